What follows belongs to an exercise in optimizing a design on an open flow for a short achievable clock period and few clock cycles; a production flow would make more cautious choices. Only simulation tests tie the RTL to the original design; equivalence was not proved. Runs are listed by start time; runs that overlapped did not see each other's results, and the first one shown may already differ from the original design. Not every run is shown, and edits may drop behaviour that the tests do not exercise. Power and IR drop assume default switching activity.

$ cat flow/run.sh
#!/bin/bash
# synth_recipe.tcl (not shown) runs the flow's synth.tcl, then flattens the netlist and writes it again
# the make line also repeats each setting of config.mk as NAME=value (left out here)
make -C /OpenROAD-flow-scripts/flow DESIGN_CONFIG=/design/flow/config.mk WORK_HOME=/design/flow/orfs CLKGATE_MAP_FILE= SYNTH_SCRIPT=/design/flow/synth_recipe.tcl finish
$ cat flow/config.mk
export PLATFORM = sky130hd
export DESIGN_NAME = mill_core
export DESIGN_NICKNAME = mill_core
export VERILOG_FILES = /design/flow/design.v
export SDC_FILE = /design/flow/constraint.sdc
export NUM_CORES = 4
export LEC_CHECK = 0
export CAP_MARGIN = 20
export CORE_MARGIN = 2
export CORE_UTILIZATION = 30
export PLACE_DENSITY = 0.5
export SLEW_MARGIN = 20
$ cat flow/constraint.sdc
create_clock -name core_clock -period 17.0 [get_ports {clk}]
set_input_delay 3.4000 -clock core_clock [delete_from_list [all_inputs] [get_ports {clk}]]
set_output_delay 3.4000 -clock core_clock [all_outputs]
set_load 0.01 [all_outputs]
$ cat flow/design.v
module mill_core (
    input  wire        clk,
    input  wire        rst,
    input  wire        start,
    input  wire [10:0] entry,
    input  wire        stop,
    output reg         busy,
    output reg         done,
    output wire [23:0] status,
    output reg  [10:0] end_pc,
    output wire [10:0] imem_addr,
    input  wire [23:0] imem_rdata,
    output reg  [14:0] dm_addr_a,
    output reg  [14:0] dm_addr_b,
    input  wire [23:0] dm_rdata_a,
    input  wire [23:0] dm_rdata_b,
    output reg         dm_we,
    output reg  [14:0] dm_waddr,
    output reg  [23:0] dm_wdata,
    output reg         cap_valid,
    output reg  [23:0] cap_data,
    output reg         trig
);
    localparam OP_NOP   = 5'h01, OP_MAC   = 5'h02, OP_MSU   = 5'h03,
               OP_MPY   = 5'h04, OP_AADD  = 5'h05, OP_ALD   = 5'h06,
               OP_ARD   = 5'h07, OP_ALDM  = 5'h08, OP_ASAV  = 5'h09,
               OP_VLD   = 5'h0A, OP_VST   = 5'h0B, OP_VSET  = 5'h0C,
               OP_VSETH = 5'h0D, OP_VALU  = 5'h0E, OP_VADDI = 5'h0F,
               OP_AGSET = 5'h10, OP_AGMOD = 5'h11, OP_AGMOV = 5'h12,
               OP_AGSTEP= 5'h13, OP_JMP   = 5'h14, OP_LOOP  = 5'h15,
               OP_TRIG  = 5'h1B, OP_HALT  = 5'h1C;
    localparam S_IDLE  = 4'd0,  S_FETCH = 4'd1,  S_DEC   = 4'd2,
               S_EXE   = 4'd3,  S_RD    = 4'd4,  S_PRE   = 4'd5,
               S_AL1   = 4'd6,  S_AL2   = 4'd7,  S_AL3   = 4'd8,
               S_AS1   = 4'd9,  S_AS2   = 4'd10, S_AS3   = 4'd11,
               S_UPD   = 4'd12, S_SLOW  = 4'd13;
    reg [3:0]  state;
    reg [3:0]  slow_ret;      
    reg [10:0] pc;
    reg [23:0] ir;
    reg signed [55:0] acc;
    reg [23:0] v [0:7];
    reg        flag_z, flag_n;
    reg [14:0] ag_base [0:3];
    reg [15:0] ag_len  [0:3];    
    reg [14:0] ag_idx  [0:3];
    reg [15:0] ag_step [0:3];
    reg [15:0] ag_mod  [0:3];
    reg        lp_act   [0:1];
    reg [23:0] lp_cnt   [0:1];
    reg [10:0] lp_start [0:1];
    reg [10:0] lp_end   [0:1];
    reg        st_sat, st_acc_sat;
    reg [3:0]  st_cause;
    reg [7:0]  st_code;
    reg        stop_req;
    reg [14:0] off1, off2;       
    reg [23:0] w0, w1;           
    reg        job;              
    reg [16:0] sl_rem;
    reg        sl_neg;
    reg [4:0]  sl_bit;
    reg [15:0] sl_len;
    assign imem_addr = pc;
    assign status    = {st_code, 10'd0, st_acc_sat, st_sat, st_cause};
    wire [4:0]  op      = ir[23:19];
    wire [1:0]  f_ga    = ir[18:17];
    wire [1:0]  f_upda  = ir[16:15];
    wire        f_bsel  = ir[14];
    wire [2:0]  f_b     = ir[13:11];
    wire [1:0]  f_updb  = ir[10:9];
    wire [2:0]  f_s3    = ir[18:16];
    wire [4:0]  f_sh5   = ir[15:11];
    wire [4:0]  ard_sh  = ir[18:14];
    wire        ard_rnd = ir[13];
    wire [1:0]  ard_dst = ir[12:11];
    wire [2:0]  ard_v   = ir[10:8];
    wire [1:0]  ard_g   = ir[9:8];
    wire [1:0]  ard_upd = ir[7:6];
    wire        ard_clr = ir[5];
    wire [1:0]  vm_g    = ir[15:14];
    wire [1:0]  vm_upd  = ir[13:12];
    reg illegal;
    always @(*) begin
        illegal = 1'b0;
        case (op)
            OP_NOP, OP_TRIG: illegal = (ir[18:0] != 0);
            OP_MAC, OP_MSU, OP_MPY: begin
                illegal = (ir[8:0] != 0) || (f_upda == 2'd3);
                if (f_bsel == 1'b0)
                    illegal = illegal || ir[13] || (f_updb == 2'd3);
                else
                    illegal = illegal || (f_updb != 2'd0);
            end
            OP_AADD, OP_ALD: illegal = (ir[10:0] != 0);
            OP_ARD: begin
                illegal = (ir[4:0] != 0);
                case (ard_dst)
                    2'd0: illegal = illegal || (ard_upd != 2'd0);
                    2'd1: illegal = illegal || ir[10] || (ard_upd == 2'd3);
                    2'd2: illegal = illegal || (ir[10:6] != 0);
                    2'd3: illegal = 1'b1;
                endcase
            end
            OP_ALDM, OP_ASAV: illegal = (ir[14:0] != 0) || (f_upda == 2'd3);
            OP_VLD, OP_VST:   illegal = (ir[11:0] != 0) || (vm_upd == 2'd3);
            OP_VSET, OP_VADDI, OP_AGSET: illegal = 1'b0;
            OP_VSETH:  illegal = (ir[15:8] != 0);
            OP_VALU:   illegal = (ir[8:0] != 0) || (ir[12:9] > 4'd10);
            OP_AGMOD:  illegal = (ir[16:15] != 0);
            OP_AGMOV:  illegal = (ir[10:0] != 0) || (ir[16:14] > 3'd4);
            OP_AGSTEP: illegal = (ir[14:0] != 0) || (ir[16:15] == 2'd0) ||
                                 (ir[16:15] == 2'd3);
            OP_JMP:    illegal = (ir[15:11] != 0);
            OP_LOOP:   illegal = (ir[17] && ir[9:3] != 0);
            OP_HALT:   illegal = (ir[18:8] != 0);
            default:   illegal = 1'b1;
        endcase
    end
    wire        lp_lvl   = ir[18];
    wire [10:0] lp_body  = {4'd0, ir[16:10]} + 11'd1;
    wire [11:0] lp_newend = {1'b0, pc} + {1'b0, lp_body};
    wire [23:0] lp_count = ir[17] ? v[ir[2:0]] : {14'd0, ir[9:0]};
    wire        loop_bad = lp_act[lp_lvl] ||
                           (lp_act[~lp_lvl] && (lp_newend > {1'b0, lp_end[~lp_lvl]}));
    function [14:0] ag_addr;
        input [14:0] base;
        input [14:0] idx;
        begin
            ag_addr = base + idx;
        end
    endfunction
    function signed [17:0] upd_x;
        input [14:0] idx;
        input [15:0] step;
        input [15:0] md;
        input [1:0]  upd;
        begin
            if (upd == 2'd2)
                upd_x = $signed({3'd0, idx}) + $signed({{2{md[15]}}, md});
            else
                upd_x = $signed({3'd0, idx}) + $signed({{2{step[15]}}, step});
        end
    endfunction
    reg        jb_valid;
    reg [1:0]  jb_g;
    reg signed [17:0] jb_x;
    always @(*) begin
        jb_valid = 1'b0;
        jb_g     = 2'd0;
        jb_x     = 18'sd0;
        if (state == S_PRE) begin
            jb_valid = 1'b1;
            jb_g     = f_ga;
            jb_x     = {3'd0, ag_idx[f_ga]} + (job ? 18'sd2 : 18'sd1);
        end else begin
            case (op)
                OP_MAC, OP_MSU, OP_MPY: begin
                    if (job == 1'b0) begin
                        jb_g     = f_ga;
                        jb_valid = (f_upda != 2'd0);
                        jb_x     = upd_x(ag_idx[f_ga], ag_step[f_ga], ag_mod[f_ga], f_upda);
                    end else begin
                        jb_g     = f_b[1:0];
                        jb_valid = (f_bsel == 1'b0) && (f_updb != 2'd0);
                        jb_x     = upd_x(ag_idx[f_b[1:0]], ag_step[f_b[1:0]], ag_mod[f_b[1:0]], f_updb);
                    end
                end
                OP_ALDM, OP_ASAV, OP_AGSTEP: begin
                    jb_g     = f_ga;
                    jb_valid = (job == 1'b0) && (f_upda != 2'd0);
                    jb_x     = upd_x(ag_idx[f_ga], ag_step[f_ga], ag_mod[f_ga], f_upda);
                end
                OP_VLD, OP_VST: begin
                    jb_g     = vm_g;
                    jb_valid = (job == 1'b0) && (vm_upd != 2'd0);
                    jb_x     = upd_x(ag_idx[vm_g], ag_step[vm_g], ag_mod[vm_g], vm_upd);
                end
                OP_ARD: begin
                    jb_g     = ard_g;
                    jb_valid = (job == 1'b0) && (ard_dst == 2'd1) && (ard_upd != 2'd0);
                    jb_x     = upd_x(ag_idx[ard_g], ag_step[ard_g], ag_mod[ard_g], ard_upd);
                end
                OP_AGSET: begin
                    jb_g     = f_ga;
                    jb_valid = (job == 1'b0);
                    jb_x     = {3'd0, ir[14:0]};
                end
                OP_AGMOV: begin
                    jb_g     = f_ga;
                    jb_valid = (job == 1'b0);
                    jb_x     = {3'd0, v[ir[13:11]][14:0]};
                end
                default: ;
            endcase
        end
    end
    wire [15:0] jb_len = ag_len[jb_g];
    wire signed [17:0] jb_len_s = {2'b00, jb_len};
    wire        jb_fast = (jb_x >= -jb_len_s) && (jb_x < (jb_len_s <<< 1));
    wire signed [17:0] jb_fast_val = (jb_x < 0)        ? jb_x + jb_len_s :
                                     (jb_x >= jb_len_s) ? jb_x - jb_len_s : jb_x;
    wire [32:0] sl_sub   = {17'd0, sl_len} << sl_bit;
    wire        sl_ge    = {16'd0, sl_rem} >= sl_sub;
    wire [16:0] sl_next  = sl_ge ? (sl_rem - sl_sub[16:0]) : sl_rem;
    wire [16:0] sl_final = (sl_neg && sl_next != 0) ? ({1'b0, sl_len} - sl_next) : sl_next;
    localparam signed [57:0] ACC_MAX = 58'sd36028797018963967;    
    localparam signed [57:0] ACC_MIN = -58'sd36028797018963968;   
    wire signed [23:0] mul_a = dm_rdata_a;
    wire signed [23:0] mul_b = f_bsel ? v[f_b] : dm_rdata_b;
    wire signed [47:0] prod  = mul_a * mul_b;
    wire signed [57:0] acc_w  = {{2{acc[55]}}, acc};
    wire signed [57:0] prod_w = {{10{prod[47]}}, prod};
    wire signed [57:0] mac_sum = (op == OP_MSU) ? acc_w - prod_w : acc_w + prod_w;
    wire               mac_ovf = (mac_sum > ACC_MAX) || (mac_sum < ACC_MIN);
    wire signed [55:0] mac_sat = (mac_sum > ACC_MAX) ? ACC_MAX[55:0] :
                                 (mac_sum < ACC_MIN) ? ACC_MIN[55:0] : mac_sum[55:0];
    wire signed [23:0] vs_val   = v[f_s3];
    wire signed [57:0] vs_shift = {{34{vs_val[23]}}, vs_val} <<< f_sh5;
    wire signed [57:0] aadd_sum = acc_w + vs_shift;
    wire               aadd_ovf = (aadd_sum > ACC_MAX) || (aadd_sum < ACC_MIN);
    wire signed [55:0] aadd_sat = (aadd_sum > ACC_MAX) ? ACC_MAX[55:0] :
                                  (aadd_sum < ACC_MIN) ? ACC_MIN[55:0] : aadd_sum[55:0];
    wire signed [57:0] ard_half = (ard_rnd && ard_sh != 0) ? (58'sd1 <<< (ard_sh - 5'd1)) : 58'sd0;
    wire signed [57:0] ard_bias = (ard_rnd && ard_sh != 0 && acc[55]) ? 58'sd1 : 58'sd0;
    wire signed [57:0] ard_q    = (acc_w + ard_half - ard_bias) >>> ard_sh;
    wire               ard_ovf  = (ard_q > 58'sd8388607) || (ard_q < -58'sd8388608);
    wire [23:0]        ard_y    = (ard_q > 58'sd8388607)  ? 24'h7FFFFF :
                                  (ard_q < -58'sd8388608) ? 24'h800000 : ard_q[23:0];
    wire [2:0]  va_d = ir[18:16];
    wire [2:0]  va_s = ir[15:13];
    wire [3:0]  va_f = ir[12:9];
    wire [23:0] va_x = v[va_d];
    wire [23:0] va_y = v[va_s];
    reg  [23:0] va_r;
    always @(*) begin
        case (va_f)
            4'd0:  va_r = va_x + va_y;
            4'd1:  va_r = va_x - va_y;
            4'd2:  va_r = va_x & va_y;
            4'd3:  va_r = va_x | va_y;
            4'd4:  va_r = va_x ^ va_y;
            4'd5:  va_r = va_y;
            4'd6:  va_r = ($signed(va_x) < $signed(va_y)) ? va_x : va_y;
            4'd7:  va_r = ($signed(va_x) > $signed(va_y)) ? va_x : va_y;
            4'd8:  va_r = va_x - va_y;
            4'd9:  va_r = (va_y[4:0] >= 5'd24) ? 24'd0 : (va_x << va_y[4:0]);
            default: va_r = (va_y[4:0] >= 5'd24) ? {24{va_x[23]}} :
                            ($signed(va_x) >>> va_y[4:0]);
        endcase
    end
    wire [23:0] vaddi_r = v[ir[18:16]] + {{8{ir[15]}}, ir[15:0]};
    reg jmp_take;
    always @(*) begin
        case (ir[18:16])
            3'd0: jmp_take = 1'b1;
            3'd1: jmp_take = flag_z;
            3'd2: jmp_take = ~flag_z;
            3'd3: jmp_take = flag_n;
            3'd4: jmp_take = ~flag_n;
            3'd5: jmp_take = acc[55];
            3'd6: jmp_take = ~acc[55] && (acc != 0);
            default: jmp_take = (acc == 0);
        endcase
    end
    reg [11:0] npc;
    reg        n_act0, n_act1;
    reg [23:0] n_cnt0, n_cnt1;
    reg        inner;         
    reg        at_end0, at_end1;
    always @(*) begin
        npc    = {1'b0, pc} + 12'd1;
        n_act0 = lp_act[0];
        n_act1 = lp_act[1];
        n_cnt0 = lp_cnt[0];
        n_cnt1 = lp_cnt[1];
        at_end0 = lp_act[0] && (lp_end[0] == pc);
        at_end1 = lp_act[1] && (lp_end[1] == pc);
        inner  = (at_end0 && at_end1) ? (lp_start[1] > lp_start[0]) : at_end1;
        if (op == OP_JMP && jmp_take) begin
            npc = {1'b0, ir[10:0]};
            if (lp_act[0] && (ir[10:0] < lp_start[0] || ir[10:0] > lp_end[0]))
                n_act0 = 1'b0;
            if (lp_act[1] && (ir[10:0] < lp_start[1] || ir[10:0] > lp_end[1]))
                n_act1 = 1'b0;
        end else begin
            if (inner == 1'b0) begin
                if (at_end0) begin
                    if (lp_cnt[0] > 24'd1) begin
                        n_cnt0 = lp_cnt[0] - 24'd1;
                        npc    = {1'b0, lp_start[0]};
                    end else begin
                        n_act0 = 1'b0;
                        if (at_end1) begin
                            if (lp_cnt[1] > 24'd1) begin
                                n_cnt1 = lp_cnt[1] - 24'd1;
                                npc    = {1'b0, lp_start[1]};
                            end else
                                n_act1 = 1'b0;
                        end
                    end
                end
            end else begin
                if (at_end1) begin
                    if (lp_cnt[1] > 24'd1) begin
                        n_cnt1 = lp_cnt[1] - 24'd1;
                        npc    = {1'b0, lp_start[1]};
                    end else begin
                        n_act1 = 1'b0;
                        if (at_end0) begin
                            if (lp_cnt[0] > 24'd1) begin
                                n_cnt0 = lp_cnt[0] - 24'd1;
                                npc    = {1'b0, lp_start[0]};
                            end else
                                n_act0 = 1'b0;
                        end
                    end
                end
            end
        end
    end
    always @(*) begin
        dm_addr_a = 15'd0;
        dm_addr_b = 15'd0;
        case (state)
            S_EXE: begin
                if (op == OP_VLD)
                    dm_addr_a = ag_addr(ag_base[vm_g], ag_idx[vm_g]);
                else
                    dm_addr_a = ag_addr(ag_base[f_ga], ag_idx[f_ga]);
                dm_addr_b = ag_addr(ag_base[f_b[1:0]], ag_idx[f_b[1:0]]);
            end
            S_AL1: begin
                dm_addr_a = ag_addr(ag_base[f_ga], ag_idx[f_ga]);
                dm_addr_b = ag_addr(ag_base[f_ga], off1);
            end
            S_AL2: begin
                dm_addr_a = ag_addr(ag_base[f_ga], off2);
            end
            default: ;
        endcase
    end
    integer i;
    task end_kernel;
        input [3:0]  cause;
        input [7:0]  code;
        input [10:0] at_pc;
        begin
            st_cause <= cause;
            st_code  <= code;
            end_pc <= at_pc;
            busy   <= 1'b0;
            done   <= 1'b1;
            state  <= S_IDLE;
        end
    endtask
    task next_op;
        begin
            if (npc[11]) begin
                end_kernel(4'd2, 8'd0, pc);
            end else begin
                pc        <= npc[10:0];
                lp_act[0] <= n_act0;
                lp_act[1] <= n_act1;
                lp_cnt[0] <= n_cnt0;
                lp_cnt[1] <= n_cnt1;
                state     <= S_FETCH;
            end
        end
    endtask
    task write_job;
        input [14:0] val;
        begin
            if (state == S_PRE || (state == S_SLOW && slow_ret == S_PRE)) begin
                if (job == 1'b0) off1 <= val;
                else             off2 <= val;
            end else begin
                ag_idx[jb_g] <= val;
            end
        end
    endtask
    always @(posedge clk) begin
        done      <= 1'b0;
        dm_we     <= 1'b0;
        cap_valid <= 1'b0;
        trig      <= 1'b0;
        if (rst) begin
            state     <= S_IDLE;
            busy      <= 1'b0;
            st_cause  <= 4'd0;
            st_code   <= 8'd0;
            st_sat    <= 1'b0;
            st_acc_sat <= 1'b0;
            end_pc    <= 11'd0;
            pc        <= 11'd0;
            stop_req  <= 1'b0;
            lp_act[0] <= 1'b0;
            lp_act[1] <= 1'b0;
        end else begin
            if (state != S_IDLE && stop)
                stop_req <= 1'b1;
            case (state)
                S_IDLE: begin
                    if (start) begin
                        acc        <= 56'sd0;
                        for (i = 0; i < 8; i = i + 1) v[i] <= 24'd0;
                        flag_z     <= 1'b0;
                        flag_n     <= 1'b0;
                        for (i = 0; i < 4; i = i + 1) begin
                            ag_base[i] <= 15'd0;
                            ag_len[i]  <= 16'd32768;
                            ag_idx[i]  <= 15'd0;
                            ag_step[i] <= 16'd1;
                            ag_mod[i]  <= 16'd0;
                        end
                        lp_act[0]  <= 1'b0;
                        lp_act[1]  <= 1'b0;
                        st_sat     <= 1'b0;
                        st_acc_sat <= 1'b0;
                        stop_req   <= 1'b0;
                        st_code    <= 8'd0;
                        pc         <= entry;
                        if (stop) begin
                            st_cause <= 4'd1;
                            end_pc <= entry;
                            done   <= 1'b1;
                        end else begin
                            st_cause <= 4'd0;
                            busy   <= 1'b1;
                            state  <= S_FETCH;
                        end
                    end
                end
                S_FETCH: begin
                    if (stop_req || stop) begin
                        st_cause <= 4'd1;
                        end_pc <= pc;
                        busy   <= 1'b0;
                        done   <= 1'b1;
                        state  <= S_IDLE;
                    end else
                        state <= S_DEC;
                end
                S_DEC: begin
                    ir    <= imem_rdata;
                    state <= S_EXE;
                end
                S_EXE: begin
                    job <= 1'b0;
                    if (illegal || (op == OP_LOOP && loop_bad)) begin
                        end_kernel(4'd2, 8'd0, pc);
                    end else begin
                        case (op)
                            OP_NOP: next_op;
                            OP_MAC, OP_MSU, OP_MPY, OP_VLD: state <= S_RD;
                            OP_AADD: begin
                                acc <= aadd_sat;
                                if (aadd_ovf) st_acc_sat <= 1'b1;
                                next_op;
                            end
                            OP_ALD: begin
                                acc <= vs_shift[55:0];
                                next_op;
                            end
                            OP_ARD: begin
                                if (ard_ovf) st_sat <= 1'b1;
                                if (ard_clr) acc <= 56'sd0;
                                case (ard_dst)
                                    2'd0: begin
                                        v[ard_v] <= ard_y;
                                        next_op;
                                    end
                                    2'd1: begin
                                        dm_we    <= 1'b1;
                                        dm_waddr <= ag_addr(ag_base[ard_g], ag_idx[ard_g]);
                                        dm_wdata <= ard_y;
                                        state    <= S_UPD;
                                    end
                                    default: begin
                                        cap_valid <= 1'b1;
                                        cap_data  <= ard_y;
                                        next_op;
                                    end
                                endcase
                            end
                            OP_ALDM, OP_ASAV: state <= S_PRE;
                            OP_VST: begin
                                dm_we    <= 1'b1;
                                dm_waddr <= ag_addr(ag_base[vm_g], ag_idx[vm_g]);
                                dm_wdata <= v[ir[18:16]];
                                state    <= S_UPD;
                            end
                            OP_VSET: begin
                                v[ir[18:16]] <= {{8{ir[15]}}, ir[15:0]};
                                flag_z <= (ir[15:0] == 16'd0);
                                flag_n <= ir[15];
                                next_op;
                            end
                            OP_VSETH: begin
                                v[ir[18:16]][23:16] <= ir[7:0];
                                next_op;
                            end
                            OP_VALU: begin
                                if (va_f != 4'd8) v[va_d] <= va_r;
                                flag_z <= (va_r == 24'd0);
                                flag_n <= va_r[23];
                                next_op;
                            end
                            OP_VADDI: begin
                                v[ir[18:16]] <= vaddi_r;
                                flag_z <= (vaddi_r == 24'd0);
                                flag_n <= vaddi_r[23];
                                next_op;
                            end
                            OP_AGSET: begin
                                case (ir[16:15])
                                    2'd0: begin ag_base[f_ga] <= ir[14:0]; next_op; end
                                    2'd1: begin ag_len[f_ga]  <= {1'b0, ir[14:0]} + 16'd1; next_op; end
                                    2'd2: state <= S_UPD;
                                    default: begin ag_step[f_ga] <= {ir[14], ir[14:0]}; next_op; end
                                endcase
                            end
                            OP_AGMOD: begin
                                ag_mod[f_ga] <= {ir[14], ir[14:0]};
                                next_op;
                            end
                            OP_AGMOV: begin
                                case (ir[16:14])
                                    3'd0: begin ag_base[f_ga] <= v[ir[13:11]][14:0]; next_op; end
                                    3'd1: begin ag_len[f_ga]  <= {1'b0, v[ir[13:11]][14:0]} + 16'd1; next_op; end
                                    3'd2: state <= S_UPD;
                                    3'd3: begin ag_step[f_ga] <= {v[ir[13:11]][14], v[ir[13:11]][14:0]}; next_op; end
                                    default: begin ag_mod[f_ga] <= v[ir[13:11]][15:0]; next_op; end
                                endcase
                            end
                            OP_AGSTEP: state <= S_UPD;
                            OP_JMP: next_op;
                            OP_LOOP: begin
                                lp_act[lp_lvl]   <= 1'b1;
                                lp_cnt[lp_lvl]   <= (lp_count == 24'd0) ? 24'd1 : lp_count;
                                lp_start[lp_lvl] <= pc + 11'd1;
                                lp_end[lp_lvl]   <= lp_newend[10:0];
                                if (pc == 11'd2047)
                                    end_kernel(4'd2, 8'd0, pc);
                                else begin
                                    pc    <= pc + 11'd1;
                                    state <= S_FETCH;
                                end
                            end
                            OP_TRIG: begin
                                trig <= 1'b1;
                                next_op;
                            end
                            default: begin
                                end_kernel(4'd0, ir[7:0], pc);
                            end
                        endcase
                    end
                end
                S_RD: begin
                    if (op == OP_VLD) begin
                        v[ir[18:16]] <= dm_rdata_a;
                        flag_z <= (dm_rdata_a == 24'd0);
                        flag_n <= dm_rdata_a[23];
                    end else if (op == OP_MPY) begin
                        acc <= {{8{prod[47]}}, prod};
                    end else begin
                        acc <= mac_sat;
                        if (mac_ovf) st_acc_sat <= 1'b1;
                    end
                    state <= S_UPD;
                end
                S_PRE: begin
                    if (jb_fast) begin
                        write_job(jb_fast_val[14:0]);
                        if (job == 1'b1) begin
                            job   <= 1'b0;
                            state <= (op == OP_ALDM) ? S_AL1 : S_AS1;
                        end else
                            job <= 1'b1;
                    end else begin
                        sl_neg   <= jb_x[17];
                        sl_rem   <= jb_x[17] ? (-jb_x[16:0]) : jb_x[16:0];
                        sl_len   <= jb_len;
                        sl_bit   <= 5'd16;
                        slow_ret <= S_PRE;
                        state    <= S_SLOW;
                    end
                end
                S_AL1: state <= S_AL2;           
                S_AL2: begin                      
                    w0    <= dm_rdata_a;
                    w1    <= dm_rdata_b;
                    state <= S_AL3;
                end
                S_AL3: begin
                    acc   <= {dm_rdata_a[7:0], w1, w0};
                    state <= S_UPD;
                end
                S_AS1: begin
                    dm_we    <= 1'b1;
                    dm_waddr <= ag_addr(ag_base[f_ga], ag_idx[f_ga]);
                    dm_wdata <= acc[23:0];
                    state    <= S_AS2;
                end
                S_AS2: begin
                    dm_we    <= 1'b1;
                    dm_waddr <= ag_addr(ag_base[f_ga], off1);
                    dm_wdata <= acc[47:24];
                    state    <= S_AS3;
                end
                S_AS3: begin
                    dm_we    <= 1'b1;
                    dm_waddr <= ag_addr(ag_base[f_ga], off2);
                    dm_wdata <= {{16{acc[55]}}, acc[55:48]};
                    state    <= S_UPD;
                end
                S_UPD: begin
                    if (!jb_valid) begin
                        if (job == 1'b1) begin
                            next_op;
                        end else
                            job <= 1'b1;
                    end else if (jb_fast) begin
                        write_job(jb_fast_val[14:0]);
                        if (job == 1'b1)
                            next_op;
                        else
                            job <= 1'b1;
                    end else begin
                        sl_neg   <= jb_x[17];
                        sl_rem   <= jb_x[17] ? (-jb_x[16:0]) : jb_x[16:0];
                        sl_len   <= jb_len;
                        sl_bit   <= 5'd16;
                        slow_ret <= S_UPD;
                        state    <= S_SLOW;
                    end
                end
                S_SLOW: begin
                    sl_rem <= sl_next;
                    if (sl_bit == 5'd0) begin
                        write_job(sl_final[14:0]);
                        state <= slow_ret;
                        if (slow_ret == S_PRE) begin
                            if (job == 1'b1) begin
                                job   <= 1'b0;
                                state <= (op == OP_ALDM) ? S_AL1 : S_AS1;
                            end else
                                job <= 1'b1;
                        end else begin
                            if (job == 1'b1)
                                next_op;
                            else
                                job <= 1'b1;
                        end
                    end else
                        sl_bit <= sl_bit - 5'd1;
                end
                default: state <= S_IDLE;
            endcase
        end
    end
endmodule
==> results.toml, run 1 <==
[synthesis]
syn-cell-area_mm2 = 0.117
postSynthCellCount = 13100
synth_enable_flop_cells = 857
avgSynthCellArea_um2 = 8.94
synthesis.yosys.warnings = 1
synth_seq_cells = 918
synthDistinctLibCells = 121
synth_seq_area_share_pct = 23.0
synth-main-ff-cell = "sky130_fd_sc_hd__edfxtp_1"
async_reset_ff_share_pct = 0

[sta]
actual_slew_at_the_worst_max_slew_pin_ns = 1.27
slew_violations = 0
peak_freq_mhz = 62.1
clock_skew_ns = 0.105
hold_viol_final = 0
max-slew-margin-rel_pct = 14.3
setup-violations-final = 0
rsz0062_at_grt = "no"
finalHoldWorstSlack_ns = 0.471
period_share_pct = 94.7
final_period_minus_worst_setup_slack_ns = 16.10

[floorplan]
floorplan.initialDensity_pct = 30.1
rows = 229
dieArea_mm2 = 0.396
fp.dieW_um = 629
coreArea_mm2 = 0.389
io_pins = 231
die_h_um = 629

[worst_setup_path]
critPathArrivalTime_ns = 16.75
worstSetupStartpoint = "dm_rdata_b[0]"
timing.critical_path.slowest_cell_delay_ns = 0.93
critical_path_required_ns = 17.66
setup.worst_path.class = "input port to register"
critical-path-top-cell-by-count = "sky130_fd_sc_hd__fa_1"
crit-reg2reg-capture = "acc[33]$_SDFFCE_PN0P_"
path_buf_inv = 7
crit_path_depth = 50
endpoint = "acc[33]$_SDFFCE_PN0P_"
rrSetupSlack_ns = 1.56
cp-end-kind = "register"
critical-path-slowest-cell = "sky130_fd_sc_hd__a21oi_1"
crit_path_max_fanout = 14
timing.critical_path.max_delay_family = "compound AO/OA/AOI/OAI gates"
reg2reg_depth = 50
startpoint_type = "input port"

[routing]
drt-initial-drc-count = 12700
drt-total-wl_mm = 553
route.met3.wl_mm = 48.9
wl_met1_mm = 218
dr.max_layer_used = "met5"
drcViolationCount = 0
avgRoutedWirePerCell_um = 30.0
detail_route.vias_per_cell = 5.85
dr_wl_met2_mm = 244
vias = 108000
antenna_left = 0
drt-pass1-iter-count = 9

[grt]
grt.overflow.total = 0
vias_in_the_first_global_route = 104000
grt.total_usage_pct = 27.0
grt_start_max_net_pins = 118
antenna_found_initial = 40
wire_length_of_the_first_global_routing_pass_mm = 779

[clocking]
clkTransAtPathRegs_ns = 0.06
clock-root-buffer = "sky130_fd_sc_hd__clkbuf_16"
tritoncts = "done"
post_cts.repair.setup_buffers = 0
numClockSinks = 918
htree_levels = 3
clk_latency_ns = 0.95
cts_buffers = 122
clockBufferDepth = 4
post_cts_hold_buffer_count = 0
post_cts.resized_instances = 0

[final_layout]
post_layout_nonfiller_instances = 18500
fillCellCount = 40400
finalNetCount = 14600
multi_input_area_mm2 = 0.0832
area_growth_syn_to_layout_pct = 11.9
layout.area.seq_mm2 = 0.0270
layout-drive-gt1-share_pct = 11.9

[flow_run]
cap_viol_max_count = 0

[placed_design]
place_congestion = 1.00
numPlacedInstances = 18200
buffer_ports.inserted = 220
hpwlAfterDp_mm = 431

[min_path]
hold_path_class = "register to register"

[run_status]
status = "no timing/DRC/antenna violations"
final cells by class:
class | instances | share of cell area (%)
clock buffers | 137 | 2.40
flip-flops and latches | 918 | 20.6
inverters | 1192 | 3.42
well taps | 5197 | 4.96
repair buffers | 691 | 4.41
multi-input cells | 10200 | 63.5
clock inverters | 82 | 0.691
diodes | 30 | 0.0573
cells in the mapped netlist (all sizes together) (50+ instances only):
cell type / count / area share, %
nand2: 1408 / 4.5
inv: 1185 / 3.8
nor2: 1180 / 3.8
a21oi: 931 / 4.0
edfxtp: 857 / 22
ha: 763 / 8.1
o21ai: 705 / 3.0
fa: 629 / 11
clkbuf: 620 / 2.0
mux4: 460 / 8.8
xnor2: 348 / 2.6
nor3: 321 / 1.4
mux2i: 319 / 2.7
a21o: 208 / 1.3
and2: 208 / 1.1
nor2b: 202 / 1.1
xor2: 186 / 1.4
buf: 177 / 0.68
mux2: 173 / 1.7
nand3: 163 / 0.70
a211oi: 156 / 1.2
o21bai: 120 / 0.77
o211ai: 111 / 0.72
nand4: 110 / 0.59
a31oi: 103 / 0.62
a22oi: 102 / 0.65
nand2b: 93 / 0.50
o21a: 87 / 0.56
a221oi: 81 / 0.63
or3: 79 / 0.43
o22ai: 72 / 0.38
nor4: 66 / 0.37
dfxtp: 61 / 1.0
and3: 57 / 0.30
or2: 54 / 0.29
o221ai: 50 / 0.37
flip-flops by register name, indices dropped and copies added, names as in the netlist, 22 cells and up, named ones only:
| name | cells |
|---|---|
| lp_end | 22 |
| acc | 56 |
| w1 | 24 |
| dm_wdata | 24 |
| ag_base | 60 |
| ag_idx | 60 |
| ir | 24 |
| lp_start | 22 |
| ag_mod | 64 |
| ag_step | 60 |
| ag_len | 64 |
| cap_data | 24 |
| w0 | 24 |
| v | 192 |
| lp_cnt | 48 |
through the flow:
stage / utilization, % / TNS [ns] / worst slack (ns) / instance area [µm²]
floorplan: - / 0 / 1.48 / 117000
global placement: 32.6 / 0 / 0.0586 / 127000
detailed placement: 32.6 / -0.214 / -0.0671 / 127000
CTS: 33.7 / 0 / 0.811 / 131000
global route: 33.7 / 0 / 0.0872 / 131000
finish: 33.7 / 0 / 0.904 / 131000
routing by layer:
layer,up-vias,GRT usage (%)
li1,47400,-
met1,53700,34.2
met2,5592,42.1
met3,1278,5.20
met4,20,17.3
met5,-,0
kinds of logic after synthesis:
kind of cell | share of synthesized area (%)
flops | 23.0
mux | 13.2
simple gates | 16.0
compound gates | 18.2
fa+ha+maj | 19.0
buf+inv | 6.49
xor+xnor | 4.00
other cells | 0.00320
cell usage in the layout (no fill, tap or decap), drive strengths merged, types with 57 or more instances in the layout:
cell              n
fa              629
clkbuf          138
clkinv           57
inv            1190
buf             476
mux2i           319
or3              79
o21bai          120
mux4            460
mux2            173
nand3           163
xnor2           348
nand2          1408
o21ai           705
a211oi          156
a31oi           103
nor4             66
dfxtp            61
o211ai          111
a221oi           81
clkdlybuf4s50   214
o22ai            72
nor2b           202
and3             57
nor2           1180
a22oi           102
and2            208
xor2            186
edfxtp          857
nand4           110
a21o            208
a21oi           931
ha              763
nor3            321
o21a             87
nand2b           93
worst min path at each step:
| stage | startpoint | endpoint | slack, ns | cells after the start |
|---|---|---|---|---|
| 2_1_floorplan | st_sat$_SDFFE_PP0P_ | st_sat$_SDFFE_PP0P_ | 0.44 | 1 |
| 3_3_place_gp | st_sat$_SDFFE_PP0P_ | st_sat$_SDFFE_PP0P_ | 0.45 | 1 |
| 3_5_place_dp | st_sat$_SDFFE_PP0P_ | st_sat$_SDFFE_PP0P_ | 0.46 | 1 |
| 4_1_cts | st_cause[2]$_SDFFE_PP0P_ | st_cause[2]$_SDFFE_PP0P_ | 0.47 | 1 |
| 5_1_grt | st_cause[3]$_SDFFE_PP0P_ | st_cause[3]$_SDFFE_PP0P_ | 0.48 | 1 |
| 6_report | st_cause[3]$_SDFFE_PP0P_ | st_cause[3]$_SDFFE_PP0P_ | 0.47 | 1 |
Testbench counts, summed over its fixed seeds: cycles 170,433.
Power of run 1 is not shown: default switching activity piles up to over one toggle a cycle in this logic, so the estimate is an artifact.
==> run 2, diff against run 1 <==
==> flow/design.v (replaced) <==
module mill_core (
    input  wire        clk,
    input  wire        rst,
    input  wire        start,
    input  wire [10:0] entry,
    input  wire        stop,
    output reg         busy,
    output reg         done,
    output wire [23:0] status,
    output reg  [10:0] end_pc,
    output wire [10:0] imem_addr,
    input  wire [23:0] imem_rdata,
    output reg  [14:0] dm_addr_a,
    output reg  [14:0] dm_addr_b,
    input  wire [23:0] dm_rdata_a,
    input  wire [23:0] dm_rdata_b,
    output reg         dm_we,
    output reg  [14:0] dm_waddr,
    output reg  [23:0] dm_wdata,
    output reg         cap_valid,
    output reg  [23:0] cap_data,
    output reg         trig
);
    localparam OP_NOP   = 5'h01, OP_MAC   = 5'h02, OP_MSU   = 5'h03,
               OP_MPY   = 5'h04, OP_AADD  = 5'h05, OP_ALD   = 5'h06,
               OP_ARD   = 5'h07, OP_ALDM  = 5'h08, OP_ASAV  = 5'h09,
               OP_VLD   = 5'h0A, OP_VST   = 5'h0B, OP_VSET  = 5'h0C,
               OP_VSETH = 5'h0D, OP_VALU  = 5'h0E, OP_VADDI = 5'h0F,
               OP_AGSET = 5'h10, OP_AGMOD = 5'h11, OP_AGMOV = 5'h12,
               OP_AGSTEP= 5'h13, OP_JMP   = 5'h14, OP_LOOP  = 5'h15,
               OP_TRIG  = 5'h1B, OP_HALT  = 5'h1C;
    localparam [55:0] ACC_MAX = 56'h7FFFFFFFFFFFFF;    
    localparam [55:0] ACC_MIN = 56'h80000000000000;    
    integer i;
    reg        running;       
    reg        ending;        
    reg        stop_req;
    reg [10:0] arch_pc;       
    reg        st_sat, st_acc_sat;
    reg [3:0]  st_cause;
    reg [7:0]  st_code;
    assign status = {st_code, 10'd0, st_acc_sat, st_sat, st_cause};
    reg [55:0] acc_r;
    reg        acc_ov, acc_ovn;
    wire [55:0] acc = acc_ov ? (acc_ovn ? 56'h80000000000000 : 56'h7FFFFFFFFFFFFF) : acc_r;
    reg [23:0] v [0:7];
    reg        flag_z, flag_n;
    reg        fl_pend;           
    reg [23:0] fl_q;
    reg [14:0] ag_base [0:3];
    reg [15:0] ag_len  [0:3];    
    reg [14:0] ag_idx  [0:3];
    reg [15:0] ag_step [0:3];
    reg [15:0] ag_mod  [0:3];
    reg [10:0] lp_start0, lp_start1, lp_end0, lp_end1;
    reg        li_act0, li_act1;
    reg [23:0] li_cnt0, li_cnt1;
    reg        lf_act0, lf_act1;
    reg [23:0] lf_cnt0, lf_cnt1;
    function [61:0] lstep;    
        input [10:0] pc;
        input        a0, a1;
        input [23:0] c0, c1;
        input [10:0] s0, s1, e0, e1;
        reg [11:0] np;
        reg        na0, na1, h0, h1, inner, g0, g1;
        reg [23:0] nc0, nc1;
        begin
            np  = {1'b0, pc} + 12'd1;
            na0 = a0; na1 = a1; nc0 = c0; nc1 = c1;
            h0  = a0 && (e0 == pc);
            h1  = a1 && (e1 == pc);
            g0  = (c0[23:1] != 23'd0);
            g1  = (c1[23:1] != 23'd0);
            inner = (h0 && h1) ? (s1 > s0) : h1;
            if (!inner) begin
                if (h0) begin
                    if (g0) begin
                        nc0 = c0 - 24'd1; np = {1'b0, s0};
                    end else begin
                        na0 = 1'b0;
                        if (h1) begin
                            if (g1) begin
                                nc1 = c1 - 24'd1; np = {1'b0, s1};
                            end else
                                na1 = 1'b0;
                        end
                    end
                end
            end else begin
                if (h1) begin
                    if (g1) begin
                        nc1 = c1 - 24'd1; np = {1'b0, s1};
                    end else begin
                        na1 = 1'b0;
                        if (h0) begin
                            if (g0) begin
                                nc0 = c0 - 24'd1; np = {1'b0, s0};
                            end else
                                na0 = 1'b0;
                        end
                    end
                end
            end
            lstep = {np, na0, na1, nc0, nc1};
        end
    endfunction
    localparam C_MUL = 0, C_AADD = 1, C_ALD = 2, C_ARD = 3, C_ALDM = 4,
               C_ASAV = 5, C_VLD = 6, C_VST = 7, C_VSET = 8, C_VSETH = 9,
               C_VALU = 10, C_VADDI = 11, C_AGSET = 12, C_AGMOD = 13,
               C_AGMOV = 14, C_AGSTP = 15, C_JMP = 16, C_LOOP = 17,
               C_TRIG = 18, C_HALT = 19, C_NOP = 20;
    localparam NC = 21;
    localparam PD_W = NC + 1 + 2 + 2 + 2 + 2 + 1 + 1 + 2 + 1 + 1 + 3 + 1 + 1 + 1 + 1 + 1 + 3 + 12;
    reg [10:0] fpc;           
    reg        fpc_ok;        
    reg        fv;            
    reg        a_v;           
    reg [10:0] a_pc;
    reg        d_v;           
    reg [23:0] d_w;
    reg [10:0] d_pc;
    localparam E_W = PD_W + 11 + 24;
    reg            hv;
    reg [E_W-1:0]  H;
    reg [E_W-1:0]  B [0:3];
    reg [1:0]      b_rp, b_wp;
    reg [1:0]      bc;            
    assign imem_addr = fpc;
    wire [61:0] fstep = lstep(fpc, lf_act0, lf_act1, lf_cnt0, lf_cnt1,
                              lp_start0, lp_start1, lp_end0, lp_end1);
    reg        m_v, r_v, p_v, x_v;
    reg [23:0] m_ir, r_ir, p_ir, x_ir;
    reg [1:0]  m_part, r_part, p_part, x_part;
    reg        m_wv, r_wv, p_wv, x_wv;           
    reg [14:0] m_wa, r_wa, p_wa, x_wa;
    reg        m_vw, r_vw, p_vw, x_vw;           
    reg [2:0]  m_vd, r_vd, p_vd, x_vd;
    reg        m_fw, r_fw, p_fw, x_fw;           
    reg        m_aw, r_aw, p_aw, x_aw;           
    reg        m_e, r_e, p_e, x_e;               
    reg        m_op, r_op, p_op, x_op;           
    reg [3:0]  m_ec, r_ec, p_ec, x_ec;
    reg [7:0]  m_ecode, r_ecode, p_ecode, x_ecode;
    reg [10:0] m_epc, r_epc, p_epc, x_epc;
    wire        i_v  = hv;
    wire [23:0] ir   = H[23:0];
    wire [10:0] ipc  = H[34:24];
    wire [PD_W-1:0] hd = H[E_W-1:35];
    wire [NC-1:0] cl   = hd[PD_W-1 -: NC];
    wire        h_ill   = hd[PD_W-NC-1];
    wire [1:0]  gp      = hd[PD_W-NC-2 -: 2];
    wire [1:0]  gb      = hd[PD_W-NC-4 -: 2];
    wire [1:0]  h_upd1  = hd[PD_W-NC-6 -: 2];
    wire [1:0]  h_upd2  = hd[PD_W-NC-8 -: 2];
    wire        h_chain = hd[PD_W-NC-10];
    wire        h_setix = hd[PD_W-NC-11];
    wire [1:0]  h_nph   = hd[PD_W-NC-12 -: 2];
    wire        h_hu    = hd[PD_W-NC-14];
    wire        h_wv    = hd[PD_W-NC-15];
    wire [2:0]  h_vd    = hd[PD_W-NC-16 -: 3];
    wire        h_vw    = hd[PD_W-NC-19];
    wire        h_fw    = hd[PD_W-NC-20];
    wire        h_aw    = hd[PD_W-NC-21];
    wire        h_rb0   = hd[PD_W-NC-22];
    wire        h_ev    = hd[PD_W-NC-23];
    wire [2:0]  h_er    = hd[PD_W-NC-24 -: 3];
    wire [11:0] h_ne    = hd[11:0];
    wire o_mul   = cl[C_MUL],   o_aadd  = cl[C_AADD],  o_ald   = cl[C_ALD];
    wire o_ard   = cl[C_ARD],   o_aldm  = cl[C_ALDM],  o_asav  = cl[C_ASAV];
    wire o_vld   = cl[C_VLD],   o_vst   = cl[C_VST];
    wire o_agset = cl[C_AGSET], o_agmod = cl[C_AGMOD], o_agmov = cl[C_AGMOV];
    wire o_jmp   = cl[C_JMP],   o_loop  = cl[C_LOOP],  o_halt  = cl[C_HALT];
    wire [1:0] f_ga = ir[18:17];
    wire        lp_lvl   = ir[18];
    wire [23:0] lp_count = ir[17] ? v[ir[2:0]] : {14'd0, ir[9:0]};
    wire        loop_bad = lp_lvl ? (li_act1 || (li_act0 && (h_ne > {1'b0, lp_end0})))
                                  : (li_act0 || (li_act1 && (h_ne > {1'b0, lp_end1})));
    wire acc_zero = (acc == 56'd0);
    reg jmp_take;
    always @(*) begin
        case (ir[18:16])
            3'd0: jmp_take = 1'b1;
            3'd1: jmp_take = flag_z;
            3'd2: jmp_take = ~flag_z;
            3'd3: jmp_take = flag_n;
            3'd4: jmp_take = ~flag_n;
            3'd5: jmp_take = acc[55];
            3'd6: jmp_take = ~acc[55] && !acc_zero;
            default: jmp_take = acc_zero;
        endcase
    end
    wire [10:0] jt = ir[10:0];
    wire jmp_go = o_jmp && jmp_take;
    wire [61:0] istep = lstep(ipc, li_act0, li_act1, li_cnt0, li_cnt1,
                              lp_start0, lp_start1, lp_end0, lp_end1);
    reg  [1:0] iphase;         
    reg        ag_red [0:3];
    reg        ag_sok [0:3];
    reg        ag_mok [0:3];
    reg        ag_l1  [0:3];
    reg [15:0] ag_sabs [0:3];   
    reg [15:0] ag_mabs [0:3];   
    reg [14:0] g_addr [0:3];   
    reg [14:0] g_ao1  [0:3];   
    reg [14:0] g_ao2  [0:3];   
    reg [14:0] g_vs   [0:3];   
    reg [14:0] g_vm   [0:3];   
    reg [17:0] g_xs   [0:3];   
    reg [17:0] g_xm   [0:3];   
    reg        g_rw   [0:3];   
    reg        g_rw1  [0:3];
    reg        g_rw2  [0:3];
    function sum_eq;
        input [14:0] a, b, k;
        reg [14:0] c;
        begin
            c = {(a[13:0] & b[13:0]) | ((a[13:0] ^ b[13:0]) & ~k[13:0]), 1'b0};
            sum_eq = ((a ^ b ^ c) == k);
        end
    endfunction
    reg signed [17:0] tx, tl;
    reg [16:0] t1, t2;
    reg        wr1, wr2;
    reg [14:0] cs_s, cs_c;
    wire [14:0] m_wa1 = m_wa - 15'd1, m_wa2 = m_wa - 15'd2, m_wa3 = m_wa - 15'd3;
    wire [14:0] r_wa1 = r_wa - 15'd1, r_wa2 = r_wa - 15'd2, r_wa3 = r_wa - 15'd3;
    wire [14:0] p_wa1 = p_wa - 15'd1, p_wa2 = p_wa - 15'd2, p_wa3 = p_wa - 15'd3;
    wire [14:0] x_wa1 = x_wa - 15'd1, x_wa2 = x_wa - 15'd2, x_wa3 = x_wa - 15'd3;
    integer g;
    always @(*) begin
        for (g = 0; g < 4; g = g + 1) begin
            g_addr[g] = ag_base[g] + ag_idx[g];
            tl = {2'b00, ag_len[g]};
            t1 = {2'b00, ag_idx[g]} + 17'd1;
            t2 = {2'b00, ag_idx[g]} + 17'd2;
            g_ao1[g] = (t1 >= {1'b0, ag_len[g]}) ? (g_addr[g] + 15'd1 - ag_len[g][14:0])
                                                 : (g_addr[g] + 15'd1);
            g_ao2[g] = (t2 >= {1'b0, ag_len[g]}) ? (g_addr[g] + 15'd2 - ag_len[g][14:0])
                                                 : (g_addr[g] + 15'd2);
            tx = $signed({3'd0, ag_idx[g]}) + $signed({{2{ag_step[g][15]}}, ag_step[g]});
            g_vs[g] = (tx < 0) ? tx[14:0] + tl[14:0] : (tx >= tl) ? tx[14:0] - tl[14:0] : tx[14:0];
            g_xs[g] = tx;
            tx = $signed({3'd0, ag_idx[g]}) + $signed({{2{ag_mod[g][15]}}, ag_mod[g]});
            g_vm[g] = (tx < 0) ? tx[14:0] + tl[14:0] : (tx >= tl) ? tx[14:0] - tl[14:0] : tx[14:0];
            g_xm[g] = tx;
            g_rw[g]  = (m_v && m_wv && sum_eq(ag_base[g], ag_idx[g], m_wa)) ||
                       (r_v && r_wv && sum_eq(ag_base[g], ag_idx[g], r_wa)) ||
                       (p_v && p_wv && sum_eq(ag_base[g], ag_idx[g], p_wa)) ||
                       (x_v && x_wv && sum_eq(ag_base[g], ag_idx[g], x_wa));
            wr1 = t1 >= {1'b0, ag_len[g]};
            wr2 = t2 >= {1'b0, ag_len[g]};
            cs_s = ag_base[g] ^ ag_idx[g] ^ ~ag_len[g][14:0];
            cs_c = {(ag_base[g][13:0] & ag_idx[g][13:0]) | (ag_base[g][13:0] & ~ag_len[g][13:0]) |
                    (ag_idx[g][13:0] & ~ag_len[g][13:0]), 1'b0};
            g_rw1[g] = (m_v && m_wv && (wr1 ? sum_eq(cs_s, cs_c, m_wa2) : sum_eq(ag_base[g], ag_idx[g], m_wa1))) ||
                       (r_v && r_wv && (wr1 ? sum_eq(cs_s, cs_c, r_wa2) : sum_eq(ag_base[g], ag_idx[g], r_wa1))) ||
                       (p_v && p_wv && (wr1 ? sum_eq(cs_s, cs_c, p_wa2) : sum_eq(ag_base[g], ag_idx[g], p_wa1))) ||
                       (x_v && x_wv && (wr1 ? sum_eq(cs_s, cs_c, x_wa2) : sum_eq(ag_base[g], ag_idx[g], x_wa1)));
            g_rw2[g] = (m_v && m_wv && (wr2 ? sum_eq(cs_s, cs_c, m_wa3) : sum_eq(ag_base[g], ag_idx[g], m_wa2))) ||
                       (r_v && r_wv && (wr2 ? sum_eq(cs_s, cs_c, r_wa3) : sum_eq(ag_base[g], ag_idx[g], r_wa2))) ||
                       (p_v && p_wv && (wr2 ? sum_eq(cs_s, cs_c, p_wa3) : sum_eq(ag_base[g], ag_idx[g], p_wa2))) ||
                       (x_v && x_wv && (wr2 ? sum_eq(cs_s, cs_c, x_wa3) : sum_eq(ag_base[g], ag_idx[g], x_wa2)));
        end
    end
    wire mul2    = o_mul && (iphase != 2'd0);            
    wire [1:0] u1_g   = mul2 ? gb : gp;
    wire [1:0] u1_t   = mul2 ? ir[10:9] : h_upd1;        
    wire       u1_en  = (u1_t != 2'd0) && (o_mul || iphase == h_nph);
    wire       u2_en  = (h_upd2 != 2'd0) && !h_chain && (iphase == 2'd0);
    wire       off_en = o_aldm || (o_asav && iphase != 2'd0);
    wire       off_k2 = (o_aldm && iphase == 2'd1) || (o_asav && iphase == 2'd2);
    reg         so_v, su1_v, su2_v;           
    reg  [14:0] so_val, su1_val, su2_val;
    wire        u1_f   = ag_red[u1_g] && ((u1_t == 2'd2) ? ag_mok[u1_g] : ag_sok[u1_g]);
    wire [14:0] u1_val = su1_v ? su1_val : (u1_t == 2'd2) ? g_vm[u1_g] : g_vs[u1_g];
    wire        u2_f   = ag_red[gb] && ((h_upd2 == 2'd2) ? ag_mok[gb] : ag_sok[gb]);
    wire [14:0] u2_val = su2_v ? su2_val : (h_upd2 == 2'd2) ? g_vm[gb] : g_vs[gb];
    wire        off_f  = ag_red[gp] && !(off_k2 && ag_l1[gp]);
    wire [14:0] off_addr = so_v ? (ag_base[gp] + so_val) : off_k2 ? g_ao2[gp] : g_ao1[gp];
    wire u1_ok  = !u1_en || su1_v || u1_f;
    wire u2_ok  = !u2_en || su2_v || u2_f;
    wire off_ok = !off_en || so_v || off_f;
    wire set_ok = !h_setix || su1_v;
    wire jobs_ok = u1_ok && u2_ok && off_ok && set_ok;
    wire [14:0] set_x  = o_agmov ? v[ir[13:11]][14:0] : ir[14:0];
    wire [15:0] set_l  = ag_len[gp];
    wire        set_f  = {1'b0, set_x} < {set_l[14:0], 1'b0} || set_l[15];
    wire [14:0] set_v  = ({1'b0, set_x} >= set_l) ? set_x - set_l[14:0] : set_x;
    reg        sl_busy;
    reg [1:0]  sl_dst;        
    reg [16:0] sl_rem;
    reg        sl_neg;
    reg [3:0]  sl_cnt;
    reg [15:0] sl_len;
    reg [33:0] sl_sh;         
    wire [33:0] sl_sh0  = sl_sh >> 1;
    wire [16:0] sl_r1   = ({17'd0, sl_rem} >= sl_sh) ? (sl_rem - sl_sh[16:0]) : sl_rem;
    wire [16:0] sl_r0   = ({17'd0, sl_r1} >= sl_sh0) ? (sl_r1 - sl_sh0[16:0]) : sl_r1;
    wire [16:0] sl_fin  = (sl_neg && sl_rem != 0) ? ({1'b0, sl_len} - sl_rem) : sl_rem;
    wire [17:0] u1_x = (u1_t == 2'd2) ? g_xm[u1_g] : g_xs[u1_g];
    wire [17:0] u2_x = (h_upd2 == 2'd2) ? g_xm[gb] : g_xs[gb];
    wire [16:0] off_x = {2'b00, ag_idx[gp]} + (off_k2 ? 17'd2 : 17'd1);
    wire uses_ra = (o_mul && !mul2) || o_vld || o_aldm;
    wire uses_rb = h_rb0 && iphase == 2'd0;
    wire [14:0] rd_a = (o_aldm && iphase == 2'd1) ? off_addr : g_addr[gp];
    wire [14:0] rd_b = o_aldm ? off_addr : g_addr[gb];
    wire any_wv = (m_v && m_wv) || (r_v && r_wv) || (p_v && p_wv) || (x_v && x_wv);
    wire raw_a  = (o_aldm && iphase == 2'd1) ? (so_v ? any_wv : g_rw2[gp]) : g_rw[gp];
    wire raw_b  = o_aldm ? (so_v ? any_wv : g_rw1[gp]) : g_rw[gb];
    wire hz_raw = (uses_ra && raw_a) || (uses_rb && raw_b);
    wire hz_early = h_ev && !mul2 && ((m_v && m_vw && m_vd == h_er) ||
                                      (r_v && r_vw && r_vd == h_er));
    wire any_vw = (m_v && m_vw) || (r_v && r_vw) || (p_v && p_vw) || (x_v && x_vw);
    wire any_fw = (m_v && m_fw) || (r_v && r_fw) || (p_v && p_fw) || (x_v && x_fw) || fl_pend;
    wire any_aw = (m_v && m_aw) || (r_v && r_aw) || (p_v && p_aw) || (x_v && x_aw);
    wire hz_v   = (o_agmov || (o_loop && ir[17])) && any_vw;
    wire hz_j   = o_jmp && (((ir[18:16] != 3'd0) && (ir[18:16] <= 3'd4) && any_fw) ||
                            ((ir[18:16] >= 3'd5) && any_aw));
    wire hazard = hz_raw || hz_early || hz_v || hz_j;
    wire op_started = (iphase != 2'd0) || sl_busy || so_v || su1_v || su2_v;
    wire can_issue  = running && !ending;
    wire do_stop    = can_issue && stop_req && !op_started;
    wire bad        = h_ill || (o_loop && loop_bad);
    wire do_bad     = can_issue && !do_stop && i_v && bad;
    wire do_halt    = can_issue && !do_stop && i_v && !bad && o_halt;
    wire try        = can_issue && !do_stop && i_v && !bad && !o_halt;
    wire go         = try && !hazard && jobs_ok && !sl_busy;
    wire last_phase = (iphase == h_nph);
    wire op_done = go && last_phase;
    wire [11:0] succ = jmp_go ? {1'b0, jt} : (o_loop ? {1'b0, ipc} + 12'd1 : istep[61:50]);
    wire        pass_end = succ[11];
    wire        redirect = op_done && !pass_end && (jmp_go || o_loop);
    reg        ni_act0, ni_act1;
    reg [23:0] ni_cnt0, ni_cnt1;
    always @(*) begin
        ni_act0 = istep[49]; ni_act1 = istep[48];
        ni_cnt0 = istep[47:24]; ni_cnt1 = istep[23:0];
        if (jmp_go) begin
            ni_act0 = li_act0 && !(jt < lp_start0 || jt > lp_end0);
            ni_act1 = li_act1 && !(jt < lp_start1 || jt > lp_end1);
            ni_cnt0 = li_cnt0; ni_cnt1 = li_cnt1;
        end else if (o_loop) begin
            ni_act0 = li_act0; ni_act1 = li_act1;
            ni_cnt0 = li_cnt0; ni_cnt1 = li_cnt1;
            if (lp_lvl) begin
                ni_act1 = 1'b1; ni_cnt1 = (lp_count == 24'd0) ? 24'd1 : lp_count;
            end else begin
                ni_act0 = 1'b1; ni_cnt0 = (lp_count == 24'd0) ? 24'd1 : lp_count;
            end
        end
    end
    wire iss_op  = go && h_hu && !mul2;
    wire iss_end = do_stop || do_bad || do_halt || (op_done && pass_end);
    wire iss     = iss_op || iss_end;
    wire [14:0] u_wa = (o_asav && iphase != 2'd0) ? off_addr : g_addr[gp];
    wire       pop      = op_done;
    wire       flush    = redirect || iss_end;
    reg [4:0] pd_op;
    reg [NC-1:0] pd_c;
    reg pd_ill;
    reg [1:0] pd_gp, pd_gb, pd_upd1, pd_upd2, pd_nph;
    reg pd_chain, pd_setidx, pd_hu, pd_wv, pd_vw, pd_fw, pd_aw, pd_rb0, pd_ev;
    reg [2:0] pd_vd, pd_er;
    reg [11:0] pd_ne;
    reg [PD_W-1:0] d_pd;
    always @(*) begin
            pd_op = d_w[23:19];
            pd_c = {NC{1'b0}};
            case (pd_op)
                OP_MAC, OP_MSU, OP_MPY: pd_c[C_MUL] = 1'b1;
                OP_AADD:  pd_c[C_AADD]  = 1'b1;
                OP_ALD:   pd_c[C_ALD]   = 1'b1;
                OP_ARD:   pd_c[C_ARD]   = 1'b1;
                OP_ALDM:  pd_c[C_ALDM]  = 1'b1;
                OP_ASAV:  pd_c[C_ASAV]  = 1'b1;
                OP_VLD:   pd_c[C_VLD]   = 1'b1;
                OP_VST:   pd_c[C_VST]   = 1'b1;
                OP_VSET:  pd_c[C_VSET]  = 1'b1;
                OP_VSETH: pd_c[C_VSETH] = 1'b1;
                OP_VALU:  pd_c[C_VALU]  = 1'b1;
                OP_VADDI: pd_c[C_VADDI] = 1'b1;
                OP_AGSET: pd_c[C_AGSET] = 1'b1;
                OP_AGMOD: pd_c[C_AGMOD] = 1'b1;
                OP_AGMOV: pd_c[C_AGMOV] = 1'b1;
                OP_AGSTEP:pd_c[C_AGSTP] = 1'b1;
                OP_JMP:   pd_c[C_JMP]   = 1'b1;
                OP_LOOP:  pd_c[C_LOOP]  = 1'b1;
                OP_TRIG:  pd_c[C_TRIG]  = 1'b1;
                OP_HALT:  pd_c[C_HALT]  = 1'b1;
                OP_NOP:   pd_c[C_NOP]   = 1'b1;
                default: ;
            endcase
            pd_ill = 1'b0;
            case (pd_op)
                OP_NOP, OP_TRIG: pd_ill = (d_w[18:0] != 0);
                OP_MAC, OP_MSU, OP_MPY: begin
                    pd_ill = (d_w[8:0] != 0) || (d_w[16:15] == 2'd3);
                    if (d_w[14] == 1'b0)
                        pd_ill = pd_ill || d_w[13] || (d_w[10:9] == 2'd3);
                    else
                        pd_ill = pd_ill || (d_w[10:9] != 2'd0);
                end
                OP_AADD, OP_ALD: pd_ill = (d_w[10:0] != 0);
                OP_ARD: begin
                    pd_ill = (d_w[4:0] != 0);
                    case (d_w[12:11])
                        2'd0: pd_ill = pd_ill || (d_w[7:6] != 2'd0);
                        2'd1: pd_ill = pd_ill || d_w[10] || (d_w[7:6] == 2'd3);
                        2'd2: pd_ill = pd_ill || (d_w[10:6] != 0);
                        2'd3: pd_ill = 1'b1;
                    endcase
                end
                OP_ALDM, OP_ASAV: pd_ill = (d_w[14:0] != 0) || (d_w[16:15] == 2'd3);
                OP_VLD, OP_VST:   pd_ill = (d_w[11:0] != 0) || (d_w[13:12] == 2'd3);
                OP_VSET, OP_VADDI, OP_AGSET: pd_ill = 1'b0;
                OP_VSETH:  pd_ill = (d_w[15:8] != 0);
                OP_VALU:   pd_ill = (d_w[8:0] != 0) || (d_w[12:9] > 4'd10);
                OP_AGMOD:  pd_ill = (d_w[16:15] != 0);
                OP_AGMOV:  pd_ill = (d_w[10:0] != 0) || (d_w[16:14] > 3'd4);
                OP_AGSTEP: pd_ill = (d_w[14:0] != 0) || (d_w[16:15] == 2'd0) ||
                                 (d_w[16:15] == 2'd3);
                OP_JMP:    pd_ill = (d_w[15:11] != 0);
                OP_LOOP:   pd_ill = (d_w[17] && d_w[9:3] != 0);
                OP_HALT:   pd_ill = (d_w[18:8] != 0);
                default:   pd_ill = 1'b1;
            endcase
            pd_gb = d_w[12:11];
            if (pd_c[C_VLD] || pd_c[C_VST]) pd_gp = d_w[15:14];
            else if (pd_c[C_ARD])        pd_gp = d_w[9:8];
            else                      pd_gp = d_w[18:17];
            pd_upd1 = 2'd0; pd_upd2 = 2'd0;
            if (pd_c[C_MUL] || pd_c[C_ALDM] || pd_c[C_ASAV] || pd_c[C_AGSTP]) pd_upd1 = d_w[16:15];
            if (pd_c[C_VLD] || pd_c[C_VST]) pd_upd1 = d_w[13:12];
            if (pd_c[C_ARD] && d_w[12:11] == 2'd1) pd_upd1 = d_w[7:6];
            if (pd_c[C_MUL] && !d_w[14]) pd_upd2 = d_w[10:9];
            pd_chain  = pd_c[C_MUL] && !d_w[14] && (d_w[10:9] != 2'd0) && (d_w[16:15] != 2'd0) &&
                     (d_w[12:11] == d_w[18:17]);
            pd_setidx = (pd_c[C_AGSET] && d_w[16:15] == 2'd2) || (pd_c[C_AGMOV] && d_w[16:14] == 3'd2);
            pd_nph    = pd_chain ? 2'd1 : pd_c[C_ALDM] ? 2'd1 : pd_c[C_ASAV] ? 2'd2 : 2'd0;
            pd_hu     = pd_c[C_MUL] || pd_c[C_AADD] || pd_c[C_ALD] || pd_c[C_ARD] || pd_c[C_ALDM] ||
                     pd_c[C_ASAV] || pd_c[C_VLD] || pd_c[C_VST] || pd_c[C_VSET] || pd_c[C_VSETH] ||
                     pd_c[C_VALU] || pd_c[C_VADDI] || pd_c[C_TRIG];
            pd_wv = pd_c[C_VST] || (pd_c[C_ARD] && d_w[12:11] == 2'd1) || pd_c[C_ASAV];
            pd_vw = pd_c[C_VLD] || pd_c[C_VSET] || pd_c[C_VSETH] || (pd_c[C_VALU] && d_w[12:9] != 4'd8) ||
                 pd_c[C_VADDI] || (pd_c[C_ARD] && d_w[12:11] == 2'd0);
            pd_vd = pd_c[C_ARD] ? d_w[10:8] : d_w[18:16];
            pd_fw = pd_c[C_VLD] || pd_c[C_VSET] || pd_c[C_VALU] || pd_c[C_VADDI];
            pd_aw = pd_c[C_MUL] || pd_c[C_AADD] || pd_c[C_ALD] || pd_c[C_ALDM] || (pd_c[C_ARD] && d_w[5]);
            pd_rb0 = (pd_c[C_MUL] && !d_w[14]) || pd_c[C_ALDM];
            pd_ev = (pd_c[C_MUL] && d_w[14]) || pd_c[C_AADD] || pd_c[C_ALD];
            pd_er = pd_c[C_MUL] ? d_w[13:11] : d_w[18:16];
            pd_ne = {1'b0, d_pc} + {5'd0, d_w[16:10]} + 12'd1;
            d_pd = {pd_c, pd_ill, pd_gp, pd_gb, pd_upd1, pd_upd2, pd_chain, pd_setidx, pd_nph, pd_hu, pd_wv, pd_vd, pd_vw, pd_fw, pd_aw,
                      pd_rb0, pd_ev, pd_er, pd_ne};
        end
    wire       take     = !hv || pop;                
    wire       push     = d_v && !(take && bc == 2'd0);
    wire [1:0] bc_nt    = bc + {1'b0, d_v};                             
    wire [1:0] bc_t     = (bc == 2'd0) ? 2'd0 : bc - 2'd1 + {1'b0, d_v};  
    wire [E_W-1:0] d_ent = {d_pd, d_pc, d_w};
    wire [2:0] q_np     = {2'd0, hv} + {1'b0, bc} + {2'd0, d_v};
    wire       fok_np   = q_np + {2'd0, a_v} + {2'd0, fv} <= 3'd3;
    wire       fok_p    = q_np + {2'd0, a_v} + {2'd0, fv} <= 3'd4;
    wire       f_room   = pop ? fok_p : fok_np;
    wire       kend     = x_v && x_e;         
    wire       kstart   = !running && start && !stop;
    reg        start_q;                       
    always @(posedge clk) begin
        m_ir    <= ir;
        m_part  <= iphase;
        m_op    <= iss_op;
        m_wv    <= iss_op && h_wv;
        m_wa    <= u_wa;
        m_vw    <= iss_op && h_vw;
        m_vd    <= h_vd;
        m_fw    <= iss_op && h_fw;
        m_aw    <= iss_op && h_aw;
        m_e     <= iss_end;
        m_ec    <= do_stop ? 4'd1 : do_halt ? 4'd0 : 4'd2;
        m_ecode <= do_halt ? ir[7:0] : 8'd0;
        m_epc   <= do_stop ? arch_pc : ipc;
        dm_addr_a <= rd_a;
        dm_addr_b <= rd_b;
        if (d_v) B[b_wp] <= d_ent;      
        if (take) H <= (bc != 2'd0) ? B[b_rp] : d_ent;
        d_w  <= imem_rdata;
        d_pc <= a_pc;
        a_pc <= fpc;
    end
    always @(posedge clk) begin
        if (rst) begin
            running  <= 1'b0;
            ending   <= 1'b0;
            stop_req <= 1'b0;
            start_q  <= 1'b0;
            fv       <= 1'b0;
            a_v      <= 1'b0;
            d_v      <= 1'b0;
            hv       <= 1'b0;
            bc       <= 2'd0;
            fpc_ok   <= 1'b0;
            iphase   <= 2'd0;
            sl_busy  <= 1'b0;
            so_v     <= 1'b0;
            su1_v    <= 1'b0;
            su2_v    <= 1'b0;
            m_v      <= 1'b0;
            li_act0  <= 1'b0;
            li_act1  <= 1'b0;
            lf_act0  <= 1'b0;
            lf_act1  <= 1'b0;
        end else begin
            start_q <= kstart;
            if (!running) begin
                m_v     <= 1'b0;
                fv      <= 1'b0;
                a_v     <= 1'b0;
                d_v     <= 1'b0;
                hv      <= 1'b0;
                bc      <= 2'd0;
                iphase  <= 2'd0;
                sl_busy <= 1'b0;
                so_v    <= 1'b0;
                su1_v   <= 1'b0;
                su2_v   <= 1'b0;
                if (kstart) begin
                    running  <= 1'b1;
                    ending   <= 1'b0;
                    stop_req <= 1'b0;
                    fpc_ok   <= 1'b1;
                    fv       <= 1'b1;
                    li_act0  <= 1'b0; li_act1 <= 1'b0;
                    lf_act0  <= 1'b0; lf_act1 <= 1'b0;
                end
            end else begin
                if (stop) stop_req <= 1'b1;
                m_v <= iss;
                if (iss_end) ending <= 1'b1;
                if (go) begin
                    so_v  <= 1'b0;
                    su1_v <= 1'b0;
                    su2_v <= 1'b0;
                    iphase <= last_phase ? 2'd0 : iphase + 2'd1;
                end
                if (op_done) begin
                    li_act0 <= ni_act0; li_act1 <= ni_act1;
                end
                if (sl_busy) begin
                    if (sl_cnt == 4'd0) begin
                        sl_busy <= 1'b0;
                        case (sl_dst)
                            2'd0:    so_v  <= 1'b1;
                            2'd1:    su1_v <= 1'b1;
                            default: su2_v <= 1'b1;
                        endcase
                    end
                end else if (try && !hazard && !jobs_ok) begin
                    if (h_setix && !su1_v && set_f)
                        su1_v <= 1'b1;
                    else
                        sl_busy <= 1'b1;
                end
                if (flush) begin
                    hv  <= 1'b0;
                    bc  <= 2'd0;
                    a_v <= 1'b0;
                    d_v <= 1'b0;
                    if (redirect) begin
                        fpc_ok  <= 1'b1;
                        fv      <= 1'b1;
                        lf_act0 <= ni_act0; lf_act1 <= ni_act1;
                    end else begin
                        fv      <= 1'b0;
                        fpc_ok  <= 1'b0;
                    end
                end else begin
                    if (take) hv <= (bc != 2'd0) || d_v;
                    bc  <= take ? bc_t : bc_nt;
                    d_v <= a_v;
                    a_v <= fv;
                    if (fv) begin
                        lf_act0 <= fstep[49]; lf_act1 <= fstep[48];
                    end
                    fv <= (fv ? !fstep[61] : fpc_ok) && f_room;
                    if (fv && fstep[61]) fpc_ok <= 1'b0;
                end
                if (kend) begin
                    running <= 1'b0;
                    fv      <= 1'b0;
                    a_v     <= 1'b0;
                    d_v     <= 1'b0;
                    hv      <= 1'b0;
                    bc      <= 2'd0;
                    m_v     <= 1'b0;
                end
            end
        end
    end
    always @(posedge clk) begin
        if (!running) begin
            if (start) begin
                fpc     <= entry;
                arch_pc <= entry;
                b_rp    <= 2'd0;
                b_wp    <= 2'd0;
            end
        end else begin
            if (op_done) begin
                arch_pc <= succ[10:0];
                li_cnt0 <= ni_cnt0; li_cnt1 <= ni_cnt1;
                if (o_loop) begin
                    if (lp_lvl) begin
                        lp_start1 <= ipc + 11'd1; lp_end1 <= h_ne[10:0];
                    end else begin
                        lp_start0 <= ipc + 11'd1; lp_end0 <= h_ne[10:0];
                    end
                end
            end
            if (take && bc != 2'd0) b_rp <= b_rp + 2'd1;
            if (flush) begin
                b_rp <= b_wp;
                if (redirect) begin
                    fpc     <= succ[10:0];
                    lf_cnt0 <= ni_cnt0; lf_cnt1 <= ni_cnt1;
                end
            end else begin
                if (push) b_wp <= b_wp + 2'd1;
                if (fv) begin
                    fpc     <= fstep[60:50];
                    lf_cnt0 <= fstep[47:24]; lf_cnt1 <= fstep[23:0];
                end
            end
        end
        if (sl_busy && sl_cnt == 4'd10) begin
            sl_rem <= sl_neg ? (~sl_rem + 17'd1) : sl_rem;    
            sl_cnt <= 4'd9;
        end else if (sl_busy) begin
            sl_rem <= sl_r0;
            sl_sh  <= sl_sh >> 2;
            sl_cnt <= sl_cnt - 4'd1;
            if (sl_cnt == 4'd0) begin
                case (sl_dst)
                    2'd0:    so_val  <= sl_fin[14:0];
                    2'd1:    su1_val <= sl_fin[14:0];
                    default: su2_val <= sl_fin[14:0];
                endcase
            end
        end else begin
            sl_cnt <= 4'd10;
            if (h_setix && !su1_v) begin
                su1_val <= set_v;
                sl_dst <= 2'd1;
                sl_neg <= 1'b0;
                sl_rem <= {2'b00, set_x};
                sl_len <= set_l;
                sl_sh  <= {1'b0, set_l, 17'd0};
            end else if (!off_ok) begin
                sl_dst <= 2'd0;
                sl_neg <= 1'b0;
                sl_rem <= off_x;
                sl_len <= ag_len[gp];
                sl_sh  <= {1'b0, ag_len[gp], 17'd0};
            end else if (!u1_ok) begin
                sl_dst <= 2'd1;
                sl_neg <= u1_x[17];
                sl_rem <= u1_x[16:0];
                sl_len <= ag_len[u1_g];
                sl_sh  <= {1'b0, ag_len[u1_g], 17'd0};
            end else begin
                sl_dst <= 2'd2;
                sl_neg <= u2_x[17];
                sl_rem <= u2_x[16:0];
                sl_len <= ag_len[gb];
                sl_sh  <= {1'b0, ag_len[gb], 17'd0};
            end
        end
    end
    wire [15:0] w_len  = o_agmov ? {1'b0, v[ir[13:11]][14:0]} + 16'd1 : {1'b0, ir[14:0]} + 16'd1;
    wire [15:0] w_step = o_agmov ? {v[ir[13:11]][14], v[ir[13:11]][14:0]} : {ir[14], ir[14:0]};
    wire [15:0] w_mod  = o_agmov ? v[ir[13:11]][15:0] : {ir[14], ir[14:0]};
    wire [15:0] w_sabs = w_step[15] ? (~w_step + 16'd1) : w_step;
    wire [15:0] w_mabs = w_mod[15] ? (~w_mod + 16'd1) : w_mod;
    wire        w_base = (o_agset && ir[16:15] == 2'd0) || (o_agmov && ir[16:14] == 3'd0);
    wire        w_lenf = (o_agset && ir[16:15] == 2'd1) || (o_agmov && ir[16:14] == 3'd1);
    wire        w_stpf = (o_agset && ir[16:15] == 2'd3) || (o_agmov && ir[16:14] == 3'd3);
    wire        w_modf = o_agmod || (o_agmov && ir[16:14] == 3'd4);
    wire [14:0] w_bval = o_agmov ? v[ir[13:11]][14:0] : ir[14:0];
    wire        ag_fw  = try && !sl_busy && !(o_agmov && any_vw);
    always @(posedge clk) begin
        if (start_q) begin
            for (i = 0; i < 4; i = i + 1) begin
                ag_base[i] <= 15'd0;
                ag_len[i]  <= 16'd32768;
                ag_idx[i]  <= 15'd0;
                ag_step[i] <= 16'd1;
                ag_mod[i]  <= 16'd0;
                ag_red[i]  <= 1'b1;
                ag_sok[i]  <= 1'b1;
                ag_mok[i]  <= 1'b1;
                ag_l1[i]   <= 1'b0;
                ag_sabs[i] <= 16'd1;
                ag_mabs[i] <= 16'd0;
            end
        end else begin
          if (go) begin
            if (u1_en) begin
                ag_idx[u1_g] <= u1_val;
                ag_red[u1_g] <= 1'b1;
            end
            if (u2_en) begin
                ag_idx[gb] <= u2_val;
                ag_red[gb] <= 1'b1;
            end
            if (h_setix) begin
                ag_idx[gp] <= su1_val;
                ag_red[gp] <= 1'b1;
            end
          end
          if (ag_fw) begin
            if (w_base) ag_base[gp] <= w_bval;
            if (w_lenf) begin
                ag_len[gp] <= w_len;
                ag_red[gp] <= {1'b0, ag_idx[gp]} < w_len;
                ag_sok[gp] <= ag_sabs[gp] <= w_len;
                ag_mok[gp] <= ag_mabs[gp] <= w_len;
                ag_l1[gp]  <= (w_len == 16'd1);
            end
            if (w_stpf) begin
                ag_step[gp] <= w_step;
                ag_sabs[gp] <= w_sabs;
                ag_sok[gp]  <= w_sabs <= ag_len[gp];
            end
            if (w_modf) begin
                ag_mod[gp]  <= w_mod;
                ag_mabs[gp] <= w_mabs;
                ag_mok[gp]  <= w_mabs <= ag_len[gp];
            end
          end
        end
    end
    always @(posedge clk) begin
        if (rst) begin
            r_v <= 1'b0; p_v <= 1'b0; x_v <= 1'b0;
        end else begin
            r_v <= m_v && !(x_v && x_e);
            p_v <= r_v && !(x_v && x_e);
            x_v <= p_v && !(x_v && x_e);
        end
        r_ir <= m_ir; r_part <= m_part; r_op <= m_op; r_wv <= m_wv; r_wa <= m_wa;
        r_vw <= m_vw; r_vd <= m_vd; r_fw <= m_fw; r_aw <= m_aw;
        r_e <= m_e; r_ec <= m_ec; r_ecode <= m_ecode; r_epc <= m_epc;
        p_ir <= r_ir; p_part <= r_part; p_op <= r_op; p_wv <= r_wv; p_wa <= r_wa;
        p_vw <= r_vw; p_vd <= r_vd; p_fw <= r_fw; p_aw <= r_aw;
        p_e <= r_e; p_ec <= r_ec; p_ecode <= r_ecode; p_epc <= r_epc;
        x_ir <= p_ir; x_part <= p_part; x_op <= p_op; x_wv <= p_wv; x_wa <= p_wa;
        x_vw <= p_vw; x_vd <= p_vd; x_fw <= p_fw; x_aw <= p_aw;
        x_e <= p_e; x_ec <= p_ec; x_ecode <= p_ecode; x_epc <= p_epc;
    end
    reg [23:0] p_a, p_b;
    wire [4:0] r_opc = r_ir[23:19];
    wire       r_usev = ((r_opc == OP_MAC || r_opc == OP_MSU || r_opc == OP_MPY) && r_ir[14]) ||
                        r_opc == OP_AADD || r_opc == OP_ALD;
    wire [2:0] r_vsel = (r_opc == OP_AADD || r_opc == OP_ALD) ? r_ir[18:16] : r_ir[13:11];
    always @(posedge clk) begin
        p_a <= dm_rdata_a;
        p_b <= r_usev ? v[r_vsel] : dm_rdata_b;
    end
    wire [4:0]  p_opc = p_ir[23:19];
    wire        p_mul = (p_opc == OP_MAC || p_opc == OP_MSU || p_opc == OP_MPY);
    wire        p_sub = (p_opc == OP_MSU);
    wire [57:0] pa58 = {{34{p_a[23]}}, p_a};
    reg  [57:0] pp [0:24];
    always @(*) begin
        for (i = 0; i < 23; i = i + 1)
            pp[i] = p_b[i] ? (pa58 << i) : 58'd0;
        pp[23] = p_b[23] ? ((~pa58) << 23) : 58'd0;      
        pp[24] = {34'd0, p_b[23], 23'd0};                
    end
    function [115:0] csa;     
        input [57:0] a, b, c;
        begin
            csa = {{(a[56:0] & b[56:0]) | (a[56:0] & c[56:0]) | (b[56:0] & c[56:0]), 1'b0},
                   a ^ b ^ c};
        end
    endfunction
    reg [57:0] l1 [0:16];
    reg [57:0] l2 [0:11];
    reg [57:0] l3 [0:7];
    reg [57:0] l4 [0:5];
    reg [57:0] l5 [0:3];
    reg [57:0] l6 [0:2];
    reg [57:0] l7 [0:1];
    reg [115:0] t;
    always @(*) begin
        for (i = 0; i < 8; i = i + 1) begin
            t = csa(pp[3*i], pp[3*i+1], pp[3*i+2]);
            l1[2*i] = t[57:0]; l1[2*i+1] = t[115:58];
        end
        l1[16] = pp[24];
        for (i = 0; i < 5; i = i + 1) begin
            t = csa(l1[3*i], l1[3*i+1], l1[3*i+2]);
            l2[2*i] = t[57:0]; l2[2*i+1] = t[115:58];
        end
        l2[10] = l1[15]; l2[11] = l1[16];
        for (i = 0; i < 4; i = i + 1) begin
            t = csa(l2[3*i], l2[3*i+1], l2[3*i+2]);
            l3[2*i] = t[57:0]; l3[2*i+1] = t[115:58];
        end
        for (i = 0; i < 2; i = i + 1) begin
            t = csa(l3[3*i], l3[3*i+1], l3[3*i+2]);
            l4[2*i] = t[57:0]; l4[2*i+1] = t[115:58];
        end
        l4[4] = l3[6]; l4[5] = l3[7];
        for (i = 0; i < 2; i = i + 1) begin
            t = csa(l4[3*i], l4[3*i+1], l4[3*i+2]);
            l5[2*i] = t[57:0]; l5[2*i+1] = t[115:58];
        end
        t = csa(l5[0], l5[1], l5[2]);
        l6[0] = t[57:0]; l6[1] = t[115:58]; l6[2] = l5[3];
        t = csa(l6[0], l6[1], l6[2]);
        l7[0] = t[57:0]; l7[1] = t[115:58];
    end
    wire [57:0] p_vsh = {{34{p_b[23]}}, p_b} << p_ir[15:11];
    reg [57:0] x_o1, x_o2;          
    reg        x_c1, x_c2;          
    reg        x_nacc;              
    reg        x_satok;             
    reg [23:0] x_d0, x_d1;          
    reg [23:0] w0, w1;              
    always @(posedge clk) begin
        x_o1    <= p_mul ? (p_sub ? ~l7[0] : l7[0]) : p_vsh;
        x_o2    <= p_mul ? (p_sub ? ~l7[1] : l7[1]) : 58'd0;
        x_c1    <= p_mul && p_sub;
        x_c2    <= p_mul && p_sub;
        x_nacc  <= (p_opc == OP_MPY) || (p_opc == OP_ALD);
        x_satok <= (p_opc == OP_MAC) || (p_opc == OP_MSU) || (p_opc == OP_AADD);
        x_d0    <= p_a;
        x_d1    <= p_b;
    end
    wire [57:0] x_ain = x_nacc ? 58'd0 : {{2{acc[55]}}, acc};
    wire [57:0] x_s   = x_ain ^ x_o1 ^ x_o2;
    wire [57:0] x_cy  = {(x_ain[56:0] & x_o1[56:0]) | (x_ain[56:0] & x_o2[56:0]) |
                         (x_o1[56:0] & x_o2[56:0]), x_c1};
    wire [57:0] x_sum;
    mill_pfx_add #(.W(58)) u_xadd (.a(x_s), .b(x_cy), .cin(x_c2), .s(x_sum));
    wire        x_ovf = x_satok && (x_sum[57:55] != 3'b000) && (x_sum[57:55] != 3'b111);
    wire [4:0]  pa_sh = p_ir[18:14];
    reg  [31:0] xa_oh;
    reg  [55:0] xa_hbm, xa_lom, xa_bgm;
    reg         xa_rok;
    always @(posedge clk) begin
        xa_oh  <= 32'd1 << pa_sh;
        xa_hbm <= (pa_sh == 5'd0) ? 56'd0 : (56'd1 << (pa_sh - 5'd1));
        xa_lom <= (pa_sh <= 5'd1) ? 56'd0 : ((56'd1 << (pa_sh - 5'd1)) - 56'd1);
        xa_bgm <= ~((56'd1 << (pa_sh + 6'd23)) - 56'd1);
        xa_rok <= p_ir[13] && (pa_sh != 5'd0);
    end
    reg [23:0] xa_q;                          
    integer k;
    always @(*) begin
        for (k = 0; k < 24; k = k + 1)
            xa_q[k] = |(xa_oh & acc[k +: 32]);
    end
    wire        xa_hb  = |(acc & xa_hbm);
    wire        xa_lnz = |(acc & xa_lom);
    wire        xa_inc = xa_rok && xa_hb && (!acc[55] || xa_lnz);
    wire        xa_big = |((acc ^ {56{acc[55]}}) & xa_bgm);
    wire        xa_top = xa_inc && (xa_q == 24'h7FFFFF);
    wire        xa_ovf = xa_big || xa_top;
    wire [23:0] xa_y   = xa_big ? (acc[55] ? 24'h800000 : 24'h7FFFFF) :
                         xa_top ? 24'h7FFFFF : (xa_q + {23'd0, xa_inc});
    wire [2:0]  p_rd = p_ir[18:16];
    wire [2:0]  p_rs = p_ir[15:13];
    reg  [23:0] va_x, va_y;
    reg        vw_en;
    reg [23:0] vw_val;
    always @(posedge clk) begin
        va_x <= (vw_en && x_vd == p_rd) ? vw_val : v[p_rd];
        va_y <= (vw_en && x_vd == p_rs) ? vw_val : v[p_rs];
    end
    wire [4:0]  x_opc = x_ir[23:19];
    wire [4:0]  p_opc5 = p_ir[23:19];
    wire [3:0]  p_f = p_ir[12:9];
    reg         f_add, f_sub, f_and, f_or, f_xor, f_mov, f_min, f_max, f_shl, f_sar;
    reg         s_vld, s_vset, s_vseth, s_valu, s_vaddi, s_ard;
    reg         s_cap, s_trig, s_vst, s_asav, s_accld, s_aldm0, s_aldm1, s_aclr;
    reg  [23:0] x_imm;                        
    always @(posedge clk) begin
        f_add <= (p_f == 4'd0);
        f_sub <= (p_f == 4'd1) || (p_f == 4'd8);
        f_and <= (p_f == 4'd2);
        f_or  <= (p_f == 4'd3);
        f_xor <= (p_f == 4'd4);
        f_mov <= (p_f == 4'd5);
        f_min <= (p_f == 4'd6);
        f_max <= (p_f == 4'd7);
        f_shl <= (p_f == 4'd9);
        f_sar <= (p_f == 4'd10);
        s_vld   <= (p_opc5 == OP_VLD);
        s_vset  <= (p_opc5 == OP_VSET);
        s_vseth <= (p_opc5 == OP_VSETH);
        s_valu  <= (p_opc5 == OP_VALU);
        s_vaddi <= (p_opc5 == OP_VADDI);
        s_ard   <= (p_opc5 == OP_ARD);
        s_cap   <= (p_opc5 == OP_ARD) && (p_ir[12:11] == 2'd2);
        s_trig  <= (p_opc5 == OP_TRIG);
        s_vst   <= (p_opc5 == OP_VST);
        s_asav  <= (p_opc5 == OP_ASAV);
        s_accld <= (p_opc5 == OP_MAC) || (p_opc5 == OP_MSU) || (p_opc5 == OP_MPY) ||
                   (p_opc5 == OP_AADD) || (p_opc5 == OP_ALD);
        s_aldm0 <= (p_opc5 == OP_ALDM) && (p_part == 2'd0);
        s_aldm1 <= (p_opc5 == OP_ALDM) && (p_part != 2'd0);
        s_aclr  <= (p_opc5 == OP_ARD) && p_ir[5];
        x_imm   <= {{8{p_ir[15]}}, p_ir[15:0]};
    end
    wire [23:0] va_sum = va_x + va_y;
    wire [23:0] va_dif = va_x - va_y;
    wire        va_lt  = (va_x[23] != va_y[23]) ? va_x[23] : va_dif[23];
    wire        va_big = (va_y[4:0] >= 5'd24);
    wire [23:0] va_shl = va_big ? 24'd0 : (va_x << va_y[4:0]);
    wire [23:0] va_sar = va_big ? {24{va_x[23]}} : ($signed(va_x) >>> va_y[4:0]);
    wire [23:0] va_r   = ({24{f_add}} & va_sum) | ({24{f_sub}} & va_dif) |
                         ({24{f_and}} & (va_x & va_y)) | ({24{f_or}} & (va_x | va_y)) |
                         ({24{f_xor}} & (va_x ^ va_y)) | ({24{f_mov}} & va_y) |
                         ({24{f_min}} & (va_lt ? va_x : va_y)) |
                         ({24{f_max}} & (va_lt ? va_y : va_x)) |
                         ({24{f_shl}} & va_shl) | ({24{f_sar}} & va_sar);
    wire [23:0] vaddi_r = va_x + x_imm;
    always @(*) begin
        vw_en  = x_v && x_vw;
        vw_val = ({24{s_vld}} & x_d0) | ({24{s_vset}} & x_imm) |
                 ({24{s_vseth}} & {x_ir[7:0], va_x[15:0]}) | ({24{s_valu}} & va_r) |
                 ({24{s_vaddi}} & vaddi_r) | ({24{s_ard}} & xa_y);
    end
    wire [23:0] fl_val = vw_val;    
    wire x_do = x_v && x_op;
    always @(posedge clk) begin
        done      <= 1'b0;
        dm_we     <= 1'b0;
        cap_valid <= 1'b0;
        trig      <= 1'b0;
        if (rst) begin
            busy       <= 1'b0;
            st_cause   <= 4'd0;
            st_code    <= 8'd0;
            st_sat     <= 1'b0;
            st_acc_sat <= 1'b0;
            end_pc     <= 11'd0;
        end else if (!running) begin
            if (start) begin
                st_sat     <= 1'b0;
                st_acc_sat <= 1'b0;
                st_code    <= 8'd0;
                if (stop) begin
                    st_cause <= 4'd1;
                    end_pc   <= entry;
                    done     <= 1'b1;
                end else begin
                    st_cause <= 4'd0;
                    busy     <= 1'b1;
                end
            end
        end else if (x_v) begin
            if (x_op) begin
                if (x_satok && x_ovf) st_acc_sat <= 1'b1;
                if (s_ard && xa_ovf) st_sat <= 1'b1;
                if (x_wv) dm_we <= 1'b1;
                if (s_cap) cap_valid <= 1'b1;
                if (s_trig) trig <= 1'b1;
            end
            if (x_e) begin
                st_cause <= x_ec;
                st_code  <= x_ecode;
                end_pc   <= x_epc;
                done     <= 1'b1;
                busy     <= 1'b0;
            end
        end
    end
    always @(posedge clk) begin
        dm_waddr <= x_wa;
        if (s_vst)
            dm_wdata <= va_x;
        else if (s_asav)
            dm_wdata <= (x_part == 2'd0) ? acc[23:0] :
                        (x_part == 2'd1) ? acc[47:24] : {{16{acc[55]}}, acc[55:48]};
        else
            dm_wdata <= xa_y;
        cap_data <= xa_y;
    end
    always @(posedge clk) begin
        if (start_q) begin
            acc_r  <= 56'd0;
            acc_ov <= 1'b0;
            for (i = 0; i < 8; i = i + 1) v[i] <= 24'd0;
            flag_z  <= 1'b0;
            flag_n  <= 1'b0;
            fl_pend <= 1'b0;
        end else begin
            if (x_do) begin
                if (s_accld) begin
                    acc_r   <= x_sum[55:0];
                    acc_ov  <= x_ovf;
                    acc_ovn <= x_sum[57];
                end else if (s_aldm1) begin
                    acc_r   <= {x_d0[7:0], w1, w0};
                    acc_ov  <= 1'b0;
                end else if (s_aclr) begin
                    acc_r   <= 56'd0;
                    acc_ov  <= 1'b0;
                end
                if (vw_en) v[x_vd] <= vw_val;
            end
            fl_pend <= x_do && x_fw;
            fl_q    <= fl_val;
            if (fl_pend) begin
                flag_z <= (fl_q == 24'd0);
                flag_n <= fl_q[23];
            end
        end
        if (s_aldm0) begin
            w0 <= x_d0;
            w1 <= x_d1;
        end
    end
endmodule
module mill_pfx_add #(parameter W = 58) (
    input  wire [W-1:0] a,
    input  wire [W-1:0] b,
    input  wire         cin,
    output wire [W-1:0] s
);
    localparam L = 6;    
    wire [W-1:0] g0 = a & b;
    wire [W-1:0] p0 = a ^ b;
    wire [W-1:0] gg [0:L];
    wire [W-1:0] pp [0:L];
    assign gg[0] = {g0[W-1:1], g0[0] | (p0[0] & cin)};
    assign pp[0] = p0;
    genvar l, k;
    generate
        for (l = 0; l < L; l = l + 1) begin : lv
            for (k = 0; k < W; k = k + 1) begin : bt
                if (k >= (1 << l)) begin : c
                    assign gg[l+1][k] = gg[l][k] | (pp[l][k] & gg[l][k - (1 << l)]);
                    assign pp[l+1][k] = pp[l][k] & pp[l][k - (1 << l)];
                end else begin : n
                    assign gg[l+1][k] = gg[l][k];
                    assign pp[l+1][k] = pp[l][k];
                end
            end
        end
    endgenerate
    assign s = p0 ^ {gg[L][W-2:0], cin};
endmodule
==> flow/flow/run.sh (new file) <==
#!/bin/bash
set -euo pipefail
bash standard.sh SETUP_SLACK_MARGIN=12 TNS_END_PERCENT=10 finish > make.log 2>&1
==> flow/standard.sh (new file) <==
#!/bin/bash
# synth_recipe.tcl (not shown) runs the flow's synth.tcl, then flattens the netlist and writes it again
# the make line also repeats each setting of config.mk as NAME=value (left out here)
make -C /OpenROAD-flow-scripts/flow DESIGN_CONFIG=/design/flow/config.mk WORK_HOME=/design/flow/orfs CLKGATE_MAP_FILE= SYNTH_SCRIPT=/design/flow/synth_recipe.tcl "${@:-finish}"
removed: flow/run.sh
==> results.toml, run 2 <==
[final_layout]
final_common_cell = "sky130_fd_sc_hd__nor2_1"
reg_top3 = "B x324, v x192, H x81"
finalNetCount = 29300
largest-register = "B"
layout-drive-gt1-share_pct = 18.2
post_layout_nonfiller_instances = 37600
fillCellCount = 78200
largest_register_ff_count = 324
area_growth_syn_to_layout_pct = 21.0
layout_common_cells = "sky130_fd_sc_hd__nor2_1, sky130_fd_sc_hd__nand2_1, sky130_fd_sc_hd__xnor2_1"

[sta]
period_share_pct = 42.8
slew_violations = 0
hold_viol_final = 0
rsz0062_at_grt = "yes"
finalHoldWorstSlack_ns = 0.308
setup-violations-final = 0
max-slew-margin-rel_pct = 5.35
clock_skew_ns = 0.110
actual_slew_at_the_worst_max_slew_pin_ns = 1.41
peak_freq_mhz = 137
setup_tns_ns = 0
final_period_minus_worst_setup_slack_ns = 7.28

[worst_setup_path]
crit_path_max_fanout = 14
cp-end-kind = "register"
critPathArrivalTime_ns = 8.01
critical_path_required_ns = 17.74
setup.worst_path.class = "register to register"
startpoint_type = "register"

[floorplan]
io_pins = 231
floorplan.initialDensity_pct = 30.1
coreArea_mm2 = 0.765
rows = 321
dieArea_mm2 = 0.775
die_h_um = 880
fp.dieW_um = 880

[clocking]
htree_levels = 5
cts_buffers = 303
post_cts_hold_buffer_count = 0
clockBufferDepth = 4
clk_latency_ns = 1.09
numClockSinks = 2401
clock-root-buffer = "sky130_fd_sc_hd__clkbuf_16"
clkTransAtPathRegs_ns = 0.06
tritoncts = "done"

[synthesis]
synth_seq_cells = 2401
avgSynthCellArea_um2 = 8.75
synthDistinctLibCells = 122
yosysMostFrequentCell = "sky130_fd_sc_hd__nor2_1"
postSynthCellCount = 26300
top_cell_type_s_share_of_synthesized_area_pct = 18.0
syn-cell-area_mm2 = 0.230
biggest_area_consumer_among_synthesized_cells = "sky130_fd_sc_hd__edfxtp_1"
synth.top_cells.by_area = "sky130_fd_sc_hd__edfxtp_1, sky130_fd_sc_hd__dfxtp_1, sky130_fd_sc_hd__xnor2_1, sky130_fd_sc_hd__ha_1, sky130_fd_sc_hd__fa_1"
synth_enable_flop_cells = 1383
async_reset_ff_share_pct = 0
synth-main-ff-cell = "sky130_fd_sc_hd__edfxtp_1"
synthesis.yosys.warnings = 20
synth_top_cells_by_count = "sky130_fd_sc_hd__nor2_1, sky130_fd_sc_hd__nand2_1, sky130_fd_sc_hd__xnor2_1"
synth_seq_area_share_pct = 26.9

[routing]
avgRoutedWirePerCell_um = 40.1
antenna_left = 0
detail_route.vias_per_cell = 6.26
vias = 236000
drt-total-wl_mm = 1510
drt-initial-drc-count = 34500
drcViolationCount = 0
drt-pass1-iter-count = 11

[placed_design]
hpwlAfterDp_mm = 1130
buffer_ports.inserted = 218
place_congestion = 1.09
numPlacedInstances = 36100

[grt]
antenna_found_initial = 217
grt.overflow.total = 0
vias_in_the_first_global_route = 218000
grt_start_max_net_pins = 98
grt.total_usage_pct = 37.0
wire_length_of_the_first_global_routing_pass_mm = 1980

[power]
powerDensity_mw_per_mm2 = 107
vdd_ir_drop_max_uv = 208
p_leak_nw = 107

[flow_run]
cap_viol_max_count = 0

[run_status]
status = "no timing/DRC/antenna violations"

[min_path]
hold_path_class = "register to register"
## run 2: path summary, 6_finish.rpt
kind,from,to,slack (ns),cells after the start
worst max-delay path,ag_idx[1][12]$_DFFE_PP_,lf_cnt1[14]$_DFFE_PP_,9.72,22
worst max register to register,ag_idx[1][12]$_DFFE_PP_,lf_cnt1[14]$_DFFE_PP_,9.72,22
worst min-delay path,m_ir[21]$_DFF_P_,r_ir[21]$_DFF_P_,0.31,0
worst min register to register,m_ir[21]$_DFF_P_,r_ir[21]$_DFF_P_,0.31,0
## run 2: layer usage
layer | vias up | GRT usage [%] | share of wire [%]
met2 | 16300 | 53.3 | 41
met3 | 4478 | 11.2 | 11
met5 | - | 0.0246 | 0.041
met1 | 118000 | 47.1 | 39
met4 | 68 | 26.2 | 9.0
li1 | 96700 | - | -
## run 2: final cells by class
cell class / count / area (µm²) / share of cell area (%)
Sequential cell: 2401 / 62000 / 22.3
Inverter: 1641 / 6480 / 2.33
Tap cell: 10200 / 12700 / 4.57
Antenna cell: 123 / 308 / 0.110
Multi-Input combinational cell: 20500 / 166000 / 59.5
Timing Repair Buffer: 2289 / 21100 / 7.59
Clock buffer: 401 / 8390 / 3.01
Clock inverter: 158 / 1830 / 0.657
## run 2: what timing repair did
item / 4_1_cts / 5_1_grt
resized for setup: 1237 / 1011
setup buffers: 360 / 399
gates cloned: 29 / 27
endpoints found under the setup margin: 1945 / 1857
pin swaps: 141 / 312
## run 2: worst max-delay path, stage by stage (launching register included)
cell and delay (ns):
sky130_fd_sc_hd__edfxtp_1 0.34, sky130_fd_sc_hd__buf_6 0.32, sky130_fd_sc_hd__ha_1 0.30, sky130_fd_sc_hd__buf_4 0.22
sky130_fd_sc_hd__buf_4 0.30, sky130_fd_sc_hd__a21oi_4 0.39, sky130_fd_sc_hd__xor2_1 0.23, sky130_fd_sc_hd__nand4_1 0.43
sky130_fd_sc_hd__or4_4 0.59, sky130_fd_sc_hd__o32ai_4 0.41, sky130_fd_sc_hd__a311o_1 0.33, sky130_fd_sc_hd__mux4_2 0.38
sky130_fd_sc_hd__o21a_2 0.23, sky130_fd_sc_hd__o211ai_1 0.16, sky130_fd_sc_hd__nor3_4 0.85, sky130_fd_sc_hd__buf_6 0.27
sky130_fd_sc_hd__a211oi_4 0.07, sky130_fd_sc_hd__nor2_2 0.16, sky130_fd_sc_hd__inv_2 0.08, sky130_fd_sc_hd__o21ai_4 0.29
sky130_fd_sc_hd__buf_12 0.19, sky130_fd_sc_hd__buf_12 0.11, sky130_fd_sc_hd__o211a_4 0.20
## run 2: report_power, final
part	internal (mW)	switching (mW)
Clock	3.91	2.95
Sequential	6.49	0.330
Combinational	6.21	9.86
Total	16.6	13.1
## run 2: per-stage QoR
step / total power, mW / area [µm²] / utilization [%] / setup WS, ns
global placement: 22.1 / 249000 / 32.6 / 6.13
detailed placement: 21.9 / 250000 / 32.7 / 6.42
finish: 29.7 / 279000 / 36.4 / 9.72
global route: 31.4 / 278000 / 36.4 / 10.0
CTS: 29.3 / 270000 / 35.3 / 10.03
floorplan: 16.5 / 231000 / - / 11.00
## run 2: cell families (layout without fill, tap and decap cells)
logic type	after synthesis	in the layout	synth area share, %
AND/OR/NAND/NOR	8091	8101	17.0
adder cells (fa/ha/maj)	2095	2095	13.9
flip-flops	2401	2401	26.9
buffers and inverters	3507	4489	5.83
multiplexers	1057	1059	7.38
XOR/XNOR	2602	2602	10.2
other	1	140	0.00163
AO/OA/AOI/OAI	6575	6581	18.8
Testbench counts for the RTL of run 2, summed over its fixed seeds: cycles 36,414.

## separate check: timing with driven ports
In the flow no input, the clock included, has a driving cell. The finished layouts below were timed again as built, in two steps.
Step 1 (the two cells are an assumption about what drives the block):
set clk [get_ports {clk}]
set_driving_cell -lib_cell sky130_fd_sc_hd__clkbuf_16 $clk
set_driving_cell -lib_cell sky130_fd_sc_hd__buf_2 [delete_from_list [all_inputs] $clk]
Step 2 also shifts input and output timing later by t, the mid clock arrival at the registers, as if the neighbouring blocks saw the same clock.
a / b / c = ideal / step 1 / step 2; a / b = the first two.
run | shift t [ns] | setup slack, ns | clock arrival spread, ns | worst register clock-pin slew, ns | worst slew at a driven data input, ns
run 1 | 1.009 | 0.904 / 0.865 / -0.144 | 0.112 / 0.112 | 0.07 / 0.07 | 0.36
run 2 | 1.163 | 9.724 / 9.724 / 9.724 | 0.121 / 0.121 | 0.08 / 0.08 | 0.15
With both steps, setup timing fails in run 1, where it was met with ideal ports. For run 1, which loses most, drivers alone change the setup slack by -0.039 ns; drivers and shift together by -1.048 ns.
